What follows belongs to an exercise in optimizing a design on an open flow for small area and a short achievable clock period; a production flow would make more cautious choices. At most, simulation tests tie the RTL to the original design; equivalence was not proved. Runs are listed by start time; runs that overlapped did not see each other's results, and the first one shown may already differ from the original design. Not every run is shown, and edits may drop behaviour that the tests do not exercise. For runs 2 and 8, only the layout was checked, not whether the RTL still works.

===== flow/design.v =====
module tile_fma (
    input  wire        clk,
    input  wire        rst,
    input  wire        in_valid,
    input  wire [31:0] in_a,
    input  wire [31:0] in_b,
    input  wire [31:0] in_c,
    output reg         out_valid,
    output reg  [31:0] out_r
);
    localparam [31:0] QNAN = 32'h7FC0_0000;
    reg        s0_valid;
    reg [31:0] s0_a, s0_b, s0_c;
    always @(posedge clk) begin
        if (rst) begin
            s0_valid <= 1'b0;
        end else begin
            s0_valid <= in_valid;
        end
        s0_a <= in_a;
        s0_b <= in_b;
        s0_c <= in_c;
    end
    wire       sa = s0_a[31];
    wire       sb = s0_b[31];
    wire       sc = s0_c[31];
    wire [7:0] ea = s0_a[30:23];
    wire [7:0] eb = s0_b[30:23];
    wire [7:0] ec = s0_c[30:23];
    wire a_zero = (ea == 8'd0);
    wire b_zero = (eb == 8'd0);
    wire c_zero = (ec == 8'd0);
    wire a_inf  = (ea == 8'hFF) && (s0_a[22:0] == 23'd0);
    wire b_inf  = (eb == 8'hFF) && (s0_b[22:0] == 23'd0);
    wire c_inf  = (ec == 8'hFF) && (s0_c[22:0] == 23'd0);
    wire a_nan  = (ea == 8'hFF) && (s0_a[22:0] != 23'd0);
    wire b_nan  = (eb == 8'hFF) && (s0_b[22:0] != 23'd0);
    wire c_nan  = (ec == 8'hFF) && (s0_c[22:0] != 23'd0);
    wire [23:0] ma = {1'b1, s0_a[22:0]};
    wire [23:0] mb = {1'b1, s0_b[22:0]};
    wire [23:0] mc = c_zero ? 24'd0 : {1'b1, s0_c[22:0]};
    wire sp = sa ^ sb;                  
    wire p_zero = a_zero || b_zero;
    wire p_inf  = a_inf || b_inf;
    wire eff_sub = sp ^ sc;
    wire        [47:0] prod = ma * mb;
    wire signed [11:0] ep   = $signed({4'd0, ea}) + $signed({4'd0, eb}) - 12'sd127;
    wire signed [11:0] sh_raw = ep - $signed({4'd0, ec}) + 12'sd29;
    wire               use_prod_scale = c_zero || !sh_raw[11];
    wire        [6:0]  sh = c_zero      ? 7'd0 :
                            sh_raw[11]  ? 7'd0 :
                            (sh_raw > 12'sd77) ? 7'd77 : sh_raw[6:0];
    wire signed [11:0] es = use_prod_scale ? (ep - 12'sd173)
                                           : ($signed({4'd0, ec}) - 12'sd202);
    wire [151:0] c_wide    = {mc, 128'd0} >> sh;      
    wire [75:0]  c_aligned = c_wide[151:76];
    wire         c_sticky  = |c_wide[75:0];
    wire [76:0] opc = {c_aligned, c_sticky};
    wire [76:0] opp = {28'd0, prod, 1'b0};
    wire [77:0] sum   = eff_sub ? ({1'b0, opc} - {1'b0, opp})
                                : ({1'b0, opc} + {1'b0, opp});
    wire        neg   = eff_sub && sum[77];
    wire [76:0] mag   = neg ? (~sum[76:0] + 77'd1) : sum[76:0];
    wire        rsign = neg ? sp : sc;
    wire        mag_zero = (mag == 77'd0);
    reg [6:0] lz;
    integer i;
    always @(*) begin
        lz = 7'd0;
        for (i = 0; i <= 76; i = i + 1)
            if (mag[i]) lz = 7'd76 - i[6:0];
    end
    wire [76:0] norm = mag << lz;
    wire signed [11:0] e_norm = es + 12'sd202 - $signed({5'd0, lz});
    wire [23:0] m_trunc = norm[76:53];
    wire        guard   = norm[52];
    wire        sticky  = |norm[51:0];
    wire        round_up = guard && (sticky || m_trunc[0]);
    wire [24:0] m_round = {1'b0, m_trunc} + {24'd0, round_up};
    wire        m_carry = m_round[24];
    wire [22:0] frac_out = m_carry ? m_round[23:1] : m_round[22:0];
    wire signed [11:0] e_out = e_norm + (m_carry ? 12'sd1 : 12'sd0);
    reg [31:0] result;
    always @(*) begin
        if (a_nan || b_nan || c_nan ||
            (a_inf && b_zero) || (b_inf && a_zero) ||
            (p_inf && c_inf && eff_sub)) begin
            result = QNAN;
        end else if (p_inf) begin
            result = {sp, 8'hFF, 23'd0};
        end else if (c_inf) begin
            result = {sc, 8'hFF, 23'd0};
        end else if (p_zero) begin
            if (c_zero)
                result = {sp & sc, 31'd0};
            else
                result = s0_c;
        end else if (mag_zero) begin
            result = 32'd0;                           
        end else if (e_out >= 12'sd255) begin
            result = {rsign, 8'hFF, 23'd0};           
        end else if (e_out <= 12'sd0) begin
            result = {rsign, 31'd0};                  
        end else begin
            result = {rsign, e_out[7:0], frac_out};
        end
    end
    always @(posedge clk) begin
        if (rst) begin
            out_valid <= 1'b0;
        end else begin
            out_valid <= s0_valid;
        end
        out_r <= result;
    end
endmodule

===== flow/run.sh =====
#!/bin/bash
# synth_recipe.tcl (not shown) runs the flow's synth.tcl, then flattens the netlist and writes it again
# the make line also repeats each setting of config.mk as NAME=value (left out here)
make -C /OpenROAD-flow-scripts/flow DESIGN_CONFIG=/design/flow/config.mk WORK_HOME=/design/flow/orfs CLKGATE_MAP_FILE= SYNTH_SCRIPT=/design/flow/synth_recipe.tcl finish

===== flow/config.mk =====
export PLATFORM = sky130hd
export DESIGN_NAME = tile_fma
export DESIGN_NICKNAME = tile_fma
export VERILOG_FILES = /design/flow/design.v
export SDC_FILE = /design/flow/constraint.sdc
export NUM_CORES = 4
export LEC_CHECK = 0
export CAP_MARGIN = 20
export CORE_MARGIN = 2
export CORE_UTILIZATION = 40
export SLEW_MARGIN = 20

===== flow/constraint.sdc =====
create_clock -name core_clock -period 21.0 [get_ports {clk}]
set_input_delay 4.2000 -clock core_clock [delete_from_list [all_inputs] [get_ports {clk}]]
set_output_delay 4.2000 -clock core_clock [all_outputs]
set_load 0.01 [all_outputs]

==> flow_summary.ini, run 1 <==
[critical_path]
r2r-start = s0_b[11]$_DFF_P_
rr_worst_depth = 87
endpoint_kind = flop
path_class = reg2reg
cp.required_ns = 21.41
rr_endpoint = out_r[2]$_SDFF_PP0_
worst_ep_arrival_time_ns = 20.38
worst_path_largest_cell_delay_ns = 0.80
crit_slowest_cell = dfxtp_1
cp_max_fo = 15
start_kind = flop
worst-path-stages = 87
rrSetupSlack_ns = 1.03
critPathTopFamily = simple AND/OR/NAND/NOR gates
crit_buf_inv = 15

[global_routing]
grt_pass1_wl_um = 297000
grt_start_max_net_pins = 42
grt_overflow = 0
grtUsageTotal = 0.333
first_global_vias = 47371
antenna_found_initial = 7

[drt]
drc = 0
drtPass1Iterations = 6
wl_per_cell_um = 24.1
drt_iter0_drc = 4945
dr_total_vias = 48803
antenna_left = 0
wl_um = 198000
viasPerCell = 5.93

[sta]
finalSetupTns_ns = 0
finalHoldViolations = 0
skew_ns = 0.0292
fin_crit_sh = 0.951
final_max_slew_viol_count = 0
setup_violations = 0
fmax_mhz = 50.1
whs_ns = 0.451
finalWorstSetupSlack_ns = 1.03
slew_headroom = 0.216
period_minus_slack_ns = 19.97
tightest_slew_ns = 1.17

[layout]
multi_input_area_mm2 = 0.0392
fill_cells = 11274
diodes = 0
area_growth_syn_to_layout_pct = 20.5
seqCellArea_mm2 = 0.00261
fin_nets = 7603
drive_gt1_frac = 0.169

[synthesis]
ys_ff_latch = 130
yosysTopAreaCell = fa_1
synth.top_cell.area_share = 0.214
synth_edf_count = 0
synth-main-ff-cell = dfxtp_1
yosys-top-cells-count = inv_1, nand2_1, nor2_1, fa_1, a21oi_1
synth_cell_types = 131
synth_nets = 6945
synth_area_mm2 = 0.0454
netlist_top_cells_area = fa_1, ha_1, inv_1, dfxtp_1, nand2_1
yosysSeqAreaShare = 0.0574
syn_inst = 6054
synth.most_common_cell = inv_1
synthArstFlopShare = 0
syn_area_per_cell_um2 = 7.49
ys_warn_count = 1

[worst_hold_path]
min_to = out_valid$_SDFF_PP0_
hp-start = s0_valid$_SDFF_PP0_
hold_depth = 1
hold_path_class = reg2reg

[run_status]
status = no timing/DRC/antenna violations

[clock_tree]
cts.sinks = 130
hold_buffers = 0
cts_root_buf = clkbuf_16
cts.htree.levels = 4
cts_max_path_buffers = 2
clkLatencyLatePin_ns = 0.51
cts_tree = done
cts_buffers = 17
clk_pin_slew_ns = 0.09

[floorplanning]
die-area_mm2 = 0.116
die_h_um = 341
rows = 123
die_w_um = 341
initial_utilization = 0.403
core_mm2 = 0.112
io_pins = 132

[job]
drv_cap = 0

[placement]
place_hpwl_um = 166000
gp_congestion = 1.02
io_buffer_count = 131
place_ws_ns = 0.0340
[sequential cells by signal (all words and copies together) (netlist names)]
register	count
out_r	32
s0_a	32
s0_b	32
s0_c	32
out_valid	1
s0_valid	1
[final cells by class]
cell class | instances | share of cell area
multi-input combinational | 4900 | 0.716
sequential | 130 | 0.0477
inverter | 703 | 0.0485
clock buffer | 18 | 0.00785
tap | 1500 | 0.0343
timing repair buffer | 960 | 0.143
clock inverter | 14 | 0.00217
[worst max-delay path by stage]
stage,slack [ns],startpoint,to
final,1.03,s0_b[11]$_DFF_P_,out_r[2]$_SDFF_PP0_
after global routing,-0.03,s0_a[11]$_DFF_P_,out_r[10]$_SDFF_PP0_
after CTS,0.06,s0_a[9]$_DFF_P_,out_r[14]$_SDFF_PP0_
after detailed placement,0.03,s0_a[9]$_DFF_P_,out_r[14]$_SDFF_PP0_
after global placement,0.05,s0_a[9]$_DFF_P_,out_r[14]$_SDFF_PP0_
after floorplan,0.39,s0_a[9]$_DFF_P_,out_r[11]$_SDFF_PP0_
[per-layer routing]
layer	wire length [um]	track usage	share of wire	vias to the layer above
li1	-	-	-	22310
met1	84500	0.457	0.43	23649
met2	85900	0.508	0.43	2361
met3	17200	0.0600	0.087	477
met4	10600	0.155	0.054	6
met5	47	0	0.00024	-
[cells in the final DEF, fill, tap and decap left out, drive strengths merged, types with 80 or more instances in the layout]
cell type,Yosys,final
a21o,90,90
xnor2,192,192
o211ai,117,117
and2,279,279
dfxtp,130,130
nor2,505,506
ha,306,306
fa,486,486
nand2,655,655
a21oi,323,323
nor3,131,131
buf,107,829
nand3,200,200
inv,701,708
mux2i,80,80
xor2,94,94
clkdlybuf4s50,0,131
o21ai,307,307
[what timing repair did]
action,in CTS,in global routing
setup buffers,0,14
pin swaps,0,45
endpoints found under the setup margin,19,31
gates resized for setup,2,133
gates cloned,0,1
[cell families (layout without fill, tap and decap cells)]
family,Yosys count,after routing,share of synthesized area
xor+xnor,286,286,0.0552
flops,130,130,0.0574
compound gates,1474,1474,0.222
mux,124,124,0.0308
buf+inv,1025,1695,0.0918
simple gates,2223,2224,0.244
fa+ha+maj,792,792,0.299
[through the flow]
step            util  instance area, um^2  cells
5_1_grt        0.486                54700   8225
2_1_floorplan      -                45400   6054
3_3_place_gp   0.475                53500   8178
4_1_cts        0.480                54000   8210
6_report       0.486                54700   8225
3_5_place_dp   0.475                53500   8178
Power of run 1 is not shown: default switching activity piles up to over one toggle a cycle in this logic, so the estimate is an artifact.
==> run 2: too many edits to list; what changed since run 1 <==
flow/design.v: 116 -> 1289 lines; modules unchanged: 0
  tile_fma: edited, 116 -> 1289 lines, shown in part
==> module tile_fma, changes in run 2, first 42 of 1342 lines <==
@@ -14,7 +14,4 @@
     always @(posedge clk) begin
-        if (rst) begin
-            s0_valid <= 1'b0;
-        end else begin
-            s0_valid <= in_valid;
-        end
+        if (rst) s0_valid <= 1'b0;
+        else     s0_valid <= in_valid;
         s0_a <= in_a;
@@ -32,83 +29,1259 @@
     wire c_zero = (ec == 8'd0);
-    wire a_inf  = (ea == 8'hFF) && (s0_a[22:0] == 23'd0);
-    wire b_inf  = (eb == 8'hFF) && (s0_b[22:0] == 23'd0);
-    wire c_inf  = (ec == 8'hFF) && (s0_c[22:0] == 23'd0);
-    wire a_nan  = (ea == 8'hFF) && (s0_a[22:0] != 23'd0);
-    wire b_nan  = (eb == 8'hFF) && (s0_b[22:0] != 23'd0);
-    wire c_nan  = (ec == 8'hFF) && (s0_c[22:0] != 23'd0);
+    wire a_max  = (ea == 8'hFF);
+    wire b_max  = (eb == 8'hFF);
+    wire c_max  = (ec == 8'hFF);
+    wire a_inf  = a_max && (s0_a[22:0] == 23'd0);
+    wire b_inf  = b_max && (s0_b[22:0] == 23'd0);
+    wire c_inf  = c_max && (s0_c[22:0] == 23'd0);
+    wire a_nan  = a_max && (s0_a[22:0] != 23'd0);
+    wire b_nan  = b_max && (s0_b[22:0] != 23'd0);
+    wire c_nan  = c_max && (s0_c[22:0] != 23'd0);
+    wire sp      = sa ^ sb;
+    wire p_zero  = a_zero || b_zero;
+    wire p_inf   = a_inf || b_inf;
+    wire eff_sub = sp ^ sc;
+    wire is_nan  = a_nan || b_nan || c_nan || (a_inf && b_zero) ||
+                   (b_inf && a_zero) || (p_inf && c_inf && eff_sub);
+    wire is_inf  = p_inf || c_inf;
+    wire is_zero = p_zero && c_zero;
+    wire sp_sign = p_inf ? sp : c_inf ? sc : (sp & sc);
     wire [23:0] ma = {1'b1, s0_a[22:0]};
-    wire [23:0] mb = {1'b1, s0_b[22:0]};
+    wire [23:0] mb = p_zero ? 24'd0 : {1'b1, s0_b[22:0]};
     wire [23:0] mc = c_zero ? 24'd0 : {1'b1, s0_c[22:0]};
-    wire sp = sa ^ sb;                  
-    wire p_zero = a_zero || b_zero;
==> run 2 against run 1 <==
Synthesized cell count is 28% lower; critical path depth shrank 61; setup slack better by 12 ns; fmax rose to 2.6 times the previous value; sequential cell count increased by 278; critical endpoint is now s1_r1[39]$_DFF_P_.
==> flow_summary.ini, run 2 <==
[synthesis]
synth.most_common_cell = nand2_1
synthArstFlopShare = 0
synth-main-ff-cell = dfxtp_1
yosysSeqAreaShare = 0.209
ys_warn_count = 1
yosysTopAreaCell = fa_1
syn_inst = 4360
synth_edf_count = 0
synth.top_cell.area_share = 0.273
synth_area_mm2 = 0.0391
synth_nets = 5099
syn_area_per_cell_um2 = 8.97
synth_cell_types = 107
ys_ff_latch = 408
yosys-top-cells-count = nand2_1, fa_1, inv_1, dfxtp_1, nor2_1
netlist_top_cells_area = fa_1, dfxtp_1, nand2_1, xnor2_1, inv_1

[sta]
fin_crit_sh = 0.368
skew_ns = 0.0558
slew_headroom = 0.259
period_minus_slack_ns = 7.73
finalSetupTns_ns = 0
rsz0062_at_grt = no
final_max_slew_viol_count = 0
finalWorstSetupSlack_ns = 13.27
fmax_mhz = 129
setup_violations = 0
finalHoldViolations = 0
tightest_slew_ns = 1.11

[layout]
largest_register = s1_r1
final_cell_area_mm2 = 0.0433
reg.largest.list = s1_r1 (78), s2_mag (77), s1_r2 (47)
drive_gt1_frac = 0.0580
fin_nets = 5099
final_cell_mix = nand2_1, fa_1, inv_1
layout_commonest_cell = nand2_1
area_growth_syn_to_layout_pct = 10.8
largest_reg_flops = 78

[critical_path]
worst_ep_arrival_time_ns = 8.25
cp_max_fo = 18
worst_path_largest_cell_delay_ns = 0.81
crit_slowest_cell = nor2_1
start_kind = flop
critPathTopFamily = compound AO/OA/AOI/OAI gates
path_class = reg2reg
cp.required_ns = 21.52
crit_buf_inv = 4
endpoint_kind = flop

[drt]
wl_um = 131000
drt_iter0_drc = 2690
drtPass1Iterations = 6
dr_total_vias = 31976
antenna_left = 0
viasPerCell = 5.63
wl_per_cell_um = 23.1
drc = 0

[clock_tree]
cts.htree.levels = 2
cts_max_path_buffers = 3
cts_root_buf = clkbuf_16
hold_buffers = 0
clk_pin_slew_ns = 0.06
cts_buffers = 48
clkLatencyLatePin_ns = 0.65
cts.sinks = 408
post_cts_buffers = 0
cts_resized = 0
cts_tree = done

[placement]
gp_congestion = 0.985
postPlaceCellArea_mm2 = 0.0416
place_hpwl_um = 98400
place_ws_ns = 13.55
io_buffer_count = 131

[global_routing]
grt_overflow = 0
antenna_found_initial = 2
first_global_vias = 32367
grt_start_max_net_pins = 61
grtUsageTotal = 0.263
grt_pass1_wl_um = 201000

[floorplanning]
die-area_mm2 = 0.100
core_mm2 = 0.0967
io_pins = 132
die_w_um = 317
die_h_um = 317
initial_utilization = 0.404
rows = 114

[job]
drv_cap = 0

[run_status]
status = no timing/DRC/antenna violations

[worst_hold_path]
hold_path_class = reg2reg
-- run 2: changes by cell type in the layout (fill, tap and decap cells not counted), sizes merged, moves of 50 or more --
cell    previous run  this run
buf              829        65
and2             279       229
nand3            200        69
nor2             506       245
nand2            655       593
o211ai           117        15
dfxtp            130       408
inv              708       425
a21o              90        17
a21oi            323       201
o21ai            307       147
nor3             131        56
ha               306       107
-- run 2: cell type report --
| cell class | count | area [um^2] |
|---|---|---|
| Fill cell | 9464 | 53400 |
| Multi-Input combinational cell | 3284 | 28400 |
| Sequential cell | 408 | 8180 |
| Timing Repair Buffer | 196 | 1800 |
| Tap cell | 1276 | 1600 |
| Inverter | 422 | 1580 |
| Clock buffer | 60 | 1330 |
| Clock inverter | 29 | 435 |
| Antenna cell | 1 | 2.50 |
-- run 2: cell families (layout without fill, tap and decap cells) --
| kind of cell | count (synthesis) | count (layout) | share of synthesized area |
|---|---|---|---|
| other cells | 0 | 1 | 0 |
| fa+ha+maj | 640 | 640 | 0.307 |
| mux | 155 | 155 | 0.0412 |
| xor+xnor | 320 | 320 | 0.0721 |
| compound gates | 708 | 708 | 0.124 |
| flops | 408 | 408 | 0.209 |
| simple gates | 1461 | 1461 | 0.181 |
| buf+inv | 668 | 707 | 0.0662 |
-- run 2: metal layers --
layer	vias to the layer above	GRT usage	share of wire
li1	14428	-	-
met1	15894	0.343	0.41
met2	1317	0.431	0.47
met3	337	0.0468	0.075
met4	0	0.111	0.046
met5	-	0	0
-- run 2: path summary, 6_finish.rpt --
check / from / depth (start not counted) / slack, ns / endpoint
worst max register to register: s0_a[23]$_DFF_P_ / 26 / 13.27 / s1_r1[39]$_DFF_P_
worst min-delay path: s2_inf$_DFF_P_ / 0 / 0.32 / s3_inf$_DFF_P_
worst min register to register: s2_inf$_DFF_P_ / 0 / 0.32 / s3_inf$_DFF_P_
worst max-delay path: s0_a[23]$_DFF_P_ / 26 / 13.27 / s1_r1[39]$_DFF_P_
-- run 2: stage by stage --
stage	hold slack (ns)	util	std cells
6_report	0.325	0.448	5676
5_1_grt	0.332	0.448	5675
4_1_cts	0.325	0.448	5675
3_5_place_dp	0.312	0.430	5586
3_3_place_gp	0.311	0.430	5586
2_1_floorplan	0.310	-	4360
Power of run 2 is not shown: the default activity estimate is doubtful for this run.
==> run 3: changes to the inputs <==
--- a/flow/design.v
+++ b/flow/design.v
@@ -48,19 +48,20 @@
     wire [23:0] ma = {1'b1, s0_a[22:0]};
-    wire [23:0] mb = p_zero ? 24'd0 : {1'b1, s0_b[22:0]};
+    wire [23:0] mb = {1'b1, s0_b[22:0]};
     wire [23:0] mc = c_zero ? 24'd0 : {1'b1, s0_c[22:0]};
-    wire signed [10:0] sh_raw = $signed({3'd0, ea}) + $signed({3'd0, eb})
-                              - $signed({3'd0, ec}) - 11'sd98;
-    wire        c_scale = !c_zero && (p_zero || sh_raw[10]);
-    wire [6:0]  sh      = c_scale ? 7'd0 :
-                          (sh_raw > 11'sd77) ? 7'd77 : sh_raw[6:0];
+    wire signed [10:0] d = $signed({3'd0, ea}) + $signed({3'd0, eb})
+                         - $signed({3'd0, ec}) - 11'sd98;
+    wire        c_scale = !c_zero && (p_zero || d[10]);
+    wire        d_big   = !d[10] && (d[9:7] != 3'd0);
     wire signed [10:0] e_top = c_scale ? $signed({3'd0, ec})
                                        : ($signed({3'd0, ea}) + $signed({3'd0, eb}) - 11'sd98);
-    wire [75:0] c_al = {mc, 52'd0} >> sh;
-    reg c_st;
+    wire [75:0] c_sh = {mc, 52'd0} >> d[6:0];
+    wire [75:0] c_al = c_scale ? {mc, 52'd0} : (d_big ? 76'd0 : c_sh);
+    reg c_lo;
     integer k;
     always @(*) begin
-        c_st = 1'b0;
+        c_lo = 1'b0;
         for (k = 0; k < 24; k = k + 1)
-            if (sh >= 7'd53 + k[6:0]) c_st = c_st | mc[k];
+            if (d[6:0] >= 7'd53 + k[6:0]) c_lo = c_lo | mc[k];
     end
+    wire c_st = !c_scale && (d_big ? (mc != 24'd0) : c_lo);
     wire [47:0] px, py;
==> flow/flow/run.sh (new file) <==
#!/bin/bash
# Layout flow: the standard ORFS flow (standard.sh, with its unchanged
# synthesis), with the resizer asked to repair setup down to a tighter
# target than the clock period, so that it sizes and buffers the longest
# pipeline stages. The constraints and clock period are the standard flow's own.
# standard.sh's output goes to layout.log; ORFS keeps each step's log
# under orfs/logs/.
set -euo pipefail
TARGET_NS=${TARGET_NS:-5.3}
export SETUP_SLACK_MARGIN=$(awk -v p="$FLOW_PERIOD_NS" -v t="$TARGET_NS" 'BEGIN { printf "%.3f", p - t }')
echo "SETUP_SLACK_MARGIN=$SETUP_SLACK_MARGIN" > flow_settings.log
bash standard.sh > layout.log 2>&1
==> flow/standard.sh (new file) <==
#!/bin/bash
# synth_recipe.tcl (not shown) runs the flow's synth.tcl, then flattens the netlist and writes it again
# the make line also repeats each setting of config.mk as NAME=value (left out here)
make -C /OpenROAD-flow-scripts/flow DESIGN_CONFIG=/design/flow/config.mk WORK_HOME=/design/flow/orfs CLKGATE_MAP_FILE= SYNTH_SCRIPT=/design/flow/synth_recipe.tcl "${@:-finish}"
removed: flow/run.sh
==> run 3 against run 2 <==
Register-to-register slack improved by 2.5 ns; sequential share of layout area rose by 0.071 points; global-route usage decreased by 0.52 points; first-iteration DRC count fell by 1.2%; critical endpoint is now out_r[0]; die area is 1.4% lower; synthesized area shrank 1.4%; non-clock buffer count is 28 higher; sequential cell count stayed put; core utilization rose by 0.65 points; final cell count is essentially flat.
==> flow_summary.ini, run 3 <==
[clock_tree]
cts.sinks = 408
cts_max_path_buffers = 3
clk_pin_slew_ns = 0.07
cts_root_buf = clkbuf_16
cts_buffers = 49
cts.htree.levels = 2
cts_tree = done
clkLatencyLatePin_ns = 0.66

[global_routing]
grt_pass1_wl_um = 196000
grtUsageTotal = 0.258
first_global_vias = 32759
antenna_found_initial = 0
grt_overflow = 0
grt_start_max_net_pins = 57

[layout]
area_growth_syn_to_layout_pct = 12.4
layout_commonest_cell = nand2_1
largest_register = s1_r1
largest_reg_flops = 78
fill_cells = 9403
multi_input_area_mm2 = 0.0282
diodes = 0
final_cell_mix = nand2_1, fa_1, inv_1
reg.largest.list = s1_r1 (78), s2_mag (77), s1_r2 (47)
seqCellArea_mm2 = 0.00820
final_core_util = 0.455
fin_nets = 5107
drive_gt1_frac = 0.0885

[floorplanning]
rows = 113
die_w_um = 314
die_h_um = 314
io_pins = 132
die-area_mm2 = 0.0988
core_mm2 = 0.0953
initial_utilization = 0.404

[synthesis]
syn_inst = 4307
synth_cell_types = 111
netlist_top_cells_area = fa_1, dfxtp_1, nand2_1, xnor2_1, inv_1
syn_area_per_cell_um2 = 8.95
ys_warn_count = 1
yosysSeqAreaShare = 0.212
synthArstFlopShare = 0
synth-main-ff-cell = dfxtp_1
ys_ff_latch = 408
synth.top_cell.area_share = 0.276
synth_area_mm2 = 0.0385
synth.most_common_cell = nand2_1
yosysTopAreaCell = fa_1
synth_edf_count = 0
synth_nets = 5047
yosys-top-cells-count = nand2_1, fa_1, dfxtp_1, inv_1, nor2_1

[critical_path]
cp_max_fo = 1
crit_buf_inv = 1
cp.required_ns = 16.80
crit_chain = buf_2
critPathTopFamily = flip-flops
path_class = reg2out
worst_path_largest_cell_delay_ns = 0.31
endpoint_kind = output pin
start_kind = flop
crit_slowest_cell = dfxtp_1
worst_ep_arrival_time_ns = 1.09

[placement]
gp_congestion = 1.01
place_ws_ns = 14.77
io_buffer_count = 131
place_hpwl_um = 97000

[drt]
wl_met2_um = 60200
antenna_left = 0
viasPerCell = 5.63
dr_total_vias = 31925
drt_iter0_drc = 2659
dr_wl_met3_um = 9310
wl_um = 128000
wl_per_cell_um = 22.6
drtPass1Iterations = 8
highest_layer = met4
drc = 0
wirelength_met1_um = 52000

[sta]
tightest_slew_ns = 1.09
rsz0062_at_grt = yes
whs_ns = 0.305
final_max_slew_viol_count = 0
period_minus_slack_ns = 5.29
finalHoldViolations = 0
finalSetupTns_ns = 0
fin_crit_sh = 0.252
fmax_mhz = 189
slew_headroom = 0.265
skew_ns = 0.0502
setup_violations = 0
finalWorstSetupSlack_ns = 15.71

[job]
drv_cap = 0

[worst_hold_path]
hold_path_class = reg2reg

[run_status]
status = no timing/DRC/antenna violations
run 3: cell types whose count changed in the layout (fill, tap and decap cells not counted), moves of 14 or more:
cell,previous run,this run
mux2i_1,118,70
nor2_1,243,284
clkdlybuf4s50_1,131,98
and2_1,227,198
buf_6,0,27
xor2_1,122,96
a21o_1,17,37
inv_1,418,398
and3_1,56,37
buf_2,0,19
nor4_1,40,58
dfxtp_1,403,387
nand3_1,68,83
a31oi_1,35,21
run 3: what timing repair did:
item | 4_1_cts | 5_1_grt
pin swaps | 3 | 7
setup endpoints to repair | 97 | 113
gates resized for setup | 163 | 70
gates cloned | 0 | 2
setup buffers | 11 | 15
hold buffers | 0 | 0
run 3: metrics by stage:
stage,cells,area (um^2)
finish,5671,43300
CTS,5654,42900
detailed placement,5553,41200
global placement,5552,41100
floorplan,4307,38500
global route,5671,43300
run 3: metal layers:
layer	global-route usage	up-vias
li1	-	14368
met1	0.330	15767
met2	0.426	1432
met3	0.0399	358
met4	0.127	0
met5	0	-
run 3: cell type report:
| type | count | share of cell area |
|---|---|---|
| repair inverters | 1 | 0.000173 |
| clock buffers | 60 | 0.0306 |
| inverters | 410 | 0.0363 |
| multi-input cells | 3273 | 0.651 |
| flip-flops and latches | 408 | 0.189 |
| clock inverters | 30 | 0.00973 |
| well taps | 1265 | 0.0365 |
| repair buffers | 224 | 0.0465 |
run 3: cells by family (layout without fill, tap and decap cells):
logic type      Yosys count  count (layout)  share of synthesized area
fa+ha+maj               641             641                      0.312
simple gates           1489            1490                      0.185
mux                     112             112                     0.0340
flops                   408             408                      0.212
xor+xnor                315             315                     0.0720
compound gates          715             715                      0.123
buf+inv                 627             725                     0.0622
run 3: path summary, 6_finish.rpt:
path	startpoint	to	slack, ns	cells after the start
worst max-delay path	out_r[0]$_SDFF_PP0_	out_r[0]	15.71	1
worst max register to register	s0_a[2]$_DFF_P_	s1_r1[22]$_DFF_P_	15.77	12
worst min register to register	s1_e[7]$_DFF_P_	s2_e[7]$_DFF_P_	0.30	0
worst min-delay path	s1_e[7]$_DFF_P_	s2_e[7]$_DFF_P_	0.30	0
run 3: worst register-to-register path, delay by kind of cell (launching register included):
| family | cells | cell delay [ns] |
|---|---|---|
| simple gates | 1 | 0.24 |
| buf+inv | 3 | 0.36 |
| flops | 1 | 0.30 |
| fa+ha+maj | 8 | 4.20 |
Power of run 3 is not shown: the default activity estimate is doubtful for this run.
==> run 4: changes to the inputs <==
==> flow/run.sh (new file) <==
#!/bin/bash
# synth_recipe.tcl (not shown) runs the flow's synth.tcl, then flattens the netlist and writes it again
# the make line also repeats each setting of config.mk as NAME=value (left out here)
make -C /OpenROAD-flow-scripts/flow DESIGN_CONFIG=/design/flow/config.mk WORK_HOME=/design/flow/orfs CLKGATE_MAP_FILE= SYNTH_SCRIPT=/design/flow/synth_recipe.tcl finish
removed: flow/flow/run.sh
removed: flow/standard.sh
==> run 4 against run 3 <==
Sequential cell count is the same; sequential share of layout area grew 0.11 points; via count fell by 0.48%; core utilization shrank 0.43 points; hold slack barely moved; synthesized area is the same; synthesized cell count did not move; register-to-register slack got worse by 0.76 ns; fmax fell by 12%; non-clock buffer count is 26 lower; die area unchanged; critical path depth up 19; critical endpoint is now s1_r1[43]$_DFF_P_; highest routed layer unchanged.
==> flow_summary.ini, run 4 <==
[layout]
fill_cells = 9429
reg.largest.list = s1_r1 (78), s2_mag (77), s1_r2 (47)
area_growth_syn_to_layout_pct = 11.3
fin_nets = 5079
seqCellArea_mm2 = 0.00818
largest_reg_flops = 78
largest_register = s1_r1
diodes = 0
drive_gt1_frac = 0.0633
final_cell_area_mm2 = 0.0429
layout_commonest_cell = nand2_1
final_cell_mix = nand2_1, fa_1, inv_1
multi_input_area_mm2 = 0.0280

[drt]
viasPerCell = 5.63
antenna_left = 0
wirelength_met1_um = 51800
dr_wl_met3_um = 9040
drc = 0
highest_layer = met4
wl_per_cell_um = 22.6
wl_um = 128000
drt_iter0_drc = 2713
dr_total_vias = 31773
drtPass1Iterations = 6
wl_met2_um = 59700

[clock_tree]
clk_pin_slew_ns = 0.06
hold_buffers = 0
cts_tree = done
post_cts_buffers = 0
cts_buffers = 49
cts.sinks = 408
cts_resized = 0
cts_root_buf = clkbuf_16
cts.htree.levels = 2
cts_max_path_buffers = 3
clkLatencyLatePin_ns = 0.66

[global_routing]
first_global_vias = 32660
antenna_found_initial = 0
grt_start_max_net_pins = 57
grt_overflow = 0
grtUsageTotal = 0.258
grt_pass1_wl_um = 195000

[synthesis]
synth_edf_count = 0
yosysTopAreaCell = fa_1
synthArstFlopShare = 0
synth_nets = 5047
synth.top_cell.area_share = 0.276
netlist_top_cells_area = fa_1, dfxtp_1, nand2_1, xnor2_1, inv_1
synth_area_mm2 = 0.0385
syn_area_per_cell_um2 = 8.95
ys_warn_count = 1
syn_inst = 4307
synth_cell_types = 111
yosysSeqAreaShare = 0.212
ys_ff_latch = 408
yosys-top-cells-count = nand2_1, fa_1, dfxtp_1, inv_1, nor2_1
synth-main-ff-cell = dfxtp_1
synth.most_common_cell = nand2_1

[critical_path]
endpoint = s1_r1[43]$_DFF_P_
rr_worst_depth = 20
crit_slowest_cell = nor2_2
path_class = reg2reg
start_kind = flop
rr_endpoint = s1_r1[43]$_DFF_P_
crit_start = s0_a[23]$_DFF_P_
r2r-start = s0_a[23]$_DFF_P_
crit_chain = ha_1 -> inv_1 -> fa_1 -> xor2_1 -> ha_1 -> inv_1 -> ha_1 -> a21o_1 -> a21oi_1 -> o21ai_0 -> a21oi_1 -> o21ai_0 -> o21bai_1 -> a21oi_1 -> o31a_1 -> nand2_1 -> nor2_2 -> a32oi_1 -> xnor2_1 -> fa_1
worst_ep_arrival_time_ns = 6.52
endpoint_kind = flop
cp.required_ns = 21.53
rrSetupSlack_ns = 15.01
cp_max_fo = 16
worst_path_largest_cell_delay_ns = 0.61

[sta]
period_minus_slack_ns = 5.99
finalSetupTns_ns = 0
whs_ns = 0.305
fin_crit_sh = 0.285
setup_violations = 0
tightest_slew_ns = 1.20
fmax_mhz = 167
slew_headroom = 0.192
skew_ns = 0.0495
finalHoldViolations = 0
final_max_slew_viol_count = 0
rsz0062_at_grt = no

[floorplanning]
die-area_mm2 = 0.0988
die_h_um = 314
rows = 113
die_w_um = 314
io_pins = 132
core_mm2 = 0.0953
initial_utilization = 0.404

[placement]
place_hpwl_um = 97000
io_buffer_count = 131
postPlaceCellArea_mm2 = 0.0412
gp_congestion = 1.01

[job]
drv_cap = 0

[run_status]
status = no timing/DRC/antenna violations

[worst_hold_path]
hold_depth = 0
hold_path_class = reg2reg
-- run 4: worst min-delay path by stage --
stage | start | end
floorplan | s1_e[0]$_DFF_P_ | s2_e[0]$_DFF_P_
global placement | s2_ssign$_DFF_P_ | s3_ssign$_DFF_P_
detailed placement | s1_e[7]$_DFF_P_ | s2_e[7]$_DFF_P_
CTS | s1_e[7]$_DFF_P_ | s2_e[7]$_DFF_P_
global route | s1_e[7]$_DFF_P_ | s2_e[7]$_DFF_P_
finish | s1_e[7]$_DFF_P_ | s2_e[7]$_DFF_P_
-- run 4: layout make-up --
cell class | count | area share
multi-input cells | 3272 | 0.654
flip-flops and latches | 408 | 0.191
repair buffers | 198 | 0.0423
well taps | 1265 | 0.0369
inverters | 410 | 0.0359
clock buffers | 60 | 0.0309
clock inverters | 30 | 0.00983
-- run 4: kinds of logic after synthesis --
group | share of synthesized area
fa+ha+maj | 0.312
buf+inv | 0.0622
compound gates | 0.123
simple gates | 0.185
flops | 0.212
mux | 0.0340
xor+xnor | 0.0720
-- run 4: layer usage --
metal | GRT usage | up-vias
met3 | 0.0393 | 371
li1 | - | 14320
met5 | 0 | -
met2 | 0.426 | 1422
met1 | 0.331 | 15660
met4 | 0.123 | 0
-- run 4: metrics by stage --
step	util	cells	setup slack (ns)
2_1_floorplan	-	4307	15.93
3_3_place_gp	0.432	5552	14.81
3_5_place_dp	0.432	5553	14.77
4_1_cts	0.450	5643	14.75
5_1_grt	0.450	5643	14.48
6_report	0.450	5643	15.01
-- run 4: critical path, delay by kind of cell, from the launching register on --
family | cells | cell delay (ns)
flops | 1 | 0.36
simple gates | 2 | 0.99
xor+xnor | 2 | 0.40
fa+ha+maj | 5 | 1.70
compound gates | 9 | 2.30
buf+inv | 2 | 0.11
Power of run 4 is not shown: the default activity estimate is doubtful for this run.
==> run 5: changes to the inputs <==
--- a/flow/design.v
+++ b/flow/design.v
@@ -12,3 +12,7 @@
     reg        s0_valid;
-    reg [31:0] s0_a, s0_b, s0_c;
+    reg [22:0] s0_fa, s0_fb;
+    reg [31:0] s0_c;
+    reg        s0_sa, s0_sb;
+    reg [8:0]  s0_eab;
+    reg        s0_a_zero, s0_a_max, s0_b_zero, s0_b_max;
     always @(posedge clk) begin
@@ -16,23 +20,26 @@
         else     s0_valid <= in_valid;
-        s0_a <= in_a;
-        s0_b <= in_b;
-        s0_c <= in_c;
+        s0_fa     <= in_a[22:0];
+        s0_fb     <= in_b[22:0];
+        s0_c      <= in_c;
+        s0_sa     <= in_a[31];
+        s0_sb     <= in_b[31];
+        s0_eab    <= {1'b0, in_a[30:23]} + {1'b0, in_b[30:23]};
+        s0_a_zero <= (in_a[30:23] == 8'd0);
+        s0_a_max  <= (in_a[30:23] == 8'hFF);
+        s0_b_zero <= (in_b[30:23] == 8'd0);
+        s0_b_max  <= (in_b[30:23] == 8'hFF);
     end
-    wire       sa = s0_a[31];
-    wire       sb = s0_b[31];
+    wire       sa = s0_sa;
+    wire       sb = s0_sb;
     wire       sc = s0_c[31];
-    wire [7:0] ea = s0_a[30:23];
-    wire [7:0] eb = s0_b[30:23];
     wire [7:0] ec = s0_c[30:23];
-    wire a_zero = (ea == 8'd0);
-    wire b_zero = (eb == 8'd0);
+    wire a_zero = s0_a_zero;
+    wire b_zero = s0_b_zero;
     wire c_zero = (ec == 8'd0);
-    wire a_max  = (ea == 8'hFF);
-    wire b_max  = (eb == 8'hFF);
     wire c_max  = (ec == 8'hFF);
-    wire a_inf  = a_max && (s0_a[22:0] == 23'd0);
-    wire b_inf  = b_max && (s0_b[22:0] == 23'd0);
+    wire a_inf  = s0_a_max && (s0_fa == 23'd0);
+    wire b_inf  = s0_b_max && (s0_fb == 23'd0);
     wire c_inf  = c_max && (s0_c[22:0] == 23'd0);
-    wire a_nan  = a_max && (s0_a[22:0] != 23'd0);
-    wire b_nan  = b_max && (s0_b[22:0] != 23'd0);
+    wire a_nan  = s0_a_max && (s0_fa != 23'd0);
+    wire b_nan  = s0_b_max && (s0_fb != 23'd0);
     wire c_nan  = c_max && (s0_c[22:0] != 23'd0);
@@ -47,11 +54,10 @@
     wire sp_sign = p_inf ? sp : c_inf ? sc : (sp & sc);
-    wire [23:0] ma = {1'b1, s0_a[22:0]};
-    wire [23:0] mb = {1'b1, s0_b[22:0]};
+    wire [23:0] ma = {1'b1, s0_fa};
+    wire [23:0] mb = {1'b1, s0_fb};
     wire [23:0] mc = c_zero ? 24'd0 : {1'b1, s0_c[22:0]};
-    wire signed [10:0] d = $signed({3'd0, ea}) + $signed({3'd0, eb})
-                         - $signed({3'd0, ec}) - 11'sd98;
+    wire signed [10:0] eab98 = $signed({2'd0, s0_eab}) - 11'sd98;
+    wire signed [10:0] d     = eab98 - $signed({3'd0, ec});
     wire        c_scale = !c_zero && (p_zero || d[10]);
     wire        d_big   = !d[10] && (d[9:7] != 3'd0);
-    wire signed [10:0] e_top = c_scale ? $signed({3'd0, ec})
-                                       : ($signed({3'd0, ea}) + $signed({3'd0, eb}) - 11'sd98);
+    wire signed [10:0] e_top = c_scale ? $signed({3'd0, ec}) : eab98;
     wire [75:0] c_sh = {mc, 52'd0} >> d[6:0];
@@ -66,3 +72,2 @@
     wire c_st = !c_scale && (d_big ? (mc != 24'd0) : c_lo);
-    wire [47:0] px, py;
     wire m_pp0_0 = ma[0] & mb[0];
@@ -1149,9 +1154,162 @@
   wire m_t1011, m_t1012; assign m_t1011 = m_pp22_23 ^ m_pp23_22 ^ m_t924; assign m_t1012 = (m_pp22_23 & m_pp23_22) | (m_t924 & (m_pp22_23 ^ m_pp23_22));
-    assign px = {1'b0, m_pp23_23, m_t1011, m_t1009, m_t1007, m_t1005, m_t1003, m_t1001, m_t999, m_t997, m_t995, m_t993, m_t991, m_t989, m_t987, m_t985, m_t983, m_t981, m_t979, m_t977, m_t975, m_t973, m_t971, m_t969, m_t967, m_t965, m_t963, m_t961, m_t959, m_t957, m_t955, m_t953, m_t951, m_t949, m_t947, m_t945, m_t943, m_t941, m_t939, m_t937, m_t935, m_t933, m_t931, m_t929, m_t927, m_t925, m_pp0_1, m_pp0_0};
-    assign py = {1'b0, m_t1012, m_t1010, m_t1008, m_t1006, m_t1004, m_t1002, m_t1000, m_t998, m_t996, m_t994, m_t992, m_t990, m_t988, m_t986, m_t984, m_t982, m_t980, m_t978, m_t976, m_t974, m_t972, m_t970, m_t968, m_t966, m_t964, m_t962, m_t960, m_t958, m_t956, m_t954, m_t952, m_t950, m_t948, m_t946, m_t944, m_t942, m_t940, m_t938, m_t936, m_t934, m_t932, m_t930, m_t928, m_t926, m_pp2_0, m_pp1_0, 1'b0};
     wire [77:0] oc = {1'b0, c_al, c_st} ^ {78{eff_sub}};
-    wire [77:0] qx = {29'd0, px, 1'b0};
-    wire [77:0] qy = {29'd0, py, 1'b0};
-    wire [77:0] r1 = oc ^ qx ^ qy;
-    wire [77:0] r2 = {((oc[76:0] & qx[76:0]) | (oc[76:0] & qy[76:0]) | (qx[76:0] & qy[76:0])), 1'b0};
+    wire [77:0] r1;
+    wire [78:0] r2;
+    assign r1[0] = oc[0];
+    assign r2[1] = 1'b0;
+    assign r1[1] = m_pp0_0 ^ oc[1];
+    assign r2[2] = m_pp0_0 & oc[1];
+    assign r1[2] = m_pp0_1 ^ m_pp1_0 ^ oc[2];
+    assign r2[3] = (m_pp0_1 & m_pp1_0) | (m_pp0_1 & oc[2]) | (m_pp1_0 & oc[2]);
+    assign r1[3] = m_t925 ^ m_pp2_0 ^ oc[3];
+    assign r2[4] = (m_t925 & m_pp2_0) | (m_t925 & oc[3]) | (m_pp2_0 & oc[3]);
+    assign r1[4] = m_t927 ^ m_t926 ^ oc[4];
+    assign r2[5] = (m_t927 & m_t926) | (m_t927 & oc[4]) | (m_t926 & oc[4]);
+    assign r1[5] = m_t929 ^ m_t928 ^ oc[5];
+    assign r2[6] = (m_t929 & m_t928) | (m_t929 & oc[5]) | (m_t928 & oc[5]);
+    assign r1[6] = m_t931 ^ m_t930 ^ oc[6];
+    assign r2[7] = (m_t931 & m_t930) | (m_t931 & oc[6]) | (m_t930 & oc[6]);
+    assign r1[7] = m_t933 ^ m_t932 ^ oc[7];
+    assign r2[8] = (m_t933 & m_t932) | (m_t933 & oc[7]) | (m_t932 & oc[7]);
+    assign r1[8] = m_t935 ^ m_t934 ^ oc[8];
+    assign r2[9] = (m_t935 & m_t934) | (m_t935 & oc[8]) | (m_t934 & oc[8]);
+    assign r1[9] = m_t937 ^ m_t936 ^ oc[9];
+    assign r2[10] = (m_t937 & m_t936) | (m_t937 & oc[9]) | (m_t936 & oc[9]);
+    assign r1[10] = m_t939 ^ m_t938 ^ oc[10];
+    assign r2[11] = (m_t939 & m_t938) | (m_t939 & oc[10]) | (m_t938 & oc[10]);
+    assign r1[11] = m_t941 ^ m_t940 ^ oc[11];
+    assign r2[12] = (m_t941 & m_t940) | (m_t941 & oc[11]) | (m_t940 & oc[11]);
+    assign r1[12] = m_t943 ^ m_t942 ^ oc[12];
+    assign r2[13] = (m_t943 & m_t942) | (m_t943 & oc[12]) | (m_t942 & oc[12]);
+    assign r1[13] = m_t945 ^ m_t944 ^ oc[13];
+    assign r2[14] = (m_t945 & m_t944) | (m_t945 & oc[13]) | (m_t944 & oc[13]);
+    assign r1[14] = m_t947 ^ m_t946 ^ oc[14];
+    assign r2[15] = (m_t947 & m_t946) | (m_t947 & oc[14]) | (m_t946 & oc[14]);
+    assign r1[15] = m_t949 ^ m_t948 ^ oc[15];
+    assign r2[16] = (m_t949 & m_t948) | (m_t949 & oc[15]) | (m_t948 & oc[15]);
+    assign r1[16] = m_t951 ^ m_t950 ^ oc[16];
+    assign r2[17] = (m_t951 & m_t950) | (m_t951 & oc[16]) | (m_t950 & oc[16]);
+    assign r1[17] = m_t953 ^ m_t952 ^ oc[17];
+    assign r2[18] = (m_t953 & m_t952) | (m_t953 & oc[17]) | (m_t952 & oc[17]);
+    assign r1[18] = m_t955 ^ m_t954 ^ oc[18];
+    assign r2[19] = (m_t955 & m_t954) | (m_t955 & oc[18]) | (m_t954 & oc[18]);
+    assign r1[19] = m_t957 ^ m_t956 ^ oc[19];
+    assign r2[20] = (m_t957 & m_t956) | (m_t957 & oc[19]) | (m_t956 & oc[19]);
+    assign r1[20] = m_t959 ^ m_t958 ^ oc[20];
+    assign r2[21] = (m_t959 & m_t958) | (m_t959 & oc[20]) | (m_t958 & oc[20]);
+    assign r1[21] = m_t961 ^ m_t960 ^ oc[21];
+    assign r2[22] = (m_t961 & m_t960) | (m_t961 & oc[21]) | (m_t960 & oc[21]);
+    assign r1[22] = m_t963 ^ m_t962 ^ oc[22];
+    assign r2[23] = (m_t963 & m_t962) | (m_t963 & oc[22]) | (m_t962 & oc[22]);
+    assign r1[23] = m_t965 ^ m_t964 ^ oc[23];
+    assign r2[24] = (m_t965 & m_t964) | (m_t965 & oc[23]) | (m_t964 & oc[23]);
+    assign r1[24] = m_t967 ^ m_t966 ^ oc[24];
+    assign r2[25] = (m_t967 & m_t966) | (m_t967 & oc[24]) | (m_t966 & oc[24]);
+    assign r1[25] = m_t969 ^ m_t968 ^ oc[25];
+    assign r2[26] = (m_t969 & m_t968) | (m_t969 & oc[25]) | (m_t968 & oc[25]);
+    assign r1[26] = m_t971 ^ m_t970 ^ oc[26];
+    assign r2[27] = (m_t971 & m_t970) | (m_t971 & oc[26]) | (m_t970 & oc[26]);
+    assign r1[27] = m_t973 ^ m_t972 ^ oc[27];
+    assign r2[28] = (m_t973 & m_t972) | (m_t973 & oc[27]) | (m_t972 & oc[27]);
+    assign r1[28] = m_t975 ^ m_t974 ^ oc[28];
+    assign r2[29] = (m_t975 & m_t974) | (m_t975 & oc[28]) | (m_t974 & oc[28]);
+    assign r1[29] = m_t977 ^ m_t976 ^ oc[29];
+    assign r2[30] = (m_t977 & m_t976) | (m_t977 & oc[29]) | (m_t976 & oc[29]);
+    assign r1[30] = m_t979 ^ m_t978 ^ oc[30];
+    assign r2[31] = (m_t979 & m_t978) | (m_t979 & oc[30]) | (m_t978 & oc[30]);
+    assign r1[31] = m_t981 ^ m_t980 ^ oc[31];
+    assign r2[32] = (m_t981 & m_t980) | (m_t981 & oc[31]) | (m_t980 & oc[31]);
+    assign r1[32] = m_t983 ^ m_t982 ^ oc[32];
+    assign r2[33] = (m_t983 & m_t982) | (m_t983 & oc[32]) | (m_t982 & oc[32]);
+    assign r1[33] = m_t985 ^ m_t984 ^ oc[33];
+    assign r2[34] = (m_t985 & m_t984) | (m_t985 & oc[33]) | (m_t984 & oc[33]);
+    assign r1[34] = m_t987 ^ m_t986 ^ oc[34];
+    assign r2[35] = (m_t987 & m_t986) | (m_t987 & oc[34]) | (m_t986 & oc[34]);
+    assign r1[35] = m_t989 ^ m_t988 ^ oc[35];
+    assign r2[36] = (m_t989 & m_t988) | (m_t989 & oc[35]) | (m_t988 & oc[35]);
+    assign r1[36] = m_t991 ^ m_t990 ^ oc[36];
+    assign r2[37] = (m_t991 & m_t990) | (m_t991 & oc[36]) | (m_t990 & oc[36]);
+    assign r1[37] = m_t993 ^ m_t992 ^ oc[37];
+    assign r2[38] = (m_t993 & m_t992) | (m_t993 & oc[37]) | (m_t992 & oc[37]);
+    assign r1[38] = m_t995 ^ m_t994 ^ oc[38];
+    assign r2[39] = (m_t995 & m_t994) | (m_t995 & oc[38]) | (m_t994 & oc[38]);
+    assign r1[39] = m_t997 ^ m_t996 ^ oc[39];
+    assign r2[40] = (m_t997 & m_t996) | (m_t997 & oc[39]) | (m_t996 & oc[39]);
+    assign r1[40] = m_t999 ^ m_t998 ^ oc[40];
+    assign r2[41] = (m_t999 & m_t998) | (m_t999 & oc[40]) | (m_t998 & oc[40]);
+    assign r1[41] = m_t1001 ^ m_t1000 ^ oc[41];
+    assign r2[42] = (m_t1001 & m_t1000) | (m_t1001 & oc[41]) | (m_t1000 & oc[41]);
+    assign r1[42] = m_t1003 ^ m_t1002 ^ oc[42];
+    assign r2[43] = (m_t1003 & m_t1002) | (m_t1003 & oc[42]) | (m_t1002 & oc[42]);
+    assign r1[43] = m_t1005 ^ m_t1004 ^ oc[43];
+    assign r2[44] = (m_t1005 & m_t1004) | (m_t1005 & oc[43]) | (m_t1004 & oc[43]);
+    assign r1[44] = m_t1007 ^ m_t1006 ^ oc[44];
+    assign r2[45] = (m_t1007 & m_t1006) | (m_t1007 & oc[44]) | (m_t1006 & oc[44]);
+    assign r1[45] = m_t1009 ^ m_t1008 ^ oc[45];
+    assign r2[46] = (m_t1009 & m_t1008) | (m_t1009 & oc[45]) | (m_t1008 & oc[45]);
+    assign r1[46] = m_t1011 ^ m_t1010 ^ oc[46];
+    assign r2[47] = (m_t1011 & m_t1010) | (m_t1011 & oc[46]) | (m_t1010 & oc[46]);
+    assign r1[47] = m_pp23_23 ^ m_t1012 ^ oc[47];
+    assign r2[48] = (m_pp23_23 & m_t1012) | (m_pp23_23 & oc[47]) | (m_t1012 & oc[47]);
+    assign r1[48] = oc[48];
+    assign r2[49] = 1'b0;
+    assign r1[49] = oc[49];
+    assign r2[50] = 1'b0;
+    assign r1[50] = oc[50];
+    assign r2[51] = 1'b0;
+    assign r1[51] = oc[51];
+    assign r2[52] = 1'b0;
+    assign r1[52] = oc[52];
+    assign r2[53] = 1'b0;
+    assign r1[53] = oc[53];
+    assign r2[54] = 1'b0;
+    assign r1[54] = oc[54];
+    assign r2[55] = 1'b0;
+    assign r1[55] = oc[55];
+    assign r2[56] = 1'b0;
+    assign r1[56] = oc[56];
+    assign r2[57] = 1'b0;
+    assign r1[57] = oc[57];
+    assign r2[58] = 1'b0;
+    assign r1[58] = oc[58];
+    assign r2[59] = 1'b0;
+    assign r1[59] = oc[59];
+    assign r2[60] = 1'b0;
+    assign r1[60] = oc[60];
+    assign r2[61] = 1'b0;
+    assign r1[61] = oc[61];
+    assign r2[62] = 1'b0;
+    assign r1[62] = oc[62];
+    assign r2[63] = 1'b0;
+    assign r1[63] = oc[63];
+    assign r2[64] = 1'b0;
+    assign r1[64] = oc[64];
+    assign r2[65] = 1'b0;
+    assign r1[65] = oc[65];
+    assign r2[66] = 1'b0;
+    assign r1[66] = oc[66];
+    assign r2[67] = 1'b0;
+    assign r1[67] = oc[67];
+    assign r2[68] = 1'b0;
+    assign r1[68] = oc[68];
+    assign r2[69] = 1'b0;
+    assign r1[69] = oc[69];
+    assign r2[70] = 1'b0;
+    assign r1[70] = oc[70];
+    assign r2[71] = 1'b0;
+    assign r1[71] = oc[71];
+    assign r2[72] = 1'b0;
+    assign r1[72] = oc[72];
+    assign r2[73] = 1'b0;
+    assign r1[73] = oc[73];
+    assign r2[74] = 1'b0;
+    assign r1[74] = oc[74];
+    assign r2[75] = 1'b0;
+    assign r1[75] = oc[75];
+    assign r2[76] = 1'b0;
+    assign r1[76] = oc[76];
+    assign r2[77] = 1'b0;
+    assign r1[77] = oc[77];
+    assign r2[78] = 1'b0;
+    assign r2[0] = 1'b0;
     reg        s1_valid;
@@ -1175,6 +1333,30 @@
     end
-    wire [77:0] t   = s1_r1 + {28'd0, s1_r2, 2'd0};
-    wire [77:0] sum = s1_sub ? ~t : t;
-    wire        neg = sum[77];
-    wire [76:0] mag = neg ? (~sum[76:0] + 77'd1) : sum[76:0];
+    wire [77:0] xa = s1_r1;
+    wire [77:0] xb = {28'd0, s1_r2, 2'd0};
+    wire [77:0] hp = xa ^ xb;
+    genvar gk, gb;
+    generate
+        for (gk = 0; gk <= 7; gk = gk + 1) begin : pf
+            wire [77:0] g, p;
+            for (gb = 0; gb < 78; gb = gb + 1) begin : b
+                if (gk == 0) begin : l0
+                    assign g[gb] = xa[gb] & xb[gb];
+                    assign p[gb] = hp[gb];
+                end else if (gb < (1 << (gk - 1))) begin : cp
+                    assign g[gb] = pf[gk - 1].g[gb];
+                    assign p[gb] = pf[gk - 1].p[gb];
+                end else begin : op
+                    assign g[gb] = pf[gk - 1].g[gb] |
+                                   (pf[gk - 1].p[gb] & pf[gk - 1].g[gb - (1 << (gk - 1))]);
+                    assign p[gb] = pf[gk - 1].p[gb] & pf[gk - 1].p[gb - (1 << (gk - 1))];
+                end
+            end
+        end
+    endgenerate
+    wire [77:0] gG = pf[7].g;
+    wire [77:0] gP = pf[7].p;
+    wire [77:0] t0 = hp ^ {gG[76:0], 1'b0};                
+    wire [77:0] t1 = hp ^ {gG[76:0] | gP[76:0], 1'b1};     
+    wire        neg = s1_sub & ~t0[77];
+    wire [76:0] mag = !s1_sub ? t0[76:0] : (neg ? t1[76:0] : ~t0[76:0]);
     reg        s2_valid;
@@ -1241,3 +1423,2 @@
     wire        st0 = n0f[0];
-    wire signed [10:0] e_norm = s2_e - $signed({4'd0, lz});
     reg        s3_valid;
@@ -1248,2 +1429,3 @@
     reg signed [10:0] s3_e;
+    reg [6:0]  s3_lz;
     reg        s3_nan, s3_inf, s3_zero, s3_ssign;
@@ -1256,3 +1438,4 @@
         s3_sign  <= s2_sign;
-        s3_e     <= e_norm;
+        s3_e     <= s2_e;
+        s3_lz    <= lz;
         s3_nan   <= s2_nan;
@@ -1266,3 +1449,7 @@
     wire [24:0] m_round  = {1'b0, m_trunc} + {24'd0, round_up};
-    wire signed [10:0] e_out = s3_e + {10'd0, m_round[24]};
+    wire signed [10:0] e_norm = s3_e - $signed({4'd0, s3_lz});
+    wire        carry  = m_round[24];
+    wire        e_ovf  = carry ? (e_norm >= 11'sd254) : (e_norm >= 11'sd255);
+    wire        e_unf  = carry ? (e_norm <= -11'sd1)  : (e_norm <= 11'sd0);
+    wire [7:0]  e_fld  = e_norm[7:0] + {7'd0, carry};
     reg [31:0] result;
@@ -1277,8 +1464,8 @@
             result = 32'd0;                           
-        else if (e_out >= 11'sd255)
+        else if (e_ovf)
             result = {s3_sign, 8'hFF, 23'd0};         
-        else if (e_out <= 11'sd0)
+        else if (e_unf)
             result = {s3_sign, 31'd0};                
         else
-            result = {s3_sign, e_out[7:0], m_round[22:0]};
+            result = {s3_sign, e_fld, m_round[22:0]};
     end
==> flow/flow/run.sh (new file) <==
#!/bin/bash
# Layout flow: the standard ORFS flow (standard.sh, with its unchanged
# synthesis) with two changes to how the layout is made:
#  - the resizer repairs setup towards a tighter target than the clock
#    period, so that it sizes and buffers the longest pipeline stages;
#  - the port buffers are buf_4 cells rather than the default choice.
# The constraints and the clock period are the standard flow's own.
# standard.sh's output goes to layout.log; ORFS keeps each step's log
# under orfs/logs/.
set -euo pipefail
TARGET_NS=4.9
export SETUP_SLACK_MARGIN=$(awk -v p="$FLOW_PERIOD_NS" -v t="$TARGET_NS" 'BEGIN { printf "%.3f", p - t }')
export BUFFER_PORTS_ARGS="-buffer_cell sky130_fd_sc_hd__buf_4"
echo "SETUP_SLACK_MARGIN=$SETUP_SLACK_MARGIN BUFFER_PORTS_ARGS=$BUFFER_PORTS_ARGS" > flow_settings.log
bash standard.sh > layout.log 2>&1
==> flow/standard.sh (new file) <==
#!/bin/bash
# synth_recipe.tcl (not shown) runs the flow's synth.tcl, then flattens the netlist and writes it again
# the make line also repeats each setting of config.mk as NAME=value (left out here)
make -C /OpenROAD-flow-scripts/flow DESIGN_CONFIG=/design/flow/config.mk WORK_HOME=/design/flow/orfs CLKGATE_MAP_FILE= SYNTH_SCRIPT=/design/flow/synth_recipe.tcl "${@:-finish}"
removed: flow/run.sh
==> run 5 against run 4 <==
Critical path type is now reg2out; critical endpoint is now out_r[27]; fmax grew 14%; sequential share of layout area fell by 0.67 points; sequential cell count up 3; largest cell class unchanged; highest routed layer unchanged; final cell count increased by 3.1%; count of clock-buffer cells in the layout is 3 higher; non-clock buffer count up 79; still clean.
==> flow_summary.ini, run 5 <==
[job]
drv_cap = 0

[layout]
final_cell_mix = inv_1, fa_1, and2_1
layout_commonest_cell = inv_1
area_growth_syn_to_layout_pct = 14.4
largest_reg_flops = 78
final_core_util = 0.462
diodes = 0
fin_nets = 5225
drive_gt1_frac = 0.138
largest_register = s1_r1
reg.largest.list = s1_r1 (78), s2_mag (77), s1_r2 (47)

[floorplanning]
die_w_um = 319
rows = 115
io_pins = 132
die-area_mm2 = 0.102
core_mm2 = 0.0984
initial_utilization = 0.404
die_h_um = 319

[synthesis]
synth_nets = 5156
synthSimpleGateAreaFrac = 0.201
yosysTopAreaCell = fa_1
synthMuxAreaShare = 0.0528
syn_area_per_cell_um2 = 8.99
synth_cell_types = 92
ys_warn_count = 1
ys_ff_latch = 411
synth-compound-area-share = 0.125
synthArstFlopShare = 0
yosysSeqAreaShare = 0.207
synth.top_cell.area_share = 0.268
synth_area_mm2 = 0.0398
netlist_top_cells_area = fa_1, dfxtp_1, and2_1, inv_1, ha_1
synth_comb_area_leader = adder cells
yosys-top-cells-count = inv_1, fa_1, and2_1, dfxtp_1, nand2_1
synth_edf_count = 0
synthAdderAreaFrac = 0.301
synth.most_common_cell = inv_1
synth-main-ff-cell = dfxtp_1
synth_xor_area_frac = 0.0357
syn_inst = 4423

[sta]
finalSetupTns_ns = 0
period_minus_slack_ns = 5.27
skew_ns = 0.0456
fmax_mhz = 190
finalHoldViolations = 0
fin_crit_sh = 0.251
final_max_slew_viol_count = 0
finalWorstSetupSlack_ns = 15.73
slew_headroom = 0.174
setup_violations = 0
rsz0062_at_grt = yes
tightest_slew_ns = 1.23

[placement]
io_buffer_count = 131
place_hpwl_um = 97300
place_ws_ns = 15.23
gp_congestion = 0.979

[critical_path]
crit_slowest_cell = dfxtp_2
path_class = reg2out
rrSetupSlack_ns = 16.01
critPathTopFamily = flip-flops
start_kind = flop
crit_buf_inv = 1
endpoint_kind = output pin
cp.required_ns = 16.80
cp_max_fo = 1
crit_chain = buf_6
worst_path_largest_cell_delay_ns = 0.32
worst_ep_arrival_time_ns = 1.07

[drt]
wl_met2_um = 62500
highest_layer = met4
drc = 0
wirelength_met1_um = 55800
drtPass1Iterations = 6
dr_total_vias = 33388
wl_um = 136000
dr_wl_met3_um = 10800
antenna_left = 0
drt_iter0_drc = 3255
wl_per_cell_um = 23.4
viasPerCell = 5.74

[clock_tree]
cts.htree.levels = 2
clkLatencyLatePin_ns = 0.64
cts_root_buf = clkbuf_16
hold_buffers = 0
clk_pin_slew_ns = 0.06
cts_buffers = 48
cts.sinks = 411
cts_max_path_buffers = 3
cts_tree = done

[worst_hold_path]
hold_path_class = reg2reg

[global_routing]
antenna_found_initial = 0
first_global_vias = 33266
grtUsageTotal = 0.262
grt_start_max_net_pins = 58
grt_overflow = 0
grt_pass1_wl_um = 205000

[run_status]
status = no timing/DRC/antenna violations
-- run 5: changes by cell type in the layout (fill, tap and decap cells not counted), sizes merged, moves of 128 or more --
cell,delta
inv,+143
nand2,-338
buf,+194
clkdlybuf4s50,-131
and2,+284
xnor2,-128
-- run 5: worst paths after layout --
path,from,endpoint,cells after the start
max reg2reg,s0_fa[8]$_DFF_P_,s1_r1[27]$_DFF_P_,12
max,out_r[27]$_SDFF_PP1_,out_r[27],1
min,s1_e[8]$_SDFF_PP0_,s2_e[8]$_DFF_P_,0
min reg2reg,s1_e[8]$_SDFF_PP0_,s2_e[8]$_DFF_P_,0
-- run 5: area by class of cell --
| type | instances | area [um^2] |
|---|---|---|
| clock buffers | 63 | 1310 |
| fillers | 9522 | 52900 |
| inverters | 554 | 2080 |
| well taps | 1287 | 1610 |
| repair buffers | 277 | 2860 |
| flip-flops and latches | 411 | 8360 |
| clock inverters | 26 | 447 |
| multi-input cells | 3200 | 28800 |
-- run 5: metal layers --
metal	up-vias	GRT usage
li1	14851	-
met1	16535	0.352
met2	1648	0.423
met3	354	0.0335
met4	0	0.112
met5	-	0
-- run 5: cells by family after synthesis --
group                      after synthesis
and+or+nand+nor                       1475
buffers and inverters                  812
AOI/OAI and AO/OA                      737
adders and majority gates              637
DFF                                    411
muxes                                  189
xor gates and xnor gates               162
-- run 5: metrics by stage --
stage | std cells | hold WS (ns) | area [um^2]
after global placement | 5654 | 0.311 | 42000
after CTS | 5780 | 0.324 | 44700
after global routing | 5818 | 0.328 | 45500
final | 5818 | 0.323 | 45500
after detailed placement | 5654 | 0.313 | 42000
after floorplan | 4423 | 0.310 | 39800
-- run 5: repair_timing --
action | 4_1_cts | 5_1_grt
setup endpoints to repair | 82 | 77
resized for setup | 156 | 110
gates cloned | 9 | 7
setup buffers | 28 | 31
pin swaps | 64 | 71
Power of run 5 is not shown: the default activity estimate is doubtful for this run.
==> run 6: changes to the inputs <==
--- a/flow/flow/run.sh
+++ b/flow/flow/run.sh
@@ -10,3 +10,3 @@
 set -euo pipefail
-TARGET_NS=4.9
+TARGET_NS=5.3
 export SETUP_SLACK_MARGIN=$(awk -v p="$FLOW_PERIOD_NS" -v t="$TARGET_NS" 'BEGIN { printf "%.3f", p - t }')
==> run 6 against run 5 <==
Critical path type unchanged; largest cell class unchanged; critical path depth unchanged; hold slack got worse by 0.0014 ns; final cell count is 1.3% lower; sequential share of layout area grew 0.54 points; count of clock-buffer cells in the layout decreased by 5; via count fell by 2.3%; die area unchanged; highest routed layer is now met5; routed wire length is 4.8% lower; synthesized area stayed put; register-to-register slack lost 0.15 ns; non-clock buffer count down 75.
==> flow_summary.ini, run 6 <==
[critical_path]
crit_buf_inv = 1
cp.required_ns = 16.80
rrSetupSlack_ns = 15.86
crit_slowest_cell = dfxtp_2
worst_ep_arrival_time_ns = 1.08
crit_start = out_r[0]$_SDFF_PP0_
endpoint = out_r[0]
path_class = reg2out
r2r-start = s0_fa[11]$_DFF_P_
rr_endpoint = s1_r1[25]$_DFF_P_
endpoint_kind = output pin
worst-path-stages = 1
critPathTopFamily = flip-flops
start_kind = flop
worst_path_largest_cell_delay_ns = 0.32
rr_worst_depth = 12
cp_max_fo = 1
crit_chain = buf_6

[synthesis]
synth_area_mm2 = 0.0398
synth-main-ff-cell = dfxtp_1
yosysTopAreaCell = fa_1
synthArstFlopShare = 0
synth.top_cell.area_share = 0.268
yosysSeqAreaShare = 0.207
ys_ff_latch = 411
netlist_top_cells_area = fa_1, dfxtp_1, and2_1, inv_1, ha_1
syn_inst = 4423
synth_cell_types = 92
synth.most_common_cell = inv_1
synth_nets = 5156
syn_area_per_cell_um2 = 8.99
yosys-top-cells-count = inv_1, fa_1, and2_1, dfxtp_1, nand2_1
ys_warn_count = 1
synth_edf_count = 0

[drt]
wl_per_cell_um = 22.6
drt_iter0_drc = 2937
antenna_left = 0
wl_um = 130000
dr_total_vias = 32610
drc = 0
drtPass1Iterations = 8
viasPerCell = 5.68

[global_routing]
first_global_vias = 32591
grt_pass1_wl_um = 199000
grt_overflow = 0
grtUsageTotal = 0.253
grt_start_max_net_pins = 66
antenna_found_initial = 3

[floorplanning]
die_w_um = 319
die_h_um = 319
io_pins = 132
core_mm2 = 0.0984
die-area_mm2 = 0.102
rows = 115
initial_utilization = 0.404

[placement]
gp_congestion = 0.976
place_hpwl_um = 97700
io_buffer_count = 131
placed_cells = 5654

[sta]
period_minus_slack_ns = 5.28
finalHoldViolations = 0
setup_violations = 0
rsz0062_at_grt = yes
fin_crit_sh = 0.252
final_max_slew_viol_count = 0
finalSetupTns_ns = 0
tightest_slew_ns = 1.04
fmax_mhz = 189
skew_ns = 0.0432
slew_headroom = 0.300

[layout]
largest_register = s1_r1
final_cell_mix = inv_1, fa_1, and2_1
reg.largest.list = s1_r1 (78), s2_mag (77), s1_r2 (47)
drive_gt1_frac = 0.103
largest_reg_flops = 78
fin_nets = 5150
fill_cells = 9660
area_growth_syn_to_layout_pct = 10.4
stdcell_count = 5742
diodes = 0
layout_commonest_cell = inv_1

[clock_tree]
cts.htree.levels = 2
clkLatencyLatePin_ns = 0.67
hold_buffers = 0
post_cts_buffers = 0
cts_tree = done
cts_buffers = 48
cts.sinks = 411
clk_pin_slew_ns = 0.06
cts_max_path_buffers = 3
cts_root_buf = clkbuf_16

[run_status]
status = no timing/DRC/antenna violations

[worst_hold_path]
hold_path_class = reg2reg
hp-start = s2_e[4]$_DFF_P_

[job]
drv_cap = 0
run 6: cell counts after synthesis:
No cell type changed its count.
run 6: how the worst min path moves through the flow:
stage | cells after the start | slack, ns | endpoint
floorplan | 0 | 0.31 | s2_e[0]$_DFF_P_
global placement | 0 | 0.31 | s3_sign$_DFF_P_
detailed placement | 0 | 0.31 | s2_inf$_DFF_P_
CTS | 0 | 0.32 | s3_e[6]$_DFF_P_
global route | 0 | 0.32 | s3_e[4]$_DFF_P_
finish | 0 | 0.32 | s3_e[4]$_DFF_P_
run 6: cell type report:
| class | instances | area, um^2 | share of cell area |
|---|---|---|---|
| inverter | 554 | 2080 | 0.0474 |
| tap | 1287 | 1610 | 0.0367 |
| sequential | 411 | 8310 | 0.189 |
| clock inverter | 30 | 412 | 0.00937 |
| multi-input combinational | 3200 | 28500 | 0.650 |
| clock buffer | 58 | 1300 | 0.0296 |
| timing repair buffer | 202 | 1670 | 0.0380 |
run 6: cell families (layout without fill, tap and decap cells):
family	count (synthesis)	in the layout	synth area share
fa+ha+maj	637	637	0.301
compound gates	737	737	0.125
flops	411	411	0.207
xor+xnor	162	162	0.0357
simple gates	1475	1475	0.201
buf+inv	812	844	0.0779
mux	189	189	0.0528
run 6: routing by layer:
metal	track usage	wire [um]	up-vias
li1	-	-	14701
met1	0.340	54800	16111
met2	0.409	59300	1490
met3	0.0347	9640	306
met4	0.109	6210	2
met5	0	13	-
run 6: timing repair:
action / CTS / global route
endpoints found under the setup margin: 57 / 55
resized for setup: 61 / 34
gates cloned: 0 / 0
run 6: stage by stage:
step / cell area (um^2) / hold WS, ns / utilization / setup slack [ns]
finish: 43900 / 0.322 / 0.446 / 15.72
global route: 43900 / 0.324 / 0.446 / 15.67
CTS: 43800 / 0.324 / 0.445 / 15.67
detailed placement: 42000 / 0.312 / 0.426 / 15.24
global placement: 42000 / 0.311 / 0.426 / 15.24
floorplan: 39800 / 0.310 / - / 15.50
Power of run 6 is not shown: the default activity estimate is doubtful for this run.
==> run 7: changes to the inputs <==
==> flow/flow/run.sh (replaced) <==
#!/bin/bash
# Layout flow: the standard ORFS flow (standard.sh) with these changes
# to how the layout is made (the constraints and clock period are the standard flow's):
#  - after the standard synthesis, flow/fapol.py re-chooses the polarity of
#    each full adder (a full adder is self-dual) and of gates that have a
#    complementary twin, to drop most of the inverters that synthesis left
#    between the adders; registers and the logic function are unchanged;
#  - the resizer repairs setup towards a target tighter than the clock
#    period, so that it sizes and buffers the longest pipeline stages;
#  - the port buffers are buf_4 cells.
# Logs: synth.log and layout.log (standard.sh), fapol.log (the netlist
# pass); ORFS keeps each step's log under orfs/logs/.
set -euo pipefail
TARGET_NS=5.3
export SETUP_SLACK_MARGIN=$(awk -v p="$FLOW_PERIOD_NS" -v t="$TARGET_NS" 'BEGIN { printf "%.3f", p - t }')
export BUFFER_PORTS_ARGS="-buffer_cell sky130_fd_sc_hd__buf_4"
echo "SETUP_SLACK_MARGIN=$SETUP_SLACK_MARGIN BUFFER_PORTS_ARGS=$BUFFER_PORTS_ARGS" > flow_settings.log
bash standard.sh synth > synth.log 2>&1
RES=orfs/results/$FLOW_PLATFORM/tile_fma/base
LIB=$FLOW_HOME/platforms/$FLOW_PLATFORM/lib/sky130_fd_sc_hd__tt_025C_1v80.lib
cp $RES/1_2_yosys.v $RES/1_2_yosys.standard.v
python3 flow/fapol.py $LIB $RES/1_2_yosys.standard.v $RES/1_2_yosys.fapol.v > fapol.log 2>&1
cp $RES/1_2_yosys.fapol.v $RES/1_2_yosys.v
rm -f $RES/1_synth.odb $RES/1_synth.sdc
bash standard.sh > layout.log 2>&1
==> flow/flow/fapol.py (new file) <==
#!/usr/bin/env python3
"""Re-choose the polarity of the full adders in a Yosys netlist.

A full adder is self-dual: FA(~a, ~b, ~c) = (~sum, ~cout). Synthesis
leaves inverters between full adders wherever its gate netlist happened to
carry a signal inverted. This script strips every inverter, records each
net as a literal (root net, parity), picks for each full adder whether it
computes the true or the inverted sum and carry (greedily, to need the
fewest inverted roots), and writes the netlist back with one inverter per
root that some load needs inverted. The logic function and every register
are unchanged.

usage: fapol.py LIB IN.v OUT.v"""
import re, sys

AREA = {}

def lib_outputs(path):
    outs = {}
    cell = None
    pin = None
    for line in open(path):
        m = re.match(r'\s*cell\s*\(\s*"?([\w]+)"?\s*\)', line)
        if m:
            cell = m.group(1); outs[cell] = set(); pin = None; continue
        m = re.match(r'\s*area\s*:\s*([\d.]+)', line)
        if m and cell and pin is None:
            AREA[cell] = float(m.group(1)); continue
        m = re.match(r'\s*pin\s*\(\s*"?([\w]+)"?\s*\)', line)
        if m:
            pin = m.group(1); continue
        if cell and pin and re.match(r'\s*direction\s*:\s*"?output', line):
            outs[cell].add(pin)
    return outs

CELL_RE = re.compile(r'^  (sky130_fd_sc_hd__\w+) (\S+(?: )?) \(\n(.*?)\n  \);\n', re.S | re.M)
PIN_RE = re.compile(r'\.(\w+)\((.*?)\)(?:,)?\s*$', re.M)
INV_RE = re.compile(r'sky130_fd_sc_hd__(?:clk)?inv_\d+$')
# cells with a twin of the complementary output function and the same inputs
PAIRS = [("and2", "nand2"), ("and3", "nand3"), ("and4", "nand4"), ("or2", "nor2"),
         ("or3", "nor3"), ("or4", "nor4"), ("xor2", "xnor2"), ("a21o", "a21oi"),
         ("o21a", "o21ai"), ("a22o", "a22oi"), ("o22a", "o22ai"), ("a211o", "a211oi"),
         ("o211a", "o211ai"), ("a31o", "a31oi"), ("o31a", "o31ai"), ("a32o", "a32oi"),
         ("mux2", "mux2i"), ("buf", "inv")]
TWIN = {}
for p, n in PAIRS:
    for d in ("0", "1", "2", "4"):
        TWIN[f"sky130_fd_sc_hd__{p}_{d}"] = f"sky130_fd_sc_hd__{n}_{d}"
        TWIN[f"sky130_fd_sc_hd__{n}_{d}"] = f"sky130_fd_sc_hd__{p}_{d}"
FA_RE = re.compile(r'sky130_fd_sc_hd__fa_\d+$')

def main(lib, src, dst):
    outs = lib_outputs(lib)
    text = open(src).read()
    cells = []
    for m in CELL_RE.finditer(text):
        pins = [(p, n) for p, n in PIN_RE.findall(m.group(3))]
        cells.append({"type": m.group(1), "name": m.group(2), "pins": pins,
                      "span": m.span()})
    first = cells[0]["span"][0]
    last = cells[-1]["span"][1]
    head, tail = text[:first], text[last:]
    assert "assign" not in tail and "assign" not in head, "assign statements not handled"
    # port names
    ports_out = set()
    for m in re.finditer(r'^\s*output\s+(?:\[(\d+):(\d+)\]\s+)?(\w+);', head, re.M):
        if m.group(1):
            for i in range(int(m.group(2)), int(m.group(1)) + 1):
                ports_out.add(f"{m.group(3)}[{i}]")
        else:
            ports_out.add(m.group(3))
    driver = {}
    for i, c in enumerate(cells):
        for p, n in c["pins"]:
            if p in outs[c["type"]]:
                driver[n.strip()] = (i, p)
    is_inv = [bool(INV_RE.match(c["type"])) for c in cells]
    # inverters driving an output port stay as they are
    keep_inv = [is_inv[i] and any(p == "Y" and n.strip() in ports_out for p, n in c["pins"])
                for i, c in enumerate(cells)]
    memo = {}
    def root(net):
        net = net.strip()
        if net in memo:
            return memo[net]
        d = driver.get(net)
        if d is not None and is_inv[d[0]] and not keep_inv[d[0]]:
            a = dict(cells[d[0]]["pins"])["A"]
            r, p = root(a)
            res = (r, p ^ 1)
        else:
            res = (net, 0)
        memo[net] = res
        return res
    # loads: (cell index, pin index, root, parity)
    loads = []
    for i, c in enumerate(cells):
        if is_inv[i] and not keep_inv[i]:
            continue
        for k, (p, n) in enumerate(c["pins"]):
            if p in outs[c["type"]]:
                continue
            n = n.strip()
            if re.match(r"^\d+'[hb]", n):
                loads.append((i, k, n, 0))
                continue
            r, par = root(n)
            loads.append((i, k, r, par))
    is_fa = [bool(FA_RE.match(c["type"])) for c in cells]
    INV_AREA = AREA["sky130_fd_sc_hd__inv_1"]
    # flippable drivers: full adders (inputs and outputs) and gates with a
    # complementary twin (output only)
    twin = {}
    for i, c in enumerate(cells):
        t = TWIN.get(c["type"])
        if t and t in AREA and not is_inv[i] and len(outs[c["type"]]) == 1:
            twin[i] = t
    prod = {}
    for i, c in enumerate(cells):
        if is_fa[i] or i in twin:
            for p, n in c["pins"]:
                if p in outs[c["type"]]:
                    prod[n.strip()] = i
    flip = [0] * len(cells)
    by_root = {}
    for li, (i, k, r, par) in enumerate(loads):
        by_root.setdefault(r, []).append(li)
    fa_in = {i: [] for i in range(len(cells)) if is_fa[i]}
    for li, (i, k, r, par) in enumerate(loads):
        if is_fa[i]:
            fa_in[i].append(r)
    const = lambda r: bool(re.match(r"^\d+'[hb]", r))
    def need(li):
        i, k, r, par = loads[li]
        if const(r):
            return 0
        return par ^ (flip[i] if is_fa[i] else 0) ^ (flip[prod[r]] if r in prod else 0)
    def cost(r):
        if const(r):
            return 0
        return INV_AREA if any(need(li) for li in by_root.get(r, [])) else 0
    def gate_delta(i):
        return (AREA[twin[i]] - AREA[cells[i]["type"]]) if (i in twin and flip[i]) else 0.0
    def touched(i):
        rs = set(fa_in[i]) if is_fa[i] else set()
        for p, n in cells[i]["pins"]:
            if p in outs[cells[i]["type"]]:
                rs.add(n.strip())
        return rs
    movers = [i for i in range(len(cells)) if is_fa[i] or i in twin]
    tset = {i: touched(i) for i in movers}
    def total():
        return sum(cost(r) for r in by_root) + sum(gate_delta(i) for i in movers)
    before = total()
    changed = True
    passes = 0
    while changed and passes < 100:
        changed = False
        passes += 1
        for i in movers:
            rs = tset[i]
            c0 = sum(cost(r) for r in rs) + gate_delta(i)
            flip[i] ^= 1
            c1 = sum(cost(r) for r in rs) + gate_delta(i)
            if c1 < c0 - 1e-9:
                changed = True
            else:
                flip[i] ^= 1
    # simulated annealing on top of the greedy result
    import random, math
    rng = random.Random(1)
    cur = total()
    best = cur
    best_flip = flip[:]
    T0, T1, steps = 3.0, 0.05, 400000
    for step in range(steps):
        T = T0 * (T1 / T0) ** (step / steps)
        i = movers[rng.randrange(len(movers))]
        rs = tset[i]
        c0 = sum(cost(r) for r in rs) + gate_delta(i)
        flip[i] ^= 1
        c1 = sum(cost(r) for r in rs) + gate_delta(i)
        d = c1 - c0
        if d <= 0 or rng.random() < math.exp(-d / T):
            cur += d
            if cur < best - 1e-9:
                best = cur
                best_flip = flip[:]
        else:
            flip[i] ^= 1
    flip[:] = best_flip
    after = total()
    n_inv = sum(1 for i in range(len(cells)) if is_inv[i] and not keep_inv[i])
    for i in twin:
        if flip[i]:
            c = cells[i]
            ot = c["type"]
            c["type"] = twin[i]
            op = next(iter(outs[ot]))
            np_ = next(iter(outs[twin[i]]))
            c["pins"] = [(np_ if p == op else p, n) for p, n in c["pins"]]
    # materialise
    invnet = {}
    newcells = []
    def inv_of(r):
        if r not in invnet:
            k = len(invnet)
            invnet[r] = f"_fapol_{k}_"
            rn = r if r.startswith("\\") is False else r + " "
            newcells.append(f"  sky130_fd_sc_hd__inv_1 _fapol_inv_{k}_ (\n    .A({rn}),\n    .Y(_fapol_{k}_)\n  );\n")
        return invnet[r]
    conn = {}
    for li, (i, k, r, par) in enumerate(loads):
        if re.match(r"^\d+'[hb]", r):
            conn[(i, k)] = r
            continue
        rn = r + " " if r.startswith("\\") else r
        conn[(i, k)] = inv_of(r) if need(li) else rn
    body = []
    for i, c in enumerate(cells):
        if is_inv[i] and not keep_inv[i]:
            continue
        pins = []
        for k, (p, n) in enumerate(c["pins"]):
            pins.append(f"    .{p}({conn.get((i, k), n)})")
        body.append(f"  {c['type']} {c['name']} (\n" + ",\n".join(pins) + "\n  );\n")
    decl = "".join(f"  wire {n};\n" for n in invnet.values())
    # wire declarations go after the last existing declaration in head
    out = head + decl + "".join(body) + "".join(newcells) + tail
    open(dst, "w").write(out)
    print(f"fapol: {sum(is_fa)} full adders, {sum(flip[i] for i in range(len(cells)) if is_fa[i])} flipped, "
          f"{sum(flip[i] for i in twin)} gates swapped for their twins, {passes} passes; "
          f"inverters {n_inv} -> {len(invnet)}; area change {after - before:+.1f} um2 "
          f"(not counting the {n_inv} inverters removed)")

if __name__ == "__main__":
    main(*sys.argv[1:4])

==> run 7 against run 6 <==
Highest routed layer is now met4; critical path depth stayed put; sequential share of layout area is 0.70 points higher; setup slack better by 0.0082 ns; hold slack hardly changed; core utilization is 0.45 points higher; final cell count is 6.2% lower; die area is 4.5% lower; routed wire length is 0.31% lower; sequential cell count stayed put; fmax is 0.16% higher.
==> flow_summary.ini, run 7 <==
[floorplanning]
die_h_um = 312
core_mm2 = 0.0936
die-area_mm2 = 0.0973
die_w_um = 312
io_pins = 132
rows = 112
initial_utilization = 0.405

[placement]
place_hpwl_um = 95900
io_buffer_count = 131
gp_congestion = 0.963

[job]
drv_cap = 0

[critical_path]
cp.required_ns = 16.80
start_kind = flop
r2r-start = s0_fb[16]$_DFF_P_
rrSetupSlack_ns = 15.85
crit_buf_inv = 1
path_class = reg2out
cp_max_fo = 1
worst_ep_arrival_time_ns = 1.07
endpoint_kind = output pin
critPathTopFamily = flip-flops
crit_start = out_r[12]$_SDFF_PP0_
crit_chain = buf_6
worst_path_largest_cell_delay_ns = 0.32
crit_slowest_cell = dfxtp_2

[clock_tree]
clkLatencyLatePin_ns = 0.66
cts_max_path_buffers = 3
cts_tree = done
cts_buffers = 48
cts_root_buf = clkbuf_16
cts.sinks = 411
cts.htree.levels = 2
hold_buffers = 0
clk_pin_slew_ns = 0.06

[worst_hold_path]
hp-start = s2_e[5]$_DFF_P_
hold_path_class = reg2reg

[global_routing]
grt_start_max_net_pins = 83
grt_overflow = 0
grt_pass1_wl_um = 198000
grtUsageTotal = 0.264
antenna_found_initial = 2
first_global_vias = 32106

[synthesis]
syn_area_per_cell_um2 = 9.27
syn_inst = 4093
synth_nets = 4826
synth_area_mm2 = 0.0379
ys_warn_count = 1

[drt]
wl_um = 130000
viasPerCell = 5.86
wl_met2_um = 58200
drt_iter0_drc = 3146
drtPass1Iterations = 5
dr_total_vias = 31542
wl_per_cell_um = 24.0
dr_wl_met3_um = 12000
antenna_left = 0
drc = 0
wirelength_met1_um = 53500
highest_layer = met4

[sta]
skew_ns = 0.0548
fin_crit_sh = 0.251
slew_headroom = 0.191
finalHoldViolations = 0
finalSetupTns_ns = 0
setup_violations = 0
tightest_slew_ns = 1.20
final_max_slew_viol_count = 0
rsz0062_at_grt = yes
period_minus_slack_ns = 5.27
fmax_mhz = 190

[layout]
fill_cells = 9102
seqCellArea_mm2 = 0.00828
diodes = 0
area_growth_syn_to_layout_pct = 11.2
multi_input_area_mm2 = 0.0280
fin_nets = 4828
drive_gt1_frac = 0.112
reg.largest.list = s1_r1 (78), s2_mag (77), s1_r2 (47)
largest_reg_flops = 78
largest_register = s1_r1
final_cell_mix = fa_1, nand2_1, dfxtp_1
layout_commonest_cell = fa_1

[run_status]
status = no timing/DRC/antenna violations
run 7: metrics by stage:
stage | hold slack (ns) | instances | instance area (um^2) | util | worst slack (ns)
2_1_floorplan | 0.310 | 4093 | 38000 | - | 15.46
3_3_place_gp | 0.311 | 5298 | 40200 | 0.429 | 15.19
3_5_place_dp | 0.312 | 5298 | 40200 | 0.429 | 15.15
4_1_cts | 0.325 | 5386 | 42000 | 0.449 | 15.68
5_1_grt | 0.325 | 5387 | 42200 | 0.451 | 15.68
6_report | 0.321 | 5387 | 42200 | 0.451 | 15.73
run 7: metal layers:
metal | up-vias | GRT usage
met2 | 1604 | 0.416
met4 | 0 | 0.103
li1 | 14051 | -
met1 | 15599 | 0.358
met5 | - | 0
met3 | 288 | 0.0536
run 7: final cells by class:
class	instances	area share
clock buffers	57	0.0307
clock inverters	31	0.0103
flip-flops and latches	411	0.196
repair buffers	207	0.0417
inverters	227	0.0203
well taps	1254	0.0372
multi-input cells	3200	0.664
run 7: repair_timing:
action                                 in CTS  in global routing
endpoints found under the hold margin       0                  0
resized for setup                          52                 44
gates cloned                                0                  0
setup buffers                               0                  1
setup endpoints to repair                  57                 56
run 7: path summary, 6_finish.rpt:
path                            end  cells past startpoint
setup reg to reg  s1_r1[27]$_DFF_P_                     12
hold reg to reg     s3_e[5]$_DFF_P_                      0
hold / removal      s3_e[5]$_DFF_P_                      0
setup / recovery          out_r[12]                      1
Power of run 7 is not shown: the default activity estimate is doubtful for this run.
==> run 8: changes to the inputs <==
--- a/flow/design.v
+++ b/flow/design.v
@@ -1336,23 +1336,296 @@
     wire [77:0] hp = xa ^ xb;
-    genvar gk, gb;
-    generate
-        for (gk = 0; gk <= 7; gk = gk + 1) begin : pf
-            wire [77:0] g, p;
-            for (gb = 0; gb < 78; gb = gb + 1) begin : b
-                if (gk == 0) begin : l0
-                    assign g[gb] = xa[gb] & xb[gb];
-                    assign p[gb] = hp[gb];
-                end else if (gb < (1 << (gk - 1))) begin : cp
-                    assign g[gb] = pf[gk - 1].g[gb];
-                    assign p[gb] = pf[gk - 1].p[gb];
-                end else begin : op
-                    assign g[gb] = pf[gk - 1].g[gb] |
-                                   (pf[gk - 1].p[gb] & pf[gk - 1].g[gb - (1 << (gk - 1))]);
-                    assign p[gb] = pf[gk - 1].p[gb] & pf[gk - 1].p[gb - (1 << (gk - 1))];
-                end
-            end
-        end
-    endgenerate
-    wire [77:0] gG = pf[7].g;
-    wire [77:0] gP = pf[7].p;
+    wire [77:0] pg0 = xa & xb;
+    wire [77:0] gG, gP;
+    wire bkg1 = pg0[1] | (hp[1] & pg0[0]);
+    wire bkp1 = hp[1] & hp[0];
+    wire bkg2 = pg0[3] | (hp[3] & pg0[2]);
+    wire bkp2 = hp[3] & hp[2];
+    wire bkg3 = pg0[5] | (hp[5] & pg0[4]);
+    wire bkp3 = hp[5] & hp[4];
+    wire bkg4 = pg0[7] | (hp[7] & pg0[6]);
+    wire bkp4 = hp[7] & hp[6];
+    wire bkg5 = pg0[9] | (hp[9] & pg0[8]);
+    wire bkp5 = hp[9] & hp[8];
+    wire bkg6 = pg0[11] | (hp[11] & pg0[10]);
+    wire bkp6 = hp[11] & hp[10];
+    wire bkg7 = pg0[13] | (hp[13] & pg0[12]);
+    wire bkp7 = hp[13] & hp[12];
+    wire bkg8 = pg0[15] | (hp[15] & pg0[14]);
+    wire bkp8 = hp[15] & hp[14];
+    wire bkg9 = pg0[17] | (hp[17] & pg0[16]);
+    wire bkp9 = hp[17] & hp[16];
+    wire bkg10 = pg0[19] | (hp[19] & pg0[18]);
+    wire bkp10 = hp[19] & hp[18];
+    wire bkg11 = pg0[21] | (hp[21] & pg0[20]);
+    wire bkp11 = hp[21] & hp[20];
+    wire bkg12 = pg0[23] | (hp[23] & pg0[22]);
+    wire bkp12 = hp[23] & hp[22];
+    wire bkg13 = pg0[25] | (hp[25] & pg0[24]);
+    wire bkp13 = hp[25] & hp[24];
+    wire bkg14 = pg0[27] | (hp[27] & pg0[26]);
+    wire bkp14 = hp[27] & hp[26];
+    wire bkg15 = pg0[29] | (hp[29] & pg0[28]);
+    wire bkp15 = hp[29] & hp[28];
+    wire bkg16 = pg0[31] | (hp[31] & pg0[30]);
+    wire bkp16 = hp[31] & hp[30];
+    wire bkg17 = pg0[33] | (hp[33] & pg0[32]);
+    wire bkp17 = hp[33] & hp[32];
+    wire bkg18 = pg0[35] | (hp[35] & pg0[34]);
+    wire bkp18 = hp[35] & hp[34];
+    wire bkg19 = pg0[37] | (hp[37] & pg0[36]);
+    wire bkp19 = hp[37] & hp[36];
+    wire bkg20 = pg0[39] | (hp[39] & pg0[38]);
+    wire bkp20 = hp[39] & hp[38];
+    wire bkg21 = pg0[41] | (hp[41] & pg0[40]);
+    wire bkp21 = hp[41] & hp[40];
+    wire bkg22 = pg0[43] | (hp[43] & pg0[42]);
+    wire bkp22 = hp[43] & hp[42];
+    wire bkg23 = pg0[45] | (hp[45] & pg0[44]);
+    wire bkp23 = hp[45] & hp[44];
+    wire bkg24 = pg0[47] | (hp[47] & pg0[46]);
+    wire bkp24 = hp[47] & hp[46];
+    wire bkg25 = pg0[49] | (hp[49] & pg0[48]);
+    wire bkp25 = hp[49] & hp[48];
+    wire bkg26 = pg0[51] | (hp[51] & pg0[50]);
+    wire bkp26 = hp[51] & hp[50];
+    wire bkg27 = pg0[53] | (hp[53] & pg0[52]);
+    wire bkp27 = hp[53] & hp[52];
+    wire bkg28 = pg0[55] | (hp[55] & pg0[54]);
+    wire bkp28 = hp[55] & hp[54];
+    wire bkg29 = pg0[57] | (hp[57] & pg0[56]);
+    wire bkp29 = hp[57] & hp[56];
+    wire bkg30 = pg0[59] | (hp[59] & pg0[58]);
+    wire bkp30 = hp[59] & hp[58];
+    wire bkg31 = pg0[61] | (hp[61] & pg0[60]);
+    wire bkp31 = hp[61] & hp[60];
+    wire bkg32 = pg0[63] | (hp[63] & pg0[62]);
+    wire bkp32 = hp[63] & hp[62];
+    wire bkg33 = pg0[65] | (hp[65] & pg0[64]);
+    wire bkp33 = hp[65] & hp[64];
+    wire bkg34 = pg0[67] | (hp[67] & pg0[66]);
+    wire bkp34 = hp[67] & hp[66];
+    wire bkg35 = pg0[69] | (hp[69] & pg0[68]);
+    wire bkp35 = hp[69] & hp[68];
+    wire bkg36 = pg0[71] | (hp[71] & pg0[70]);
+    wire bkp36 = hp[71] & hp[70];
+    wire bkg37 = pg0[73] | (hp[73] & pg0[72]);
+    wire bkp37 = hp[73] & hp[72];
+    wire bkg38 = pg0[75] | (hp[75] & pg0[74]);
+    wire bkp38 = hp[75] & hp[74];
+    wire bkg39 = pg0[77] | (hp[77] & pg0[76]);
+    wire bkp39 = hp[77] & hp[76];
+    wire bkg40 = bkg2 | (bkp2 & bkg1);
+    wire bkp40 = bkp2 & bkp1;
+    wire bkg41 = bkg4 | (bkp4 & bkg3);
+    wire bkp41 = bkp4 & bkp3;
+    wire bkg42 = bkg6 | (bkp6 & bkg5);
+    wire bkp42 = bkp6 & bkp5;
+    wire bkg43 = bkg8 | (bkp8 & bkg7);
+    wire bkp43 = bkp8 & bkp7;
+    wire bkg44 = bkg10 | (bkp10 & bkg9);
+    wire bkp44 = bkp10 & bkp9;
+    wire bkg45 = bkg12 | (bkp12 & bkg11);
+    wire bkp45 = bkp12 & bkp11;
+    wire bkg46 = bkg14 | (bkp14 & bkg13);
+    wire bkp46 = bkp14 & bkp13;
+    wire bkg47 = bkg16 | (bkp16 & bkg15);
+    wire bkp47 = bkp16 & bkp15;
+    wire bkg48 = bkg18 | (bkp18 & bkg17);
+    wire bkp48 = bkp18 & bkp17;
+    wire bkg49 = bkg20 | (bkp20 & bkg19);
+    wire bkp49 = bkp20 & bkp19;
+    wire bkg50 = bkg22 | (bkp22 & bkg21);
+    wire bkp50 = bkp22 & bkp21;
+    wire bkg51 = bkg24 | (bkp24 & bkg23);
+    wire bkp51 = bkp24 & bkp23;
+    wire bkg52 = bkg26 | (bkp26 & bkg25);
+    wire bkp52 = bkp26 & bkp25;
+    wire bkg53 = bkg28 | (bkp28 & bkg27);
+    wire bkp53 = bkp28 & bkp27;
+    wire bkg54 = bkg30 | (bkp30 & bkg29);
+    wire bkp54 = bkp30 & bkp29;
+    wire bkg55 = bkg32 | (bkp32 & bkg31);
+    wire bkp55 = bkp32 & bkp31;
+    wire bkg56 = bkg34 | (bkp34 & bkg33);
+    wire bkp56 = bkp34 & bkp33;
+    wire bkg57 = bkg36 | (bkp36 & bkg35);
+    wire bkp57 = bkp36 & bkp35;
+    wire bkg58 = bkg38 | (bkp38 & bkg37);
+    wire bkp58 = bkp38 & bkp37;
+    wire bkg59 = bkg41 | (bkp41 & bkg40);
+    wire bkp59 = bkp41 & bkp40;
+    wire bkg60 = bkg43 | (bkp43 & bkg42);
+    wire bkp60 = bkp43 & bkp42;
+    wire bkg61 = bkg45 | (bkp45 & bkg44);
+    wire bkp61 = bkp45 & bkp44;
+    wire bkg62 = bkg47 | (bkp47 & bkg46);
+    wire bkp62 = bkp47 & bkp46;
+    wire bkg63 = bkg49 | (bkp49 & bkg48);
+    wire bkp63 = bkp49 & bkp48;
+    wire bkg64 = bkg51 | (bkp51 & bkg50);
+    wire bkp64 = bkp51 & bkp50;
+    wire bkg65 = bkg53 | (bkp53 & bkg52);
+    wire bkp65 = bkp53 & bkp52;
+    wire bkg66 = bkg55 | (bkp55 & bkg54);
+    wire bkp66 = bkp55 & bkp54;
+    wire bkg67 = bkg57 | (bkp57 & bkg56);
+    wire bkp67 = bkp57 & bkp56;
+    wire bkg68 = bkg60 | (bkp60 & bkg59);
+    wire bkp68 = bkp60 & bkp59;
+    wire bkg69 = bkg62 | (bkp62 & bkg61);
+    wire bkp69 = bkp62 & bkp61;
+    wire bkg70 = bkg64 | (bkp64 & bkg63);
+    wire bkp70 = bkp64 & bkp63;
+    wire bkg71 = bkg66 | (bkp66 & bkg65);
+    wire bkp71 = bkp66 & bkp65;
+    wire bkg72 = bkg69 | (bkp69 & bkg68);
+    wire bkp72 = bkp69 & bkp68;
+    wire bkg73 = bkg71 | (bkp71 & bkg70);
+    wire bkp73 = bkp71 & bkp70;
+    wire bkg74 = bkg73 | (bkp73 & bkg72);
+    wire bkp74 = bkp73 & bkp72;
+    wire bkg75 = bkg70 | (bkp70 & bkg72);
+    wire bkp75 = bkp70 & bkp72;
+    wire bkg76 = bkg61 | (bkp61 & bkg68);
+    wire bkp76 = bkp61 & bkp68;
+    wire bkg77 = bkg63 | (bkp63 & bkg72);
+    wire bkp77 = bkp63 & bkp72;
+    wire bkg78 = bkg65 | (bkp65 & bkg75);
+    wire bkp78 = bkp65 & bkp75;
+    wire bkg79 = bkg67 | (bkp67 & bkg74);
+    wire bkp79 = bkp67 & bkp74;
+    wire bkg80 = bkg42 | (bkp42 & bkg59);
+    wire bkp80 = bkp42 & bkp59;
+    wire bkg81 = bkg44 | (bkp44 & bkg68);
+    wire bkp81 = bkp44 & bkp68;
+    wire bkg82 = bkg46 | (bkp46 & bkg76);
+    wire bkp82 = bkp46 & bkp76;
+    wire bkg83 = bkg48 | (bkp48 & bkg72);
+    wire bkp83 = bkp48 & bkp72;
+    wire bkg84 = bkg50 | (bkp50 & bkg77);
+    wire bkp84 = bkp50 & bkp77;
+    wire bkg85 = bkg52 | (bkp52 & bkg75);
+    wire bkp85 = bkp52 & bkp75;
+    wire bkg86 = bkg54 | (bkp54 & bkg78);
+    wire bkp86 = bkp54 & bkp78;
+    wire bkg87 = bkg56 | (bkp56 & bkg74);
+    wire bkp87 = bkp56 & bkp74;
+    wire bkg88 = bkg58 | (bkp58 & bkg79);
+    wire bkp88 = bkp58 & bkp79;
+    wire bkg89 = bkg3 | (bkp3 & bkg40);
+    wire bkp89 = bkp3 & bkp40;
+    wire bkg90 = bkg5 | (bkp5 & bkg59);
+    wire bkp90 = bkp5 & bkp59;
+    wire bkg91 = bkg7 | (bkp7 & bkg80);
+    wire bkp91 = bkp7 & bkp80;
+    wire bkg92 = bkg9 | (bkp9 & bkg68);
+    wire bkp92 = bkp9 & bkp68;
+    wire bkg93 = bkg11 | (bkp11 & bkg81);
+    wire bkp93 = bkp11 & bkp81;
+    wire bkg94 = bkg13 | (bkp13 & bkg76);
+    wire bkp94 = bkp13 & bkp76;
+    wire bkg95 = bkg15 | (bkp15 & bkg82);
+    wire bkp95 = bkp15 & bkp82;
+    wire bkg96 = bkg17 | (bkp17 & bkg72);
+    wire bkp96 = bkp17 & bkp72;
+    wire bkg97 = bkg19 | (bkp19 & bkg83);
+    wire bkp97 = bkp19 & bkp83;
+    wire bkg98 = bkg21 | (bkp21 & bkg77);
+    wire bkp98 = bkp21 & bkp77;
+    wire bkg99 = bkg23 | (bkp23 & bkg84);
+    wire bkp99 = bkp23 & bkp84;
+    wire bkg100 = bkg25 | (bkp25 & bkg75);
+    wire bkp100 = bkp25 & bkp75;
+    wire bkg101 = bkg27 | (bkp27 & bkg85);
+    wire bkp101 = bkp27 & bkp85;
+    wire bkg102 = bkg29 | (bkp29 & bkg78);
+    wire bkp102 = bkp29 & bkp78;
+    wire bkg103 = bkg31 | (bkp31 & bkg86);
+    wire bkp103 = bkp31 & bkp86;
+    wire bkg104 = bkg33 | (bkp33 & bkg74);
+    wire bkp104 = bkp33 & bkp74;
+    wire bkg105 = bkg35 | (bkp35 & bkg87);
+    wire bkp105 = bkp35 & bkp87;
+    wire bkg106 = bkg37 | (bkp37 & bkg79);
+    wire bkp106 = bkp37 & bkp79;
+    wire bkg107 = bkg39 | (bkp39 & bkg88);
+    wire bkp107 = bkp39 & bkp88;
+    wire bkg108 = pg0[2] | (hp[2] & bkg1);
+    wire bkp108 = hp[2] & bkp1;
+    wire bkg109 = pg0[4] | (hp[4] & bkg40);
+    wire bkp109 = hp[4] & bkp40;
+    wire bkg110 = pg0[6] | (hp[6] & bkg89);
+    wire bkp110 = hp[6] & bkp89;
+    wire bkg111 = pg0[8] | (hp[8] & bkg59);
+    wire bkp111 = hp[8] & bkp59;
+    wire bkg112 = pg0[10] | (hp[10] & bkg90);
+    wire bkp112 = hp[10] & bkp90;
+    wire bkg113 = pg0[12] | (hp[12] & bkg80);
+    wire bkp113 = hp[12] & bkp80;
+    wire bkg114 = pg0[14] | (hp[14] & bkg91);
+    wire bkp114 = hp[14] & bkp91;
+    wire bkg115 = pg0[16] | (hp[16] & bkg68);
+    wire bkp115 = hp[16] & bkp68;
+    wire bkg116 = pg0[18] | (hp[18] & bkg92);
+    wire bkp116 = hp[18] & bkp92;
+    wire bkg117 = pg0[20] | (hp[20] & bkg81);
+    wire bkp117 = hp[20] & bkp81;
+    wire bkg118 = pg0[22] | (hp[22] & bkg93);
+    wire bkp118 = hp[22] & bkp93;
+    wire bkg119 = pg0[24] | (hp[24] & bkg76);
+    wire bkp119 = hp[24] & bkp76;
+    wire bkg120 = pg0[26] | (hp[26] & bkg94);
+    wire bkp120 = hp[26] & bkp94;
+    wire bkg121 = pg0[28] | (hp[28] & bkg82);
+    wire bkp121 = hp[28] & bkp82;
+    wire bkg122 = pg0[30] | (hp[30] & bkg95);
+    wire bkp122 = hp[30] & bkp95;
+    wire bkg123 = pg0[32] | (hp[32] & bkg72);
+    wire bkp123 = hp[32] & bkp72;
+    wire bkg124 = pg0[34] | (hp[34] & bkg96);
+    wire bkp124 = hp[34] & bkp96;
+    wire bkg125 = pg0[36] | (hp[36] & bkg83);
+    wire bkp125 = hp[36] & bkp83;
+    wire bkg126 = pg0[38] | (hp[38] & bkg97);
+    wire bkp126 = hp[38] & bkp97;
+    wire bkg127 = pg0[40] | (hp[40] & bkg77);
+    wire bkp127 = hp[40] & bkp77;
+    wire bkg128 = pg0[42] | (hp[42] & bkg98);
+    wire bkp128 = hp[42] & bkp98;
+    wire bkg129 = pg0[44] | (hp[44] & bkg84);
+    wire bkp129 = hp[44] & bkp84;
+    wire bkg130 = pg0[46] | (hp[46] & bkg99);
+    wire bkp130 = hp[46] & bkp99;
+    wire bkg131 = pg0[48] | (hp[48] & bkg75);
+    wire bkp131 = hp[48] & bkp75;
+    wire bkg132 = pg0[50] | (hp[50] & bkg100);
+    wire bkp132 = hp[50] & bkp100;
+    wire bkg133 = pg0[52] | (hp[52] & bkg85);
+    wire bkp133 = hp[52] & bkp85;
+    wire bkg134 = pg0[54] | (hp[54] & bkg101);
+    wire bkp134 = hp[54] & bkp101;
+    wire bkg135 = pg0[56] | (hp[56] & bkg78);
+    wire bkp135 = hp[56] & bkp78;
+    wire bkg136 = pg0[58] | (hp[58] & bkg102);
+    wire bkp136 = hp[58] & bkp102;
+    wire bkg137 = pg0[60] | (hp[60] & bkg86);
+    wire bkp137 = hp[60] & bkp86;
+    wire bkg138 = pg0[62] | (hp[62] & bkg103);
+    wire bkp138 = hp[62] & bkp103;
+    wire bkg139 = pg0[64] | (hp[64] & bkg74);
+    wire bkp139 = hp[64] & bkp74;
+    wire bkg140 = pg0[66] | (hp[66] & bkg104);
+    wire bkp140 = hp[66] & bkp104;
+    wire bkg141 = pg0[68] | (hp[68] & bkg87);
+    wire bkp141 = hp[68] & bkp87;
+    wire bkg142 = pg0[70] | (hp[70] & bkg105);
+    wire bkp142 = hp[70] & bkp105;
+    wire bkg143 = pg0[72] | (hp[72] & bkg79);
+    wire bkp143 = hp[72] & bkp79;
+    wire bkg144 = pg0[74] | (hp[74] & bkg106);
+    wire bkp144 = hp[74] & bkp106;
+    wire bkg145 = pg0[76] | (hp[76] & bkg88);
+    wire bkp145 = hp[76] & bkp88;
+    assign gG = {bkg107, bkg145, bkg88, bkg144, bkg106, bkg143, bkg79, bkg142, bkg105, bkg141, bkg87, bkg140, bkg104, bkg139, bkg74, bkg138, bkg103, bkg137, bkg86, bkg136, bkg102, bkg135, bkg78, bkg134, bkg101, bkg133, bkg85, bkg132, bkg100, bkg131, bkg75, bkg130, bkg99, bkg129, bkg84, bkg128, bkg98, bkg127, bkg77, bkg126, bkg97, bkg125, bkg83, bkg124, bkg96, bkg123, bkg72, bkg122, bkg95, bkg121, bkg82, bkg120, bkg94, bkg119, bkg76, bkg118, bkg93, bkg117, bkg81, bkg116, bkg92, bkg115, bkg68, bkg114, bkg91, bkg113, bkg80, bkg112, bkg90, bkg111, bkg59, bkg110, bkg89, bkg109, bkg40, bkg108, bkg1, pg0[0]};
+    assign gP = {bkp107, bkp145, bkp88, bkp144, bkp106, bkp143, bkp79, bkp142, bkp105, bkp141, bkp87, bkp140, bkp104, bkp139, bkp74, bkp138, bkp103, bkp137, bkp86, bkp136, bkp102, bkp135, bkp78, bkp134, bkp101, bkp133, bkp85, bkp132, bkp100, bkp131, bkp75, bkp130, bkp99, bkp129, bkp84, bkp128, bkp98, bkp127, bkp77, bkp126, bkp97, bkp125, bkp83, bkp124, bkp96, bkp123, bkp72, bkp122, bkp95, bkp121, bkp82, bkp120, bkp94, bkp119, bkp76, bkp118, bkp93, bkp117, bkp81, bkp116, bkp92, bkp115, bkp68, bkp114, bkp91, bkp113, bkp80, bkp112, bkp90, bkp111, bkp59, bkp110, bkp89, bkp109, bkp40, bkp108, bkp1, hp[0]};
     wire [77:0] t0 = hp ^ {gG[76:0], 1'b0};                
--- a/flow/flow/run.sh
+++ b/flow/flow/run.sh
@@ -9,3 +9,3 @@
 #    period, so that it sizes and buffers the longest pipeline stages;
-#  - the port buffers are buf_4 cells.
+#  - the port buffers are buf_2 cells.
 # Logs: synth.log and layout.log (standard.sh), fapol.log (the netlist
@@ -15,3 +15,3 @@
 export SETUP_SLACK_MARGIN=$(awk -v p="$FLOW_PERIOD_NS" -v t="$TARGET_NS" 'BEGIN { printf "%.3f", p - t }')
-export BUFFER_PORTS_ARGS="-buffer_cell sky130_fd_sc_hd__buf_4"
+export BUFFER_PORTS_ARGS="-buffer_cell sky130_fd_sc_hd__buf_2"
 echo "SETUP_SLACK_MARGIN=$SETUP_SLACK_MARGIN BUFFER_PORTS_ARGS=$BUFFER_PORTS_ARGS" > flow_settings.log
--- a/flow/flow/fapol.py
+++ b/flow/flow/fapol.py
@@ -174,3 +174,3 @@
     best_flip = flip[:]
-    T0, T1, steps = 3.0, 0.05, 400000
+    T0, T1, steps = 3.0, 0.05, 2000000
     for step in range(steps):
==> run 8 against run 7 <==
Sequential cell count unchanged; synthesized cell count down 5.9%; clock skew down 0.0038 ns; synthesized area down 3.7%; core utilization down 0.29 points; via count down 7.7%; critical path depth unchanged; non-clock buffer count up 10; first-iteration DRC count down 19%; register-to-register slack worse by 0.03 ns.
==> flow_summary.ini, run 8 <==
[layout]
largest_register = s1_r1
diodes = 0
largest_reg_flops = 78
final_cell_area_mm2 = 0.0404
area_growth_syn_to_layout_pct = 10.6
drive_gt1_frac = 0.107
layout_commonest_cell = nand2_1
fin_nets = 4683
final_cell_mix = nand2_1, fa_1, dfxtp_1
reg.largest.list = s1_r1 (78), s2_mag (77), s1_r2 (47)

[sta]
whs_ns = 0.326
fin_crit_sh = 0.251
slew_headroom = 0.352
setup_violations = 0
period_minus_slack_ns = 5.28
rsz0062_at_grt = yes
finalWorstSetupSlack_ns = 15.72
skew_ns = 0.0509
fmax_mhz = 189
finalSetupTns_ns = 0
final_max_slew_viol_count = 0
finalHoldViolations = 0
tightest_slew_ns = 0.968

[critical_path]
start_kind = flop
crit_buf_inv = 1
cp_max_fo = 1
crit_chain = buf_2
worst_ep_arrival_time_ns = 1.08
path_class = reg2out
crit_slowest_cell = dfxtp_1
cp.required_ns = 16.80
critPathTopFamily = flip-flops
worst_path_largest_cell_delay_ns = 0.31
endpoint_kind = output pin

[clock_tree]
clkLatencyLatePin_ns = 0.66
cts_max_path_buffers = 3
cts_tree = done
cts_buffers = 48
cts.htree.levels = 2
clk_pin_slew_ns = 0.06
cts.sinks = 411
cts_root_buf = clkbuf_16

[drt]
viasPerCell = 5.68
drtPass1Iterations = 6
antenna_left = 0
drt_iter0_drc = 2546
wirelength_met1_um = 49700
wl_per_cell_um = 23.0
wl_um = 118000
drc = 0
dr_wl_met3_um = 9970
highest_layer = met5
wl_met2_um = 53300
dr_total_vias = 29127

[floorplanning]
initial_utilization = 0.405
rows = 110
core_mm2 = 0.0903
io_pins = 132
die_h_um = 306
die-area_mm2 = 0.0938
die_w_um = 306

[global_routing]
antenna_found_initial = 1
grt_start_max_net_pins = 48
grtUsageTotal = 0.251
grt_overflow = 0
grt_pass1_wl_um = 180000
first_global_vias = 29896

[synthesis]
synth_nets = 4621
syn_area_per_cell_um2 = 9.49
synth_area_mm2 = 0.0365
ys_warn_count = 1
syn_inst = 3850

[placement]
io_buffer_count = 131
gp_congestion = 0.961
postPlaceCellArea_mm2 = 0.0385
place_ws_ns = 15.16
place_hpwl_um = 86300

[run_status]
status = no timing/DRC/antenna violations

[worst_hold_path]
hold_path_class = reg2reg

[job]
drv_cap = 0
## run 8: cell types whose count changed in the layout (fill, tap and decap cells not counted), moves of 33 or more
cell      delta
buf_4       -90
inv_1       +44
and2_1      -94
nand2_1     +71
buf_2      +125
nor3_1      -33
xnor2_1     +60
nand4_1     -36
o211ai_1    -35
## run 8: layout make-up
type,instances,area [um^2]
Multi-Input combinational cell,2962,26600
Inverter,272,1030
Timing Repair Buffer,217,1440
Clock buffer,57,1270
Fill cell,8671,49900
Tap cell,1176,1470
Clock inverter,31,384
Sequential cell,411,8240
## run 8: repair_timing
item,4_1_cts,5_1_grt
pin swaps,1,1
cloned,0,0
setup buffers,2,12
resized for setup,14,30
endpoints found under the setup margin,69,102
hold buffers,0,0
## run 8: worst paths after layout
check | slack [ns] | cells after the start | to | startpoint
setup reg to reg | 15.82 | 11 | s1_r1[24]$_DFF_P_ | s0_fb[14]$_DFF_P_
setup / recovery | 15.72 | 1 | out_r[1] | out_r[1]$_SDFF_PP0_
hold / removal | 0.33 | 0 | s3_nan$_DFF_P_ | s2_nan$_DFF_P_
hold reg to reg | 0.33 | 0 | s3_nan$_DFF_P_ | s2_nan$_DFF_P_
## run 8: metrics by stage
stage                      util  std cells
after floorplan               -       3850
after global placement    0.426       5024
after detailed placement  0.426       5024
after CTS                 0.445       5114
after global routing      0.448       5126
final                     0.448       5126
## run 8: routing by layer
metal  GRT usage  vias to the layer above
li1            -                    12996
met1       0.336                    14439
met2       0.402                     1385
met3      0.0471                      305
met4      0.0968                        2
met5           0                        -
Power of run 8 is not shown: the default activity estimate is doubtful for this run.
==> run 9: changes to the inputs <==
--- a/flow/design.v
+++ b/flow/design.v
@@ -57,7 +57,7 @@
     wire [23:0] mc = c_zero ? 24'd0 : {1'b1, s0_c[22:0]};
-    wire signed [10:0] eab98 = $signed({2'd0, s0_eab}) - 11'sd98;
-    wire signed [10:0] d     = eab98 - $signed({3'd0, ec});
-    wire        c_scale = !c_zero && (p_zero || d[10]);
-    wire        d_big   = !d[10] && (d[9:7] != 3'd0);
-    wire signed [10:0] e_top = c_scale ? $signed({3'd0, ec}) : eab98;
+    wire signed [9:0] eab98 = $signed({1'b0, s0_eab}) - 10'sd98;
+    wire signed [9:0] d     = eab98 - $signed({2'd0, ec});
+    wire        c_scale = !c_zero && (p_zero || d[9]);
+    wire        d_big   = !d[9] && (d[8:7] != 2'd0);
+    wire signed [9:0] e_top = c_scale ? $signed({2'd0, ec}) : eab98;
     wire [75:0] c_sh = {mc, 52'd0} >> d[6:0];
@@ -1318,3 +1318,3 @@
     reg        s1_sub, s1_sc;
-    reg signed [10:0] s1_e;
+    reg signed [9:0]  s1_e;
     reg        s1_nan, s1_inf, s1_zero, s1_ssign;
@@ -1637,3 +1637,3 @@
     reg        s2_sign;
-    reg signed [10:0] s2_e;
+    reg signed [9:0]  s2_e;
     reg        s2_nan, s2_inf, s2_zero, s2_ssign;
@@ -1701,4 +1701,3 @@
     reg        s3_sign;
-    reg signed [10:0] s3_e;
-    reg [6:0]  s3_lz;
+    reg signed [9:0]  s3_e;
     reg        s3_nan, s3_inf, s3_zero, s3_ssign;
@@ -1711,4 +1710,3 @@
         s3_sign  <= s2_sign;
-        s3_e     <= s2_e;
-        s3_lz    <= lz;
+        s3_e     <= s2_e - $signed({3'd0, lz});
         s3_nan   <= s2_nan;
@@ -1722,6 +1720,6 @@
     wire [24:0] m_round  = {1'b0, m_trunc} + {24'd0, round_up};
-    wire signed [10:0] e_norm = s3_e - $signed({4'd0, s3_lz});
+    wire signed [9:0] e_norm = s3_e;
     wire        carry  = m_round[24];
-    wire        e_ovf  = carry ? (e_norm >= 11'sd254) : (e_norm >= 11'sd255);
-    wire        e_unf  = carry ? (e_norm <= -11'sd1)  : (e_norm <= 11'sd0);
+    wire        e_ovf  = carry ? (e_norm >= 10'sd254) : (e_norm >= 10'sd255);
+    wire        e_unf  = carry ? (e_norm <= -10'sd1)  : (e_norm <= 10'sd0);
     wire [7:0]  e_fld  = e_norm[7:0] + {7'd0, carry};
--- a/flow/config.mk
+++ b/flow/config.mk
@@ -9,3 +9,5 @@
 export CORE_MARGIN = 2
-export CORE_UTILIZATION = 40
+export CORE_UTILIZATION = 60
+export CTS_CLUSTER_DIAMETER = 150
+export CTS_CLUSTER_SIZE = 30
 export SLEW_MARGIN = 20
==> run 9 against run 8 <==
Via count is 1.1% higher; global-route usage is 12 points higher; first-iteration DRC count is 12% higher; die area is 34% lower; highest routed layer unchanged.
==> flow_summary.ini, run 9 <==
[run_status]
status = no timing/DRC/antenna violations

[layout]
layout_commonest_cell = nand2_1
area_growth_syn_to_layout_pct = 6.26
largest_reg_flops = 78
largest_register = s1_r1
fill_cells = 4794
final_cell_mix = nand2_1, fa_1, dfxtp_1
seqCellArea_mm2 = 0.00809
multi_input_area_mm2 = 0.0263
fin_nets = 4599
reg.largest.list = s1_r1 (78), s2_mag (77), s1_r2 (47)
drive_gt1_frac = 0.0919
diodes = 0

[floorplanning]
rows = 89
core_mm2 = 0.0591
die-area_mm2 = 0.0620
initial_utilization = 0.609
die_h_um = 249
io_pins = 132
die_w_um = 249

[sta]
skew_ns = 0.0404
fin_crit_sh = 0.251
finalSetupTns_ns = 0
finalHoldViolations = 0
tightest_slew_ns = 1.14
final_max_slew_viol_count = 0
fmax_mhz = 189
setup_violations = 0
period_minus_slack_ns = 5.28
rsz0062_at_grt = yes
slew_headroom = 0.237

[critical_path]
cp_max_fo = 9
start_kind = flop
endpoint_kind = flop
cp.required_ns = 21.47
path_class = reg2reg
worst_ep_arrival_time_ns = 5.75

[global_routing]
antenna_found_initial = 1
first_global_vias = 30663
grt-busiest-layer = met2
grt_pass1_wl_um = 175000
grtUsageTotal = 0.367
grt_use_met3 = 0.0874
use_met2 = 0.572
met1_usage = 0.496
grt_start_max_net_pins = 52
grt_overflow = 0

[drt]
dr_total_vias = 29447
drc = 0
drtPass1Iterations = 9
wl_per_cell_um = 24.7
wl_um = 114000
antenna_left = 0
viasPerCell = 6.40
drt_iter0_drc = 2858

[synthesis]
syn_inst = 3788
syn_area_per_cell_um2 = 9.50
synth_area_mm2 = 0.0360
ys_warn_count = 1
synth_nets = 4559

[clock_tree]
clk_pin_slew_ns = 0.12
cts.htree.levels = 1
cts.sinks = 404
hold_buffers = 0
cts_tree = done
cts_root_buf = clkbuf_16
clkLatencyLatePin_ns = 0.59
cts_max_path_buffers = 3
cts_buffers = 17

[placement]
io_buffer_count = 131
place_hpwl_um = 84000
gp_congestion = 0.992

[job]
drv_cap = 0

[worst_hold_path]
hold_path_class = reg2reg
-- run 9: timing repair --
item,in CTS,in global routing
pin swaps,0,11
endpoints found under the setup margin,70,89
gates cloned,1,1
gates resized for setup,9,44
setup buffers,5,10
-- run 9: worst paths after layout --
kind	start	to	slack, ns	cells after the start
max	s0_fb[16]$_DFF_P_	s1_r1[21]$_DFF_P_	15.72	15
min	s2_sign$_DFF_P_	s3_sign$_DFF_P_	0.33	0
max reg2reg	s0_fb[16]$_DFF_P_	s1_r1[21]$_DFF_P_	15.72	15
min reg2reg	s2_sign$_DFF_P_	s3_sign$_DFF_P_	0.33	0
-- run 9: critical path: stages (launching register included) --
cell and delay, ns:
dfxtp_1 0.34, buf_8 0.14, inv_1 0.11, clkinvlp_4 0.24, buf_4 0.21, and2_4 0.13, ha_1 0.27, inv_1 0.05
fa_1 0.48, fa_1 0.52, fa_1 0.54, fa_1 0.45, fa_2 0.60, fa_1 0.48, fa_1 0.56, inv_1 0.04
-- run 9: area by class of cell --
cell class,count,share of cell area
clock buffers,18,0.0112
clock inverters,4,0.000818
inverters,256,0.0256
multi-input cells,2931,0.689
flip-flops and latches,404,0.212
well taps,773,0.0253
repair buffers,217,0.0363
repair inverters,1,0.000131
-- run 9: per-layer routing --
metal	share of wire	up-vias
met5	0.00011	-
met4	0.047	2
met3	0.11	401
met1	0.39	14616
li1	-	12650
met2	0.45	1778
-- run 9: per-stage QoR --
stage          worst slack, ns  instance area (um^2)   util  cells  hold WS (ns)
3_5_place_dp             15.21                 37400  0.633   4565         0.314
6_report                 15.72                 38200  0.647   4604         0.335
4_1_cts                  15.71                 38000  0.642   4593         0.331
3_3_place_gp             15.19                 37400  0.633   4564         0.313
2_1_floorplan            15.46                 36000      -   3788         0.310
5_1_grt                  15.63                 38200  0.647   4604         0.333
Power of run 9 is not shown: the default activity estimate is doubtful for this run.
==> run 10: changes to the inputs <==
--- a/flow/config.mk
+++ b/flow/config.mk
@@ -10,4 +10,2 @@
 export CORE_UTILIZATION = 60
-export CTS_CLUSTER_DIAMETER = 150
-export CTS_CLUSTER_SIZE = 30
 export SLEW_MARGIN = 20
==> run 10 against run 9 <==
Register-to-register slack improved by 0.04 ns; fmax increased by 0.24%; critical path depth decreased by 14; count of clock-buffer cells in the layout is 45 higher; critical path type is now reg2out; final cell count up 1.2%; critical endpoint is now out_r[9].
==> flow_summary.ini, run 10 <==
[run_status]
status = no timing/DRC/antenna violations

[global_routing]
grt_start_max_net_pins = 52
grt_overflow = 0
first_global_vias = 31133
antenna_found_initial = 2
grtUsageTotal = 0.373
grt_pass1_wl_um = 178000

[drt]
drt_iter0_drc = 2824
wl_um = 115000
viasPerCell = 6.34
wl_per_cell_um = 24.6
drc = 0
antenna_left = 0
drtPass1Iterations = 7
dr_total_vias = 29562

[placement]
placed_cells = 4565
gp_congestion = 0.992
io_buffer_count = 131
place_hpwl_um = 84000

[synthesis]
syn_area_per_cell_um2 = 9.50
syn_inst = 3788
synth_area_mm2 = 0.0360
synth_nets = 4559
ys_warn_count = 1

[layout]
multi_input_area_mm2 = 0.0263
stdcell_count = 4660
drive_gt1_frac = 0.103
area_growth_syn_to_layout_pct = 9.18
fill_cells = 4655
reg.largest.list = s1_r1 (78), s2_mag (77), s1_r2 (47)
layout_commonest_cell = nand2_1
final_cell_mix = nand2_1, fa_1, dfxtp_1
largest_register = s1_r1
largest_reg_flops = 78
fin_nets = 4623
diodes = 0
seqCellArea_mm2 = 0.00809

[floorplanning]
io_pins = 132
die_w_um = 249
die-area_mm2 = 0.0620
initial_utilization = 0.609
die_h_um = 249
rows = 89
core_mm2 = 0.0591

[sta]
fmax_mhz = 190
skew_ns = 0.0272
rsz0062_at_grt = yes
slew_headroom = 0.227
fin_crit_sh = 0.251
finalSetupTns_ns = 0
period_minus_slack_ns = 5.27
setup_violations = 0
final_max_slew_viol_count = 0
whs_ns = 0.322
tightest_slew_ns = 1.16
finalHoldViolations = 0

[critical_path]
crit_slowest_cell = dfxtp_1
r2r-start = s0_fb[16]$_DFF_P_
critPathTopFamily = flip-flops
rr_worst_depth = 14
cp_max_fo = 1
crit_buf_inv = 1
worst_ep_arrival_time_ns = 1.07
crit_chain = buf_2
endpoint_kind = output pin
crit_start = out_r[9]$_SDFF_PP0_
worst-path-stages = 1
worst_path_largest_cell_delay_ns = 0.34
start_kind = flop
cp.required_ns = 16.80
path_class = reg2out

[worst_hold_path]
hold_path_class = reg2reg
hold_depth = 0
hp-start = s1_e[3]$_DFF_P_

[clock_tree]
cts_tree = done
cts.htree.levels = 2
cts_root_buf = clkbuf_16
clkLatencyLatePin_ns = 0.61
cts_buffers = 46
clk_pin_slew_ns = 0.06
cts_max_path_buffers = 3
hold_buffers = 0
cts.sinks = 404

[job]
drv_cap = 0
## run 10: final cells by class
cell class | count | area share
timing repair inverter | 1 | 0.000127
tap | 773 | 0.0246
sequential | 404 | 0.206
inverter | 256 | 0.0248
multi-input combinational | 2930 | 0.670
clock buffer | 63 | 0.0342
clock inverter | 20 | 0.00637
timing repair buffer | 213 | 0.0342
## run 10: routing by layer
metal	vias to the layer above	track usage	part of all wire
met5	-	0.00154	0.00023
met4	4	0.156	0.049
met3	443	0.0966	0.11
met2	1764	0.582	0.45
met1	14630	0.495	0.39
li1	12721	-	-
## run 10: path summary, 6_finish.rpt
check / end / slack [ns]
min: s2_e[3]$_DFF_P_ / 0.32
min reg2reg: s2_e[3]$_DFF_P_ / 0.32
max: out_r[9] / 15.73
max reg2reg: s1_r1[22]$_DFF_P_ / 15.76
## run 10: metrics by stage
stage / utilization / area (um^2) / setup WS [ns]
after detailed placement: 0.633 / 37400 / 15.21
after global placement: 0.633 / 37400 / 15.19
final: 0.665 / 39300 / 15.73
after floorplan: - / 36000 / 15.46
after global routing: 0.665 / 39300 / 15.55
after CTS: 0.661 / 39100 / 15.70
## run 10: worst reg2reg max path: stages, from the launching register on
cell        delay, ns
dfxtp_1          0.31
buf_8            0.16
inv_1            0.12
clkinvlp_4       0.21
buf_4            0.21
nand2_2          0.05
fa_1             0.43
fa_1             0.55
fa_1             0.46
fa_2             0.59
fa_1             0.44
fa_1             0.56
fa_1             0.45
fa_1             0.56
inv_1            0.04
## run 10: repair_timing
| action | in CTS | in global routing |
|---|---|---|
| pin swaps | 0 | 13 |
| setup buffers | 5 | 6 |
| setup endpoints to repair | 71 | 82 |
| gates resized for setup | 9 | 34 |
| gates cloned | 1 | 0 |
Power of run 10 is not shown: the default activity estimate is doubtful for this run.
==> run 11: changes to the inputs <==
--- a/flow/flow/run.sh
+++ b/flow/flow/run.sh
@@ -13,3 +13,3 @@
 set -euo pipefail
-TARGET_NS=5.3
+TARGET_NS=5.25
 export SETUP_SLACK_MARGIN=$(awk -v p="$FLOW_PERIOD_NS" -v t="$TARGET_NS" 'BEGIN { printf "%.3f", p - t }')
--- a/flow/config.mk
+++ b/flow/config.mk
@@ -10,2 +10,4 @@
 export CORE_UTILIZATION = 60
+export CTS_CLUSTER_DIAMETER = 120
+export CTS_CLUSTER_SIZE = 22
 export SLEW_MARGIN = 20
==> run 11 against run 10 <==
Hold slack gained 0.011 ns; synthesized area is the same; clock skew shrank 0.0081 ns; register-to-register slack gained 0.05 ns; setup slack gained 0.033 ns; critical path type unchanged.
==> flow_summary.ini, run 11 <==
[run_status]
status = no timing/DRC/antenna violations

[floorplanning]
initial_utilization = 0.609
die_h_um = 249
core_mm2 = 0.0591
rows = 89
die_w_um = 249
die-area_mm2 = 0.0620
io_pins = 132

[layout]
largest_reg_flops = 78
layout_commonest_cell = nand2_1
drive_gt1_frac = 0.0952
area_growth_syn_to_layout_pct = 6.88
final_cell_area_mm2 = 0.0385
stdcell_count = 4608
fin_nets = 4602
largest_register = s1_r1
final_cell_mix = nand2_1, fa_1, dfxtp_1
reg.largest.list = s1_r1 (78), s2_mag (77), s1_r2 (47)
diodes = 0

[critical_path]
crit_chain = buf_2
crit_slowest_cell = dfxtp_2
critPathTopFamily = flip-flops
endpoint_kind = output pin
worst_path_largest_cell_delay_ns = 0.32
start_kind = flop
crit_buf_inv = 1
worst_ep_arrival_time_ns = 1.03
cp_max_fo = 1
cp.required_ns = 16.80
path_class = reg2out

[drt]
antenna_left = 0
wl_um = 114000
wirelength_met1_um = 45200
highest_layer = met5
wl_met2_um = 51600
drc = 0
drtPass1Iterations = 6
drt_iter0_drc = 2868
viasPerCell = 6.38
wl_per_cell_um = 24.7
dr_wl_met3_um = 12100
dr_total_vias = 29385

[clock_tree]
cts_max_path_buffers = 3
cts.sinks = 404
clkLatencyLatePin_ns = 0.60
cts.htree.levels = 1
cts_root_buf = clkbuf_16
cts_tree = done
clk_pin_slew_ns = 0.08
cts_buffers = 22

[synthesis]
synth_nets = 4559
synth_area_mm2 = 0.0360
ys_warn_count = 1
syn_inst = 3788
syn_area_per_cell_um2 = 9.50

[sta]
fmax_mhz = 191
slew_headroom = 0.327
setup_violations = 0
whs_ns = 0.333
period_minus_slack_ns = 5.23
finalSetupTns_ns = 0
tightest_slew_ns = 1.01
rsz0062_at_grt = yes
final_max_slew_viol_count = 0
fin_crit_sh = 0.249
finalHoldViolations = 0
skew_ns = 0.0191

[global_routing]
grt_pass1_wl_um = 176000
grt_start_max_net_pins = 52
first_global_vias = 30750
grtUsageTotal = 0.368
antenna_found_initial = 2
grt_overflow = 0

[placement]
place_hpwl_um = 84000
postPlaceCellArea_mm2 = 0.0374
gp_congestion = 0.992
placed_cells = 4565
io_buffer_count = 131

[job]
drv_cap = 0

[worst_hold_path]
hold_path_class = reg2reg
-- run 11: cell types whose count changed in the layout (fill, tap and decap cells not counted), sizes merged --
cell / before / now
buf: 213 / 215
clkinvlp: 5 / 6
inv: 258 / 252
bufinv: 4 / 0
nand4b: 2 / 3
clkbuf: 63 / 25
clkinv: 10 / 2
-- run 11: per-layer routing --
metal | vias up | global-route usage
li1 | 12647 | -
met1 | 14589 | 0.501
met2 | 1737 | 0.577
met3 | 410 | 0.0830
met4 | 2 | 0.141
met5 | - | 0
-- run 11: what timing repair did --
item,4_1_cts,5_1_grt
pin swaps,2,14
resized for setup,21,62
setup buffers,6,7
gates cloned,1,1
hold buffers,0,0
setup endpoints to repair,79,108
-- run 11: final cells by class --
type	count	area (um^2)
flip-flops and latches	404	8100
well taps	773	967
repair inverters	1	5.00
repair buffers	215	1450
multi-input cells	2931	26300
clock inverters	3	17.5
fillers	4762	20700
inverters	256	978
clock buffers	25	593
-- run 11: per-stage QoR --
step,utilization,setup WS [ns]
3_3_place_gp,0.633,15.19
3_5_place_dp,0.633,15.21
2_1_floorplan,-,15.46
6_report,0.651,15.77
4_1_cts,0.646,15.75
5_1_grt,0.651,15.73
-- run 11: path summary, 6_finish.rpt --
kind	startpoint	endpoint	slack, ns	depth (start not counted)
setup / recovery	out_r[29]$_SDFF_PP1_	out_r[29]	15.77	1
hold / removal	s2_ssign$_DFF_P_	s3_ssign$_DFF_P_	0.33	0
setup reg to reg	s0_fb[16]$_DFF_P_	s1_r1[21]$_DFF_P_	15.81	14
hold reg to reg	s2_ssign$_DFF_P_	s3_ssign$_DFF_P_	0.33	0
Power of run 11 is not shown: the default activity estimate is doubtful for this run.
==> run 12: changes to the inputs <==
--- a/flow/flow/run.sh
+++ b/flow/flow/run.sh
@@ -13,3 +13,3 @@
 set -euo pipefail
-TARGET_NS=5.25
+TARGET_NS=5.2
 export SETUP_SLACK_MARGIN=$(awk -v p="$FLOW_PERIOD_NS" -v t="$TARGET_NS" 'BEGIN { printf "%.3f", p - t }')
--- a/flow/config.mk
+++ b/flow/config.mk
@@ -9,3 +9,3 @@
 export CORE_MARGIN = 2
-export CORE_UTILIZATION = 60
+export CORE_UTILIZATION = 70
 export CTS_CLUSTER_DIAMETER = 120
==> run 12 against run 11 <==
The run now fails in 5_1_grt; synthesized cell count did not move; synthesized area unchanged.
==> flow_summary.ini, run 12 <==
[synthesis]
syn_inst = 3788
synth_nets = 4559
syn_area_per_cell_um2 = 9.50
ys_warn_count = 1
synth_area_mm2 = 0.0360

[run_status]
stop_error = [ERROR GRT-0232] Routing congestion too high. Check the congestion heatmap in the GUI.
stop_stage = 5_1_grt
status = stopped before the end

[floorplanning]
die_w_um = 231
io_pins = 132
die_h_um = 231
rows = 83
initial_utilization = 0.704

[clock_tree]
hold_buffers = 0
cts_max_path_buffers = 3
cts.htree.levels = 1
cts_buffers = 22
cts_root_buf = clkbuf_16

[sta]
grt_worst_setup_endpoint = s1_r1[24]$_DFF_P_/D
worst-ep-kind = register data pin

[global_routing]
grt_start_max_net_pins = 52

[placement]
place_hpwl_um = 87200
gp_congestion = 1.01
io_buffer_count = 131
==> run 12: what timing repair did <==
action | in CTS
gates resized for setup | 78
endpoints found under the setup margin | 124
cloned | 0
pin swaps | 10
setup buffers | 6
==> run 12: how the worst max path moves through the flow <==
stage / start / to / cells after the start / slack [ns]
2_1_floorplan: in_a[23] / s0_eab[8]$_DFF_P_ / 9 / 15.46
3_3_place_gp: in_a[23] / s0_eab[8]$_DFF_P_ / 10 / 15.18
3_5_place_dp: in_a[23] / s0_eab[8]$_DFF_P_ / 10 / 15.16
4_1_cts: out_r[22]$_SDFF_PP1_ / out_r[22] / 1 / 15.74
==> run 12: metrics by stage <==
step                      hold slack, ns  instances  setup slack (ns)  cell area [um^2]
after floorplan                    0.310       3788             15.46             36000
after global placement             0.313       4465             15.18             37300
after detailed placement           0.313       4465             15.16             37300
after CTS                          0.333       4499             15.74             38300
==> run 13: changes to the inputs <==
--- a/flow/config.mk
+++ b/flow/config.mk
@@ -9,5 +9,5 @@
 export CORE_MARGIN = 2
-export CORE_UTILIZATION = 70
-export CTS_CLUSTER_DIAMETER = 120
-export CTS_CLUSTER_SIZE = 22
+export CORE_UTILIZATION = 60
+export CTS_CLUSTER_DIAMETER = 130
+export CTS_CLUSTER_SIZE = 26
 export SLEW_MARGIN = 20
==> run 13 against run 12 <==
The run now finishes clean; synthesized area did not move; synthesized cell count unchanged.
==> flow_summary.ini, run 13 <==
[run_status]
status = no timing/DRC/antenna violations

[floorplanning]
core_mm2 = 0.0591
initial_utilization = 0.609
io_pins = 132
die_h_um = 249
die-area_mm2 = 0.0620
die_w_um = 249
rows = 89

[sta]
final_max_slew_viol_count = 0
skew_ns = 0.0295
fin_crit_sh = 0.250
rsz0062_at_grt = yes
tightest_slew_ns = 0.977
period_minus_slack_ns = 5.24
finalHoldViolations = 0
fmax_mhz = 191
slew_headroom = 0.346
setup_violations = 0
finalSetupTns_ns = 0

[drt]
drc = 0
antenna_left = 0
viasPerCell = 6.39
drt_iter0_drc = 2949
drtPass1Iterations = 8
wl_um = 115000
dr_total_vias = 29469
wl_per_cell_um = 24.9

[critical_path]
rr_worst_depth = 14
crit_start = out_r[29]$_SDFF_PP1_
worst_ep_arrival_time_ns = 1.04
start_kind = flop
path_class = reg2out
cp_max_fo = 1
critPathTopFamily = flip-flops
worst_path_largest_cell_delay_ns = 0.32
cp.required_ns = 16.80
r2r-start = s0_fb[16]$_DFF_P_
worst-path-stages = 1
crit_chain = buf_2
crit_buf_inv = 1
endpoint_kind = output pin
crit_slowest_cell = dfxtp_1

[global_routing]
antenna_found_initial = 1
grt_overflow = 0
grt_start_max_net_pins = 52
grt_pass1_wl_um = 176000
first_global_vias = 30715
grtUsageTotal = 0.368

[placement]
postPlaceCellArea_mm2 = 0.0374
gp_congestion = 0.992
io_buffer_count = 131
place_hpwl_um = 84000

[clock_tree]
clkLatencyLatePin_ns = 0.60
hold_buffers = 0
cts.htree.levels = 1
cts.sinks = 404
cts_tree = done
cts_buffers = 20
cts_max_path_buffers = 3
cts_root_buf = clkbuf_16
clk_pin_slew_ns = 0.10

[layout]
reg.largest.list = s1_r1 (78), s2_mag (77), s1_r2 (47)
fill_cells = 4707
final_cell_area_mm2 = 0.0387
area_growth_syn_to_layout_pct = 7.56
largest_register = s1_r1
fin_nets = 4608
seqCellArea_mm2 = 0.00812
multi_input_area_mm2 = 0.0264
diodes = 0
layout_commonest_cell = nand2_1
drive_gt1_frac = 0.0995
final_cell_mix = nand2_1, fa_1, dfxtp_1
largest_reg_flops = 78

[job]
drv_cap = 0

[synthesis]
synth_area_mm2 = 0.0360
syn_area_per_cell_um2 = 9.50
synth_nets = 4559
syn_inst = 3788
ys_warn_count = 1

[worst_hold_path]
hold_depth = 0
hp-start = s1_e[3]$_DFF_P_
hold_path_class = reg2reg
==> run 13: worst paths after layout <==
kind,to,slack (ns)
setup / recovery,out_r[29],15.76
setup reg to reg,s1_r1[21]$_DFF_P_,15.85
hold reg to reg,s2_e[3]$_DFF_P_,0.33
hold / removal,s2_e[3]$_DFF_P_,0.33
==> run 13: cell type report <==
type	count	share of cell area
timing repair inverter	1	0.000129
sequential	404	0.210
clock inverter	6	0.00207
multi-input combinational	2931	0.681
clock buffer	20	0.0129
inverter	256	0.0253
tap	773	0.0250
timing repair buffer	223	0.0437
==> run 13: per-stage QoR <==
stage	utilization	hold slack, ns	worst slack (ns)	cells
after floorplan	-	0.310	15.46	3788
after global placement	0.633	0.313	15.19	4564
after detailed placement	0.633	0.314	15.21	4565
after CTS	0.647	0.328	15.72	4602
after global routing	0.655	0.331	15.71	4614
final	0.655	0.328	15.76	4614
==> run 13: repair_timing <==
item / 4_1_cts / 5_1_grt
setup buffers: 10 / 9
resized for setup: 34 / 91
cloned: 1 / 3
pin swaps: 1 / 18
setup endpoints to repair: 111 / 152
==> run 13: routing by layer <==
layer | global-route usage | up-vias | share of wire
li1 | - | 12656 | -
met1 | 0.498 | 14659 | 0.39
met2 | 0.578 | 1769 | 0.45
met3 | 0.0855 | 383 | 0.11
met4 | 0.142 | 2 | 0.044
met5 | 0.00154 | - | 0.00050
Power of run 13 is not shown: the default activity estimate is doubtful for this run.

-- static timing again, ports no longer ideal --
The flow's constraints put no driver on any port. The routed layouts listed below were extracted and timed again, unchanged, in two steps. Step 1: set_driving_cell puts a clkbuf_16 on clk and a buf_2 on each other input, an assumption about the parent block. Step 2 also shifts input and output timing later by t, the mid clock arrival at the registers, as if the neighbouring blocks saw the same clock. a / b / c = ideal / step 1 / step 2; a / b = the first two.
run | t, ns | slack for setup (ns) | hold slack, ns | worst setup path after step 2 | worst data-port slew with drivers (ns)
run 1 | 0.567 | 1.028 / 1.028 / 1.028 | 0.451 / 0.451 / 0.451 | register to register | 0.07
run 2 | 0.695 | 13.267 / 13.267 / 13.267 | 0.325 / 0.325 / 0.325 | register to register | 0.06
run 3 | 0.706 | 15.707 / 15.639 / 15.772 | 0.305 / 0.305 / 0.305 | register to register | 0.06
run 4 | 0.706 | 15.006 / 15.006 / 15.006 | 0.305 / 0.305 / 0.305 | register to register | 0.06
run 5 | 0.692 | 15.731 / 15.660 / 15.374 | 0.323 / 0.323 / 0.323 | input to register | 0.06
run 6 | 0.718 | 15.718 / 15.645 / 15.239 | 0.322 / 0.322 / 0.322 | input to register | 0.06
run 7 | 0.700 | 15.726 / 15.660 / 15.186 | 0.321 / 0.321 / 0.321 | input to register | 0.09
run 8 | 0.698 | 15.721 / 15.656 / 15.166 | 0.326 / 0.326 / 0.326 | input to register | 0.06
run 9 | 0.638 | 15.722 / 15.709 / 15.208 | 0.335 / 0.335 / 0.335 | input to register | 0.04
run 10 | 0.661 | 15.734 / 15.666 / 15.179 | 0.322 / 0.322 / 0.322 | input to register | 0.04
run 11 | 0.649 | 15.767 / 15.704 / 15.200 | 0.333 / 0.333 / 0.333 | input to register | 0.04
run 13 | 0.655 | 15.760 / 15.694 / 15.216 | 0.328 / 0.328 / 0.328 | input to register | 0.04
After both steps setup and hold are still met in every run listed. The setup slack of run 11, which loses most, moves by -0.063 ns with the drivers and by -0.567 ns with both steps.
